This design comes from an exercise in tuning for small area, a short achievable clock period and few clock cycles per item on the open sky130 flow, not from production work.
RTL that was checked went through simulation tests only; none was proved equivalent to the original.
The runs stand in the order in which they began. Some may have run side by side, so a run need not build on the results above it, and the first need not be the original design.
Some runs may be left out. An edit can pass the tests and still lose a function that they never use.
The RTL of run 1 was laid out without a check of its function.
Power figures rest on the tool's default switching activity, not on a simulated workload.

<file path="run.sh">
#!/bin/bash
# synth_recipe.tcl (not shown) runs the flow's synth.tcl, then flattens the netlist and writes it again
# the make line also repeats each setting of config.mk as NAME=value (left out here)
make -C /OpenROAD-flow-scripts/flow DESIGN_CONFIG=/design/flow/config.mk WORK_HOME=/design/flow/orfs CLKGATE_MAP_FILE= SYNTH_SCRIPT=/design/flow/synth_recipe.tcl finish
</file>
<file path="config.mk">
export PLATFORM = sky130hd
export DESIGN_NAME = gfu
export DESIGN_NICKNAME = gfu
export VERILOG_FILES = /design/flow/design.v
export SDC_FILE = /design/flow/constraint.sdc
export NUM_CORES = 4
export LEC_CHECK = 0
export CAP_MARGIN = 20
export CORE_MARGIN = 2
export CORE_UTILIZATION = 40
export SLEW_MARGIN = 20
</file>
<file path="constraint.sdc">
create_clock -name core_clock -period 8.0 [get_ports {clk}]
set_input_delay 1.6000 -clock core_clock [delete_from_list [all_inputs] [get_ports {clk}]]
set_output_delay 1.6000 -clock core_clock [all_outputs]
set_load 0.01 [all_outputs]
</file>
<file path="design.v">
module gfu (
    input  wire        clk,
    input  wire        rst,
    input  wire        in_valid,
    output wire        in_ready,
    input  wire [3:0]  in_op,
    input  wire [7:0]  in_xtag,
    input  wire [63:0] in_x,
    input  wire [7:0]  in_ytag,
    input  wire [63:0] in_y,
    input  wire        in_ove,
    input  wire        in_dze,
    input  wire        in_trunc,
    input  wire        in_mix,
    output reg         out_valid,
    output reg  [1:0]  out_kind,
    output wire [7:0]  out_tag,
    output reg  [63:0] out_data,
    output reg  [15:0] out_code
);
    localparam [3:0] GADD = 4'd0, GSUB = 4'd1, GMUL = 4'd2, GDIV = 4'd3,
                     GQUO = 4'd4, GREM = 4'd5, GNEG = 4'd6, GLT = 4'd7,
                     GLE = 4'd8, GEQ = 4'd9, GCMP = 4'd10, EQ = 4'd11;
    localparam [1:0] K_RESULT = 2'd0, K_FAULT = 2'd1, K_DISPATCH = 2'd2,
                     K_FLOAT = 2'd3;
    localparam [7:0] T_FIXNUM = 8'h00, T_FLONUM = 8'h01,
                     T_UNINIT = 8'h07, T_POISON = 8'h08;
    localparam [1:0] P_DEC = 2'd0, P_PREP = 2'd1, P_STEP = 2'd2, P_FIN = 2'd3;
    reg        busy;           
    reg [1:0]  ph;             
    reg        go_it;          
    reg [3:0]  op;
    reg [7:0]  xt, yt;
    reg        ove, dze, trunc, mix;
    reg [65:0] X;              
    reg [63:0] Y;              
    reg [67:0] P;              
    reg        S;              
    reg        swp;            
    reg        an, bn;         
    reg [6:0]  sh;             
    reg [6:0]  cnt;            
    reg        o_t3;           
    assign out_tag = {6'd0, o_t3, o_t3};
    wire is_mul = (op == GMUL);
    wire fin    = busy && ((ph == P_DEC && !go_it) || ph == P_FIN);
    assign in_ready = !busy || fin;
    wire acc    = in_valid && in_ready;
    function is_reserved(input [7:0] t);
        if (t[7])
            is_reserved = (t[4:0] >= 5'h0A) && (t[4:0] <= 5'h0F);
        else
            is_reserved = (t >= 8'h09) && (t <= 8'h3F);
    endfunction
    function [6:0] blen(input [63:0] v);
        integer i;
        begin
            blen = 7'd0;
            for (i = 0; i < 64; i = i + 1)
                if (v[i]) blen = i + 1;
        end
    endfunction
    function is_mask(input [63:0] v);
        is_mask = ~|(v[63:1] & ~v[62:0]);
    endfunction
    wire [63:0] x = X[63:0];
    wire [63:0] y = Y;
    wire x_poison = (xt == T_POISON);
    wire x_uninit = (xt == T_UNINIT);
    wire x_resv   = is_reserved(xt);
    wire y_used   = (op != GNEG);
    wire y_poison = y_used && (yt == T_POISON);
    wire y_uninit = y_used && (yt == T_UNINIT);
    wire y_resv   = y_used && is_reserved(yt);
    wire eq   = (x == y);
    wire same = (xt[7] && yt[7]) ? ((xt[4:0] == yt[4:0]) && eq)
                                 : ((xt == yt) && eq);
    wire x_fix = (xt == T_FIXNUM);
    wire y_fix = (yt == T_FIXNUM);
    wire x_flo = (xt == T_FLONUM);
    wire y_flo = (yt == T_FLONUM);
    wire fix_pair = x_fix && (op == GNEG || y_fix);
    wire flo_pair = x_flo && (op == GNEG || y_flo);
    wire [63:0] fix_opnd = x_fix ? x : y;
    wire small53 = fix_opnd[63]
                 ? (&fix_opnd[63:53])
                 : (~|fix_opnd[63:54] && (!fix_opnd[53] || ~|fix_opnd[52:0]));
    wire mixed_ok = mix && (op != GNEG) &&
                    ((x_fix && y_flo) || (x_flo && y_fix)) && small53;
    reg         a_use, a_inv;
    reg  [63:0] a_b;
    always @(*) begin
        a_use = 1'b1;
        a_inv = 1'b1;
        a_b   = y;
        if (ph == P_FIN) begin
            a_use = 1'b0;
            a_b   = (op == GREM) ? P[63:0] : Y;
            a_inv = (op == GREM) ? an : (an ^ bn);
        end else if (op == GADD) begin
            a_inv = 1'b0;
        end else if (op == GNEG) begin
            a_use = 1'b0;
            a_b   = x;
        end else if (op == GDIV || op == GQUO || op == GREM) begin
            a_use = 1'b0;
            a_b   = x;
            a_inv = x[63];
        end
    end
    wire [64:0] a_opa = a_use ? {x[63], x} : 65'd0;
    wire [64:0] a_opb = {a_b[63], a_b} ^ {65{a_inv}};
    wire [64:0] asum  = a_opa + a_opb + {64'd0, a_inv};
    wire        a_ovf = asum[64] != asum[63];
    wire        lt    = asum[64];             
    wire [63:0] xs = x ^ {64{x[63]}};
    wire [63:0] ys = y ^ {64{y[63]}};
    wire [6:0]  xbl = blen(xs);
    wire [6:0]  ybl = blen(ys);
    wire [5:0]  xdig = (xbl + 7'd2) >> 1;     
    wire [5:0]  ydig = (ybl + 7'd2) >> 1;
    wire        m_swp = xdig < ydig;
    wire [5:0]  mdig = m_swp ? xdig : ydig;
    wire [6:0]  xal = xbl + {6'd0, x[63] && is_mask(xs)};
    wire [6:0]  yal = ybl + {6'd0, y[63] && is_mask(ys)};
    wire [7:0]  dq  = {1'b0, xal} - {1'b0, yal};
    wire [63:0] sh_in  = (is_mul && swp) ? x : y;
    wire [65:0] sh_out = {{2{sh_in[63]}}, sh_in} << sh;
    wire [2:0] bd   = Y[63:61];
    wire       d_ng = is_mul ? bd[2] : !bn;
    wire       d_1  = is_mul ? (bd[1] ^ bd[0]) : 1'b1;
    wire       d_2  = is_mul ? ((bd == 3'b011) || (bd == 3'b100)) : 1'b0;
    wire [67:0] mX  = d_1 ? {{2{X[65]}}, X} : d_2 ? {X[65], X, 1'b0} : 68'd0;
    wire [67:0] s_a = is_mul ? {P[65:0], 2'b00} : P;
    wire [67:0] s_r = s_a + (mX ^ {68{d_ng}}) + {67'd0, d_ng};
    wire        s_big = !(&s_r[67:64] || ~|s_r[67:64]);
    wire        q_bit = !s_r[67];
    reg  [1:0]  n_kind;
    reg         n_t3;
    reg  [63:0] n_data;
    reg  [15:0] n_code;
    wire        p_ovf = S || !(&P[67:63] || ~|P[67:63]);
    wire        r_nz  = |P[63:0];
    always @(*) begin
        n_kind = K_RESULT;
        n_t3   = 1'b0;
        n_data = 64'd0;
        n_code = 16'd0;
        if (ph == P_FIN) begin
            if (is_mul) begin
                if (p_ovf && ove) begin
                    n_kind = K_DISPATCH; n_code = 16'd18;
                end else
                    n_data = P[63:0];
            end else if (op == GREM) begin
                n_data = asum[63:0];
            end else if (op == GDIV && r_nz && !trunc) begin
                n_kind = K_DISPATCH; n_code = 16'd3;
            end else if (!(an ^ bn) && Y[63] && ove) begin
                n_kind = K_DISPATCH; n_code = {12'd1, op};
            end else
                n_data = asum[63:0];
        end else if (x_poison) begin
            n_kind = K_FAULT; n_data = x; n_code = 16'h1600;
        end else if (x_uninit) begin
            n_kind = K_FAULT; n_data = {56'd0, xt}; n_code = 16'h0B01;
        end else if (x_resv) begin
            n_kind = K_FAULT; n_data = {56'd0, xt}; n_code = 16'h0B02;
        end else if (y_poison) begin
            n_kind = K_FAULT; n_data = y; n_code = 16'h1600;
        end else if (y_uninit) begin
            n_kind = K_FAULT; n_data = {52'd0, 4'd1, yt}; n_code = 16'h0B01;
        end else if (y_resv) begin
            n_kind = K_FAULT; n_data = {52'd0, 4'd1, yt}; n_code = 16'h0B02;
        end else if (op == EQ) begin
            n_t3 = 1'b1; n_data = same ? 64'd1 : 64'd2;
        end else if (fix_pair) begin
            case (op)
            GADD, GSUB, GNEG:
                if (a_ovf && ove) begin
                    n_kind = K_DISPATCH; n_code = {12'd1, op};
                end else
                    n_data = asum[63:0];
            GLT: begin n_t3 = 1'b1; n_data = lt ? 64'd1 : 64'd2; end
            GLE: begin n_t3 = 1'b1; n_data = (lt || eq) ? 64'd1 : 64'd2; end
            GEQ: begin n_t3 = 1'b1; n_data = eq ? 64'd1 : 64'd2; end
            GCMP: n_data = lt ? 64'hFFFF_FFFF_FFFF_FFFF : (eq ? 64'd0 : 64'd1);
            GDIV, GQUO, GREM:        
                if (dze) begin
                    n_kind = K_FAULT; n_code = 16'h0D01;
                end else begin
                    n_t3 = 1'b1; n_data = 64'd5;
                end
            default: ;
            endcase
        end else if (op == GQUO || op == GREM) begin
            n_kind = K_DISPATCH; n_code = {12'd0, op};
        end else if (flo_pair || mixed_ok) begin
            n_kind = K_FLOAT;
        end else begin
            n_kind = K_DISPATCH; n_code = {12'd0, op};
        end
    end
    always @(posedge clk) begin
        out_valid <= fin && !rst;
        if (fin) begin
            out_kind <= n_kind;
            o_t3     <= n_t3;
            out_data <= n_data;
            out_code <= n_code;
        end
        if (busy) begin
            case (ph)
            P_DEC:
                if (go_it) begin
                    if (is_mul) begin
                        swp <= m_swp;
                        cnt <= {1'b0, mdig};
                        sh  <= 7'd64 - {mdig, 1'b0};
                        ph  <= P_PREP;
                    end else begin
                        P   <= {4'd0, asum[63:0]};
                        an  <= x[63];
                        bn  <= y[63];
                        sh  <= dq[6:0];
                        cnt <= dq[6:0] + 7'd1;
                        if (dq[7]) begin
                            Y  <= 64'd0;
                            ph <= P_FIN;
                        end else
                            ph <= P_PREP;
                    end
                end
            P_PREP: begin
                if (is_mul) begin
                    Y <= sh_out[63:0];
                    if (swp) X <= {{2{y[63]}}, y};
                    P <= 68'd0;
                    S <= 1'b0;
                end else begin
                    X <= sh_out;
                    Y <= 64'd0;
                end
                ph <= P_STEP;
            end
            P_STEP: begin
                if (is_mul) begin
                    P <= s_r;
                    S <= S || s_big;
                    Y <= {Y[61:0], 2'b00};
                end else begin
                    if (q_bit) P <= s_r;
                    Y <= {Y[62:0], q_bit};
                    X <= {X[65], X[65:1]};
                end
                cnt <= cnt - 7'd1;
                if (cnt == 7'd1) ph <= P_FIN;
            end
            default: ;
            endcase
        end
        if (fin) busy <= 1'b0;
        if (acc) begin
            busy  <= 1'b1;
            ph    <= P_DEC;
            op    <= in_op;
            xt    <= in_xtag;
            yt    <= in_ytag;
            X     <= {{2{in_x[63]}}, in_x};
            Y     <= in_y;
            ove   <= in_ove;
            dze   <= in_dze;
            trunc <= in_trunc;
            mix   <= in_mix;
            go_it <= (in_xtag == T_FIXNUM) && (in_ytag == T_FIXNUM) &&
                     ((in_op == GMUL) ||
                      ((in_op == GDIV || in_op == GQUO || in_op == GREM) &&
                       (in_y != 64'd0)));
        end
        if (rst) begin
            busy      <= 1'b0;
            out_valid <= 1'b0;
        end
    end
endmodule
</file>
==> results.json, run 1 <==
{
  "status": "timing/DRC/antenna clean",
  "critPathMaxFanout": 20,
  "final.fill_count": 10600,
  "min_period_ps": 7740,
  "io_buffers": 234,
  "ioPinCount": 247,
  "ys_seq_area_frac": 0.229,
  "rsz0062_at_grt": "false",
  "clkSinkCount": 321,
  "die-area_sq_um": 108000,
  "slowest_delay_ps": 650,
  "timing.critical_path.mode_cell": "o21ai_0",
  "synth_top_area_frac": 0.227,
  "drv_cap": 0,
  "die_h_um": 328,
  "hold_path_class": "register to register",
  "setup_tns_ps": 0,
  "grt_use_total": 0.388,
  "worst_setup_path_start_kind": "register",
  "firstDrtPassIters": 9,
  "crit_type": "register to register",
  "clkTransAtPathRegs_ps": 70,
  "syn_avg_cell_area_sq_um": 7.24,
  "relSlewSlack": 0.189,
  "routed_via_density": 6.65,
  "grt_max_degree": 143,
  "dp_hpwl_mm": 163,
  "drc_errors": 0,
  "synth.distinct_cells": 97,
  "r2r_cells": 26,
  "ys_warn_count": 1,
  "cts_tree": "built",
  "drt-initial-drc-count": 7123,
  "cts_hold_buffers": 0,
  "cts_made_buffers": 45,
  "clkLatencyLatePin_ps": 670,
  "syn_inst": 5803,
  "syn-cell-area_sq_um": 42000,
  "whs_ps": 559,
  "hold_violations": 0,
  "ys.flop_type": "edfxtp_1",
  "grt_overflow": 0,
  "vias": 47600,
  "cp.required_ps": 8350,
  "finClkSkew_ps": 32.7,
  "period_share": 0.967,
  "ys_async_sr_fraction": 0,
  "worstPathArrival_ps": 8090,
  "ys_top_cells_by_area": "edfxtp_1 (23%), nand2_1 (8.4%), mux2i_1 (7.8%)",
  "cp-end-kind": "register",
  "drive_gt1_frac": 0.0616,
  "nets": 6061,
  "wl_mm": 218,
  "routabilityCongestion": 1.02,
  "design_area_sq_um": 47400,
  "synth_top_cells_by_count": "nand2_1 (940), a21oi_1 (615), clkbuf_1 (445), o21ai_0 (424)",
  "peakVddDrop_mv": 0.168,
  "cts_max_level": 2,
  "initial_core_util": 0.405,
  "setup_ws_ps": 264,
  "wl_per_cell_um": 30.4,
  "dp_slack_ps": -340,
  "core_region_area_sq_um": 104000,
  "cts_max_path_buffers": 3,
  "max_freq_mhz": 129,
  "critPathSlowestCell": "edfxtp_1",
  "synth-edff-count": 317,
  "place_area_sq_um": 45800,
  "tightestPinTransition_ps": 1220,
  "ant_nets": 0,
  "die_w_um": 328,
  "synth_top_area_cell": "edfxtp_1",
  "power_density_nw_per_um2": 402,
  "grt_pass1_vias": 43600,
  "antenna_found_initial": 4,
  "worstHoldPathCells": 1,
  "setup_violations": 0,
  "rows": 118,
  "area_delta_synth_final_pct": 12.9,
  "maxSlewViolCount": 0,
  "yosysMostFrequentCell": "nand2_1",
  "synth-seq-cells": 321,
  "grt_pass1_wl_mm": 309,
  "p_leak_nw": 18.6,
  "cts-root-buf": "clkbuf_16"
}
[cell type report]
class                   count  area (sq um)  area share
multi-input cells        4814         30000       0.633
inverters                 123           468     0.00987
well taps                1380          1730      0.0364
clock inverters            31           397     0.00837
flip-flops and latches    321          9600       0.203
repair buffers            439          4070      0.0858
diodes                      3          7.51    0.000158
clock buffers              50          1140      0.0242
[flip-flops by register name, indices dropped and copies added (netlist names), 2 cells and up]
signal and cells:
yt 8, xt 8, sh 7, Y 64, X 66, out_data 64, ph 2, out_code 9
out_kind 2, cnt 7, P 68, op 4
[routing by layer]
layer  part of all wire  up-vias  global-route usage
met5            0.00029        -                   0
met4              0.073        8               0.239
met3               0.11      682              0.0841
met2               0.43     3269               0.588
met1               0.39    22700               0.503
li1                   -    21000                   -
[kinds of logic (layout without fill, tap and decap cells)]
kind of cell / after synthesis / in the layout / synth area share
AND/OR/NAND/NOR: 2087 / 2087 / 0.230
XOR/XNOR: 358 / 358 / 0.0750
AO/OA/AOI/OAI: 1857 / 1857 / 0.272
flip-flops: 321 / 321 / 0.229
other: 1 / 15 / 0.0000893
multiplexers: 338 / 338 / 0.0824
buffers and inverters: 679 / 643 / 0.0625
adder cells (fa/ha/maj): 162 / 162 / 0.0488
[what timing repair did]
item	4_1_cts	5_1_grt
setup endpoints to repair	5	66
pin swaps	0	1
endpoints found under the hold margin	0	0
gates resized for setup	2	3
setup buffers	0	3
gates cloned	0	0
[placed cells by master (no fill, tap or decap), drive strengths merged, types with 99 or more instances in the layout]
cell type and instances:
xnor2 267, a21oi 619, nand3 150, clkdlybuf4s50 234, edfxtp 317, nor2 329
a211oi 102, buf 205, nand2 940, ha 159, and3 99, a21o 109
o21ai 433, nor3 109, inv 125, a31oi 106, mux2i 329
[through the flow]
stage                     instances  utilization  power, mW
after floorplan                5814            -       11.7
after global placement         7073        0.441       16.3
after detailed placement       7074        0.441       16.3
after CTS                      7155        0.456       18.6
after global routing           7158        0.457       19.9
final                          7161        0.457       19.1
[worst max-delay path: cells and delay by family (launching register included)]
kind	cells	cell delay, ps
compound gates	15	4120
xor+xnor	2	350
fa+ha+maj	2	790
buf+inv	3	420
flops	1	650
simple gates	4	1060
[worst paths after layout]
| kind | startpoint | end | slack (ps) |
|---|---|---|---|
| setup reg to reg | Y[61] | P[62] | 260 |
| hold reg to reg | S | S | 560 |
| setup / recovery | Y[61] | P[62] | 260 |
| hold / removal | S | S | 560 |
[where the power goes]
group	total (mW)	switching, mW	internal (mW)
logic	13.2	8.47	4.73
registers	3.65	1.05	2.59
clock network	2.22	0.923	1.29
total	19.1	10.4	8.62
==> inputs of run 2 (changes only) <==
==> design.v (replaced) <==
module gfu (
    input  wire        clk,
    input  wire        rst,
    input  wire        in_valid,
    output wire        in_ready,
    input  wire [3:0]  in_op,
    input  wire [7:0]  in_xtag,
    input  wire [63:0] in_x,
    input  wire [7:0]  in_ytag,
    input  wire [63:0] in_y,
    input  wire        in_ove,
    input  wire        in_dze,
    input  wire        in_trunc,
    input  wire        in_mix,
    output reg         out_valid,
    output reg  [1:0]  out_kind,
    output wire [7:0]  out_tag,
    output wire [63:0] out_data,
    output reg  [15:0] out_code
);
    localparam [3:0] GADD = 4'd0, GSUB = 4'd1, GMUL = 4'd2, GDIV = 4'd3,
                     GQUO = 4'd4, GREM = 4'd5, GNEG = 4'd6, GLT = 4'd7,
                     GLE = 4'd8, GEQ = 4'd9, GCMP = 4'd10, EQ = 4'd11;
    localparam [1:0] K_RESULT = 2'd0, K_FAULT = 2'd1, K_DISPATCH = 2'd2,
                     K_FLOAT = 2'd3;
    localparam [7:0] T_FIXNUM = 8'h00, T_FLONUM = 8'h01,
                     T_UNINIT = 8'h07, T_POISON = 8'h08;
    localparam [1:0] P_DEC = 2'd0, P_PREP = 2'd1, P_STEP = 2'd2, P_FIN = 2'd3;
    localparam integer D_SUM = 0, D_X = 1, D_Y = 2, D_XT = 3, D_YT = 4,
                       D_TF = 5, D_CMP = 6, D_ZDIV = 7;
    localparam [1:0] C_SAME = 2'd0, C_LT = 2'd1, C_LE = 2'd2, C_EQ = 2'd3;
    reg        busy;           
    reg [1:0]  ph;             
    reg        go_it;          
    reg        is_mul, is_rem;
    reg [3:0]  op;
    reg [7:0]  xt, yt;
    reg        ove, trunc;
    reg [65:0] X;              
    reg [63:0] Y;              
    reg [67:0] P;              
    reg        S;              
    reg        an, bn;         
    reg [6:0]  lx, ly;         
    reg        mx, my;         
    reg [6:0]  cnt;            
    reg        corr;           
    reg        o_tf, o_cmp;    
    reg [1:0]  o_cond;         
    reg        o_sm, o_lt, o_eq;
    reg        o_t3;           
    reg        o_z;            
    reg [1:0]  d_kind;
    reg [15:0] d_code;
    reg        d_t3, d_z;
    reg [7:0]  d_src;
    reg [1:0]  d_cond;
    reg        d_same;
    reg        d_ovchk;        
    reg        c_ax, c_ap4, c_ap1, c_by, c_bx, c_bx2, c_bp, c_inv;
    assign out_tag  = {6'd0, o_t3, o_t3};
    reg o_tv;
    always @(*)
        case (o_cond)
        C_SAME: o_tv = o_sm && o_eq;
        C_LT:   o_tv = o_lt;
        C_LE:   o_tv = o_lt || o_eq;
        default: o_tv = o_eq;
        endcase
    assign out_data[63:2] = (P[63:2] & {62{!o_z}}) | {62{o_cmp && o_lt}};
    assign out_data[1:0]  = o_tf  ? {!o_tv, o_tv}
                          : o_cmp ? {o_lt, o_lt || !o_eq}
                          : (P[1:0] & {2{!o_z}});
    wire dec    = busy && ph == P_DEC;
    wire m_last = busy && is_mul && ph == P_STEP && cnt == 7'd0;
    wire fin    = (dec && !go_it) || (busy && ph == P_FIN) || m_last;
    assign in_ready = !busy || fin;
    wire acc    = in_valid && in_ready;
    function is_reserved(input [7:0] t);
        if (t[7])
            is_reserved = (t[4:0] >= 5'h0A) && (t[4:0] <= 5'h0F);
        else
            is_reserved = (t >= 8'h09) && (t <= 8'h3F);
    endfunction
    function [6:0] blen(input [63:0] v);
        reg [31:0] n1;  reg [31:0] e1;
        reg [15:0] n2;  reg [31:0] e2;
        reg [7:0]  n3;  reg [23:0] e3;
        reg [3:0]  n4;  reg [15:0] e4;
        reg [1:0]  n5;  reg [9:0]  e5;
        reg        n6;  reg [5:0]  e6;
        integer i;
        begin
            for (i = 0; i < 32; i = i + 1) begin
                n1[i] = v[2*i+1] | v[2*i];
                e1[i] = v[2*i+1];
            end
            for (i = 0; i < 16; i = i + 1) begin
                n2[i] = n1[2*i+1] | n1[2*i];
                e2[2*i +: 2] = n1[2*i+1] ? {1'b1, e1[2*i+1]} : {1'b0, e1[2*i]};
            end
            for (i = 0; i < 8; i = i + 1) begin
                n3[i] = n2[2*i+1] | n2[2*i];
                e3[3*i +: 3] = n2[2*i+1] ? {1'b1, e2[2*(2*i+1) +: 2]}
                                         : {1'b0, e2[2*(2*i) +: 2]};
            end
            for (i = 0; i < 4; i = i + 1) begin
                n4[i] = n3[2*i+1] | n3[2*i];
                e4[4*i +: 4] = n3[2*i+1] ? {1'b1, e3[3*(2*i+1) +: 3]}
                                         : {1'b0, e3[3*(2*i) +: 3]};
            end
            for (i = 0; i < 2; i = i + 1) begin
                n5[i] = n4[2*i+1] | n4[2*i];
                e5[5*i +: 5] = n4[2*i+1] ? {1'b1, e4[4*(2*i+1) +: 4]}
                                         : {1'b0, e4[4*(2*i) +: 4]};
            end
            n6 = n5[1] | n5[0];
            e6 = n5[1] ? {1'b1, e5[9:5]} : {1'b0, e5[4:0]};
            blen = n6 ? ({1'b0, e6} + 7'd1) : 7'd0;
        end
    endfunction
    function [7:0] sub8(input [7:0] a, input [7:0] b);
        reg [7:0] g, p, G, T;
        integer i, d;
        begin
            g = a & ~b;
            p = a ^ ~b;
            G = g;
            T = p;
            G[0] = g[0] | p[0];           
            T[0] = 1'b0;
            for (d = 1; d < 8; d = d * 2)
                for (i = 7; i >= d; i = i - 1) begin
                    G[i] = G[i] | (T[i] & G[i-d]);
                    T[i] = T[i] & T[i-d];
                end
            sub8 = p ^ {G[6:0], 1'b1};
        end
    endfunction
    function [6:0] inc7(input [6:0] a, input c);
        reg [6:0] t;
        integer i;
        begin
            t[0] = c;
            for (i = 1; i < 7; i = i + 1)
                t[i] = t[i-1] & a[i-1];
            inc7 = a ^ t;
        end
    endfunction
    function is_mask(input [63:0] v);
        is_mask = ~|(v[63:1] & ~v[62:0]);
    endfunction
    function [2:0] booth(input [2:0] b);    
        booth = {b[2], b[1] ^ b[0], (b == 3'b011) || (b == 3'b100)};
    endfunction
    reg  [1:0]  a_kind;
    reg  [15:0] a_code;
    reg         a_t3, a_z, a_ovchk;
    reg  [7:0]  a_src;
    reg  [1:0]  a_cond;
    wire        i_yuse = (in_op != GNEG);
    wire        i_xfix = (in_xtag == T_FIXNUM);
    wire        i_yfix = (in_ytag == T_FIXNUM);
    wire        i_xflo = (in_xtag == T_FLONUM);
    wire        i_yflo = (in_ytag == T_FLONUM);
    wire [63:0] i_fop  = i_xfix ? in_x : in_y;
    wire        i_s53  = i_fop[63]
                       ? (&i_fop[63:53])
                       : (~|i_fop[63:54] && (!i_fop[53] || ~|i_fop[52:0]));
    wire        i_div  = (in_op == GDIV || in_op == GQUO || in_op == GREM);
    wire        i_yz   = (in_y == 64'd0);
    wire        i_fix  = i_xfix && (!i_yuse || i_yfix);
    wire        i_go   = i_xfix && i_yfix && (in_op == GMUL || (i_div && !i_yz));
    wire        i_same = (in_xtag[7] && in_ytag[7]) ? (in_xtag[4:0] == in_ytag[4:0])
                                                    : (in_xtag == in_ytag);
    always @(*) begin
        a_kind  = K_RESULT;
        a_code  = 16'd0;
        a_t3    = 1'b0;
        a_z     = 1'b0;
        a_ovchk = 1'b0;
        a_src   = 8'd0;
        a_cond  = C_SAME;
        if (in_xtag == T_POISON) begin
            a_kind = K_FAULT; a_code = 16'h1600; a_src[D_X] = 1'b1;
        end else if (in_xtag == T_UNINIT) begin
            a_kind = K_FAULT; a_code = 16'h0B01; a_src[D_XT] = 1'b1;
        end else if (is_reserved(in_xtag)) begin
            a_kind = K_FAULT; a_code = 16'h0B02; a_src[D_XT] = 1'b1;
        end else if (i_yuse && in_ytag == T_POISON) begin
            a_kind = K_FAULT; a_code = 16'h1600; a_src[D_Y] = 1'b1;
        end else if (i_yuse && in_ytag == T_UNINIT) begin
            a_kind = K_FAULT; a_code = 16'h0B01; a_src[D_YT] = 1'b1;
        end else if (i_yuse && is_reserved(in_ytag)) begin
            a_kind = K_FAULT; a_code = 16'h0B02; a_src[D_YT] = 1'b1;
        end else if (in_op == EQ) begin
            a_t3 = 1'b1; a_src[D_TF] = 1'b1; a_cond = C_SAME;
        end else if (i_fix) begin
            case (in_op)
            GADD, GSUB, GNEG: begin
                a_src[D_SUM] = 1'b1; a_ovchk = in_ove;
            end
            GLT:  begin a_t3 = 1'b1; a_src[D_TF] = 1'b1; a_cond = C_LT; end
            GLE:  begin a_t3 = 1'b1; a_src[D_TF] = 1'b1; a_cond = C_LE; end
            GEQ:  begin a_t3 = 1'b1; a_src[D_TF] = 1'b1; a_cond = C_EQ; end
            GCMP: a_src[D_CMP] = 1'b1;
            default:                  
                if (in_dze) begin
                    a_kind = K_FAULT; a_z = 1'b1; a_code = 16'h0D01;
                end else begin
                    a_t3 = 1'b1; a_src[D_ZDIV] = 1'b1;
                end
            endcase
        end else if (in_op == GQUO || in_op == GREM) begin
            a_kind = K_DISPATCH; a_z = 1'b1; a_code = {12'd0, in_op};
        end else if ((i_xflo && (!i_yuse || i_yflo)) ||
                     (in_mix && i_yuse && ((i_xfix && i_yflo) || (i_xflo && i_yfix)) && i_s53)) begin
            a_kind = K_FLOAT; a_z = 1'b1;
        end else begin
            a_kind = K_DISPATCH; a_z = 1'b1; a_code = {12'd0, in_op};
        end
    end
    wire [63:0] x = X[63:0];
    wire [63:0] y = Y;
    wire [63:0] xs = x ^ {64{x[63]}};
    wire [63:0] ys = y ^ {64{y[63]}};
    wire [6:0]  xbl = blen(xs);
    wire [6:0]  ybl = blen(ys);
    wire        xms = x[63] && is_mask(xs);     
    wire        yms = y[63] && is_mask(ys);
    wire [7:0]  m_d   = sub8({1'b0, lx}, {1'b0, ly});
    wire        m_swp = m_d[7];
    wire [6:0]  mbl   = m_swp ? lx : ly;
    wire [5:0]  m_sh  = {~mbl[5:1], 1'b0};          
    wire [7:0]  dq    = sub8({1'b0, inc7(lx, mx)}, {1'b0, inc7(ly, my)});
    wire [5:0]  sh    = is_mul ? m_sh : dq[5:0];
    wire [63:0] sh_in  = (is_mul && m_swp) ? x : y;
    wire [65:0] sh_out = {{2{sh_in[63]}}, sh_in} << sh;
    wire [67:0] opa = ({68{c_ax}}  & {{2{X[65]}}, X})
                    | ({68{c_ap4}} & {P[65:0], 2'b00})
                    | ({68{c_ap1}} & P);
    wire [67:0] opb = ({68{c_by}}  & {{4{Y[63]}}, Y})
                    | ({68{c_bx}}  & {{2{X[65]}}, X})
                    | ({68{c_bx2}} & {X[65], X, 1'b0})
                    | ({68{c_bp}}  & {4'd0, P[63:0]});
    wire [67:0] sum   = opa + (opb ^ {68{c_inv}}) + {67'd0, c_inv};
    wire        a_ovf = sum[64] != sum[63];
    wire        lt    = sum[64];                
    wire        s_big = !(&sum[67:64] || ~|sum[67:64]);
    wire        q_bit = !sum[67];
    wire        m_ovf = S || s_big || a_ovf;
    reg  [1:0]  n_kind;
    reg         n_t3;
    reg         n_z;
    reg  [63:0] n_data;
    reg  [15:0] n_code;
    wire        r_nz = |P[63:0];
    always @(*) begin
        n_kind = K_RESULT;
        n_t3   = 1'b0;
        n_z    = 1'b0;
        n_data = sum[63:0];
        n_code = 16'd0;
        if (ph == P_STEP) begin                 
            if (m_ovf && ove) begin
                n_kind = K_DISPATCH; n_z = 1'b1; n_code = 16'd18;
            end
        end else if (ph == P_FIN) begin
            if (op == GDIV && r_nz && !trunc) begin
                n_kind = K_DISPATCH; n_z = 1'b1; n_code = 16'd3;
            end else if (!is_rem && !(an ^ bn) && Y[63] && ove) begin
                n_kind = K_DISPATCH; n_z = 1'b1; n_code = {12'd1, op};
            end
        end else begin
            n_t3   = d_t3;
            n_z    = d_z;
            n_kind = d_kind;
            n_code = d_code;
            if (d_ovchk && a_ovf) begin
                n_kind = K_DISPATCH; n_z = 1'b1; n_code = {12'd1, op};
            end
            n_data = ({64{d_src[D_SUM]}} & sum[63:0])
                   | ({64{d_src[D_X]}}   & x)
                   | ({64{d_src[D_Y]}}   & y)
                   | ({64{d_src[D_XT]}}  & {56'd0, xt})
                   | ({64{d_src[D_YT]}}  & {52'd0, 4'd1, yt})
                   | ({64{d_src[D_ZDIV]}} & 64'd5);
        end
    end
    wire [2:0] bk_prep = booth(sh_out[63:61]);
    wire [2:0] bk_step = booth(Y[61:59]);
    wire       i_arith = !(in_op == GNEG || i_div);    
    always @(posedge clk) begin
        out_valid <= fin && !rst;
        if (fin) begin
            out_kind <= n_kind;
            o_t3     <= n_t3;
            o_z      <= n_z;
            o_tf     <= dec && d_src[D_TF];
            o_cmp    <= dec && d_src[D_CMP];
            o_cond   <= d_cond;
            o_sm     <= d_same;
            o_lt     <= lt;
            o_eq     <= (x == y);
            out_code <= n_code;
            P        <= {4'd0, n_data};
        end
        {c_ax, c_ap4, c_ap1, c_by, c_bx, c_bx2, c_bp, c_inv} <= 8'd0;
        if (busy) begin
            case (ph)
            P_DEC:
                if (go_it) begin
                    lx <= xbl;
                    ly <= ybl;
                    mx <= xms;
                    my <= yms;
                    if (!is_mul) begin
                        P  <= {4'd0, sum[63:0]};
                        an <= x[63];
                        bn <= y[63];
                    end
                    ph <= P_PREP;
                end
            P_PREP: begin
                if (is_mul) begin
                    Y <= sh_out[63:0];
                    if (m_swp) X <= {{2{y[63]}}, y};
                    P <= 68'd0;
                    S <= 1'b0;
                    cnt <= {1'b0, mbl[5:1]};
                    c_ap4 <= 1'b1;
                    {c_inv, c_bx, c_bx2} <= bk_prep;
                    ph <= P_STEP;
                end else begin
                    X <= sh_out;
                    Y <= 64'd0;
                    cnt <= {1'b0, dq[5:0]};
                    if (dq[7]) begin             
                        c_bp  <= is_rem;
                        c_inv <= is_rem && an;
                        ph <= P_FIN;
                    end else begin
                        c_ap1 <= 1'b1;
                        c_bx  <= 1'b1;
                        c_inv <= !bn;
                        ph <= P_STEP;
                    end
                end
            end
            P_STEP: begin
                if (is_mul) begin
                    if (!m_last) P <= sum;
                    S <= S || s_big;
                    Y <= {Y[61:0], 2'b00};
                    c_ap4 <= 1'b1;
                    {c_inv, c_bx, c_bx2} <= bk_step;
                end else if (corr) begin
                    P <= sum;
                    corr <= 1'b0;
                    c_by  <= !is_rem;
                    c_bp  <= is_rem;
                    c_inv <= is_rem ? an : (an ^ bn);
                end else begin
                    P <= sum;
                    Y <= {Y[62:0], q_bit};
                    if (cnt != 7'd0)
                        X <= {X[65], X[65:1]};
                    c_ap1 <= 1'b1;
                    c_bx  <= 1'b1;
                    c_inv <= q_bit ? !bn : bn;
                    if (cnt == 7'd0) begin
                        if (!q_bit && (is_rem || (op == GDIV && !trunc)))
                            corr <= 1'b1;
                        else begin
                            c_ap1 <= 1'b0;
                            c_bx  <= 1'b0;
                            c_by  <= !is_rem;
                            c_bp  <= is_rem;
                            c_inv <= is_rem ? an : (an ^ bn);
                        end
                    end
                end
                cnt <= cnt - 7'd1;
                if ((cnt == 7'd0 && !(!is_mul && !q_bit && (is_rem || (op == GDIV && !trunc))))
                    || corr)
                    ph <= P_FIN;
            end
            default: ;
            endcase
        end
        if (fin) busy <= 1'b0;
        if (acc) begin
            busy   <= 1'b1;
            ph     <= P_DEC;
            op     <= in_op;
            is_mul <= (in_op == GMUL);
            is_rem <= (in_op == GREM);
            xt     <= in_xtag;
            yt     <= in_ytag;
            X      <= {{2{in_x[63]}}, in_x};
            Y      <= in_y;
            ove    <= in_ove;
            trunc  <= in_trunc;
            go_it  <= i_go;
            corr   <= 1'b0;
            d_kind <= a_kind;
            d_code <= a_code;
            d_t3   <= a_t3;
            d_z    <= a_z;
            d_src  <= a_src;
            d_cond <= a_cond;
            d_same <= i_same;
            d_ovchk <= a_ovchk;
            c_ax   <= i_arith;
            c_by   <= i_arith;
            c_bx   <= !i_arith;
            c_ap4  <= 1'b0;
            c_ap1  <= 1'b0;
            c_bx2  <= 1'b0;
            c_bp   <= 1'b0;
            c_inv  <= (in_op == GADD) ? 1'b0 : i_div ? in_x[63] : 1'b1;
        end
        if (rst) begin
            busy      <= 1'b0;
            out_valid <= 1'b0;
        end
    end
endmodule
--- a/config.mk
+++ b/config.mk
@@ -8,4 +8,5 @@
 export CAP_MARGIN = 20
 export CORE_MARGIN = 2
-export CORE_UTILIZATION = 40
+export CORE_UTILIZATION = 45
+export SETUP_SLACK_MARGIN = 3.5
 export SLEW_MARGIN = 20
==> run 2 against run 1 <==
  * Global-route usage grew 9.7 points
  * Synthesized area fell by 16%
  * Critical path type unchanged
  * First-iteration DRC count up 22%
  * Fmax is 63% higher
  * Clock power shrank 9.9%
  * Hold slack got worse by 140 ps
  * Setup slack better by 3000 ps
  * Still clean
  * Synthesized cell count is 18% lower
==> results.json, run 2 <==
{
  "hold_violations": 0,
  "ys_warn_count": 1,
  "power_density_nw_per_um2": 249,
  "syn_inst": 4781,
  "cp-end-kind": "register",
  "peakVddDrop_mv": 0.196,
  "cts_max_level": 2,
  "die-area_sq_um": 80500,
  "area_delta_synth_final_pct": 23.4,
  "yosysMostFrequentCell": "nand2_1",
  "synth-edff-count": 225,
  "worstPathCellList": "inv_1, ha_4, a211o_4, a211oi_4, a21boi_4, buf_12, clkbuf_16, a21oi_1, a21oi_1, mux2i_1, mux2i_2, mux2i_1, mux2_4, mux2i_4, inv_1, ha_1, mux2_2, a32oi_1, o21ai_1",
  "synth_top_cells_by_count": "nand2_1 (582), o21ai_0 (497), a21oi_1 (405), clkbuf_1 (370), nor2_1 (255)",
  "ys.flop_type": "edfxtp_1",
  "cts_tree": "built",
  "routed_via_density": 7.28,
  "die_w_um": 284,
  "layout_commonest_cell": "nand2_1",
  "io_buffers": 234,
  "setup_tns_ps": 0,
  "worst_setup_path_start_kind": "register",
  "drc_errors": 0,
  "largest_reg_flops": 68,
  "cts_made_buffers": 41,
  "routabilityCongestion": 1.08,
  "hp-start": "d_same",
  "ys_async_sr_fraction": 0,
  "multiInputGateArea_sq_um": 25800,
  "synth-seq-cells": 306,
  "clkSinkCount": 306,
  "cp.required_ps": 8480,
  "nets": 5231,
  "setup_violations": 0,
  "worstPathArrival_ps": 5240,
  "drt-initial-drc-count": 8721,
  "p_leak_nw": 16.8,
  "max_freq_mhz": 210,
  "vias": 44000,
  "topRoutingLayerUsed": "met5",
  "grt_use_total": 0.485,
  "startpoint": "ly[4]",
  "finClkSkew_ps": 40.2,
  "grt_max_degree": 90,
  "drive_gt1_frac": 0.157,
  "synth.distinct_cells": 97,
  "initial_core_util": 0.454,
  "dp_hpwl_mm": 149,
  "firstDrtPassIters": 13,
  "clkLatencyLatePin_ps": 650,
  "cts_max_path_buffers": 3,
  "grt_overflow": 0,
  "clkTransAtPathRegs_ps": 60,
  "syn_avg_cell_area_sq_um": 7.36,
  "core_region_area_sq_um": 77500,
  "p_total_mw": 10.8,
  "layout_common_cells": "nand2_1 (575), o21ai_0 (466), a21oi_1 (383)",
  "wl_met2_mm": 80.7,
  "crit_type": "register to register",
  "ioPinCount": 247,
  "relSlewSlack": 0.156,
  "cts-root-buf": "clkbuf_16",
  "ant_nets": 0,
  "grt_pass1_wl_mm": 288,
  "hold_path_class": "register to register",
  "critPathMaxFanout": 8,
  "grt_pass1_vias": 38500,
  "slowest_delay_ps": 420,
  "antenna_found_initial": 11,
  "dr_wl_met3_mm": 33.7,
  "final.fill_count": 7455,
  "rows": 102,
  "wl_mm": 208,
  "drv_cap": 0,
  "ys_seq_area_frac": 0.238,
  "rsz0062_at_grt": "true",
  "maxSlewViolCount": 0,
  "min_period_ps": 4760,
  "largest-register": "P",
  "wl_per_cell_um": 34.4,
  "tightestPinTransition_ps": 1260,
  "rrSetupSlack_ps": 3240,
  "worstReg2RegStart": "ly[4]",
  "reg.largest.list": "P (68), X (66), Y (64)",
  "period_share": 0.594,
  "drt-met1-wl_mm": 77.6,
  "status": "timing/DRC/antenna clean",
  "critPathSlowestCell": "edfxtp_1",
  "synth_top_area_frac": 0.192,
  "die_h_um": 284,
  "seq_area_sq_um": 8410,
  "synth_top_area_cell": "edfxtp_1",
  "ys_top_cells_by_area": "edfxtp_1 (19%), o21ai_0 (7.1%), nand2_1 (6.2%)",
  "syn-cell-area_sq_um": 35200
}
## run 2: cell count changes in the layout (fill, tap and decap cells not counted), moves of 81 or more
cell      delta
nand2_1    -361
mux2i_1    -203
buf_4      +127
xnor2_1    -158
edfxtp_1    -92
ha_1        -87
a21oi_1    -231
inv_1      +116
nor2_1      -84
a22o_1      +81
## run 2: worst paths after layout
kind / endpoint / depth (start not counted)
worst max-delay path: c_bx / 19
worst min-delay path: o_sm / 0
worst max register to register: c_bx / 19
worst min register to register: o_sm / 0
## run 2: worst max-delay path, delay by kind of cell (launching register included)
kind,cells,cell delay (ps)
compound gates,7,1730
fa+ha+maj,2,510
flops,1,420
mux,6,1440
buf+inv,4,510
## run 2: per-stage QoR
stage                     utilization  hold WS [ps]  instance area, sq um  setup WS [ps]  std cells
final                           0.561           418                 43400           3240       6044
after global routing            0.561           439                 43400           3210       6042
after CTS                       0.540           419                 41800           3130       5964
after detailed placement        0.498           406                 38600           2090       5781
after global placement          0.498           401                 38600           2070       5781
after floorplan                     -           400                 35400           3330       4792
## run 2: layout make-up
| class | instances | area share |
|---|---|---|
| antenna | 2 | 0.000115 |
| clock buffer | 52 | 0.0250 |
| clock inverter | 23 | 0.00677 |
| inverter | 237 | 0.0207 |
| multi-input combinational | 3778 | 0.593 |
| sequential | 306 | 0.194 |
| tap | 1040 | 0.0300 |
| timing repair buffer | 606 | 0.131 |
## run 2: cell families after synthesis
logic type / after synthesis / share of synthesized area
xor gates and xnor gates: 216 / 0.0543
DFF: 306 / 0.238
and+or+nand+nor: 1467 / 0.195
muxes: 203 / 0.0617
adders and majority gates: 106 / 0.0381
other: 1 / 0.000107
buffers and inverters: 712 / 0.0792
AOI/OAI and AO/OA: 1770 / 0.334
## run 2: routing by layer
metal,global-route usage,up-vias
met4,0.265,10
met2,0.676,3930
met5,0,-
li1,-,18400
met3,0.184,851
met1,0.642,20800
## run 2: repair_timing
| item | 4_1_cts | 5_1_grt |
|---|---|---|
| hold endpoints to repair | 0 | 0 |
| setup buffers | 105 | 72 |
| cloned | 3 | 6 |
| pin swaps | 66 | 80 |
| setup endpoints to repair | 181 | 114 |
| resized for setup | 199 | 186 |
| hold buffers | 0 | 0 |
## run 2: report_power, final
part	internal [mW]	switching, mW
logic	2.21	3.98
registers	2.06	0.579
clock network	1.13	0.868
Testbench counts for the RTL of run 2, summed over its fixed seeds: cycles 14,376, ops 4,800.
==> inputs of run 3 (changes only) <==
--- a/design.v
+++ b/design.v
@@ -14,8 +14,8 @@
     input  wire        in_mix,
     output reg         out_valid,
-    output reg  [1:0]  out_kind,
+    output wire [1:0]  out_kind,
     output wire [7:0]  out_tag,
     output wire [63:0] out_data,
-    output reg  [15:0] out_code
+    output wire [15:0] out_code
 );
     localparam [3:0] GADD = 4'd0, GSUB = 4'd1, GMUL = 4'd2, GDIV = 4'd3,
@@ -43,5 +43,4 @@
     reg        an, bn;         
     reg [6:0]  lx, ly;         
-    reg        mx, my;         
     reg [6:0]  cnt;            
     reg        corr;           
@@ -51,4 +50,9 @@
     reg        o_t3;           
     reg        o_z;            
+    reg [1:0]  o_kind;
+    reg [15:0] o_code;
+    reg        o_ov;           
+    reg [3:0]  o_op;
+    reg [8:0]  o_tg;           
     reg [1:0]  d_kind;
     reg [15:0] d_code;
@@ -68,8 +72,11 @@
         default: o_tv = o_eq;
         endcase
-    assign out_data[63:2] = (P[63:2] & {62{!o_z}}) | {62{o_cmp && o_lt}};
+    assign out_kind = o_ov ? K_DISPATCH : o_kind;
+    assign out_code = o_ov ? {11'd0, 1'b1, o_op} : o_code;
+    wire [63:0] o_pay = (P[63:0] & {64{!(o_z || o_ov)}}) | {55'd0, o_tg};
+    assign out_data[63:2] = o_pay[63:2] | {62{o_cmp && o_lt}};
     assign out_data[1:0]  = o_tf  ? {!o_tv, o_tv}
                           : o_cmp ? {o_lt, o_lt || !o_eq}
-                          : (P[1:0] & {2{!o_z}});
+                          : o_pay[1:0];
     wire dec    = busy && ph == P_DEC;
     wire m_last = busy && is_mul && ph == P_STEP && cnt == 7'd0;
@@ -185,15 +192,15 @@
             a_kind = K_FAULT; a_code = 16'h1600; a_src[D_X] = 1'b1;
         end else if (in_xtag == T_UNINIT) begin
-            a_kind = K_FAULT; a_code = 16'h0B01; a_src[D_XT] = 1'b1;
+            a_kind = K_FAULT; a_code = 16'h0B01; a_src[D_XT] = 1'b1; a_z = 1'b1;
         end else if (is_reserved(in_xtag)) begin
-            a_kind = K_FAULT; a_code = 16'h0B02; a_src[D_XT] = 1'b1;
+            a_kind = K_FAULT; a_code = 16'h0B02; a_src[D_XT] = 1'b1; a_z = 1'b1;
         end else if (i_yuse && in_ytag == T_POISON) begin
             a_kind = K_FAULT; a_code = 16'h1600; a_src[D_Y] = 1'b1;
         end else if (i_yuse && in_ytag == T_UNINIT) begin
-            a_kind = K_FAULT; a_code = 16'h0B01; a_src[D_YT] = 1'b1;
+            a_kind = K_FAULT; a_code = 16'h0B01; a_src[D_YT] = 1'b1; a_z = 1'b1;
         end else if (i_yuse && is_reserved(in_ytag)) begin
-            a_kind = K_FAULT; a_code = 16'h0B02; a_src[D_YT] = 1'b1;
+            a_kind = K_FAULT; a_code = 16'h0B02; a_src[D_YT] = 1'b1; a_z = 1'b1;
         end else if (in_op == EQ) begin
-            a_t3 = 1'b1; a_src[D_TF] = 1'b1; a_cond = C_SAME;
+            a_t3 = 1'b1; a_src[D_TF] = 1'b1; a_z = 1'b1; a_cond = C_SAME;
         end else if (i_fix) begin
             case (in_op)
@@ -201,13 +208,13 @@
                 a_src[D_SUM] = 1'b1; a_ovchk = in_ove;
             end
-            GLT:  begin a_t3 = 1'b1; a_src[D_TF] = 1'b1; a_cond = C_LT; end
-            GLE:  begin a_t3 = 1'b1; a_src[D_TF] = 1'b1; a_cond = C_LE; end
-            GEQ:  begin a_t3 = 1'b1; a_src[D_TF] = 1'b1; a_cond = C_EQ; end
-            GCMP: a_src[D_CMP] = 1'b1;
+            GLT:  begin a_t3 = 1'b1; a_src[D_TF] = 1'b1; a_z = 1'b1; a_cond = C_LT; end
+            GLE:  begin a_t3 = 1'b1; a_src[D_TF] = 1'b1; a_z = 1'b1; a_cond = C_LE; end
+            GEQ:  begin a_t3 = 1'b1; a_src[D_TF] = 1'b1; a_z = 1'b1; a_cond = C_EQ; end
+            GCMP: begin a_src[D_CMP] = 1'b1; a_z = 1'b1; end
             default:                  
                 if (in_dze) begin
                     a_kind = K_FAULT; a_z = 1'b1; a_code = 16'h0D01;
                 end else begin
-                    a_t3 = 1'b1; a_src[D_ZDIV] = 1'b1;
+                    a_t3 = 1'b1; a_src[D_ZDIV] = 1'b1; a_z = 1'b1;
                 end
             endcase
@@ -229,9 +236,9 @@
     wire        xms = x[63] && is_mask(xs);     
     wire        yms = y[63] && is_mask(ys);
-    wire [7:0]  m_d   = sub8({1'b0, lx}, {1'b0, ly});
-    wire        m_swp = m_d[7];
+    wire [7:0]  l_d   = sub8({1'b0, lx}, {1'b0, ly});
+    wire        m_swp = l_d[7];
     wire [6:0]  mbl   = m_swp ? lx : ly;
     wire [5:0]  m_sh  = {~mbl[5:1], 1'b0};          
-    wire [7:0]  dq    = sub8({1'b0, inc7(lx, mx)}, {1'b0, inc7(ly, my)});
+    wire [7:0]  dq    = l_d;
     wire [5:0]  sh    = is_mul ? m_sh : dq[5:0];
     wire [63:0] sh_in  = (is_mul && m_swp) ? x : y;
@@ -253,5 +260,4 @@
     reg         n_t3;
     reg         n_z;
-    reg  [63:0] n_data;
     reg  [15:0] n_code;
     wire        r_nz = |P[63:0];
@@ -260,10 +266,6 @@
         n_t3   = 1'b0;
         n_z    = 1'b0;
-        n_data = sum[63:0];
         n_code = 16'd0;
         if (ph == P_STEP) begin                 
-            if (m_ovf && ove) begin
-                n_kind = K_DISPATCH; n_z = 1'b1; n_code = 16'd18;
-            end
         end else if (ph == P_FIN) begin
             if (op == GDIV && r_nz && !trunc) begin
@@ -277,13 +279,4 @@
             n_kind = d_kind;
             n_code = d_code;
-            if (d_ovchk && a_ovf) begin
-                n_kind = K_DISPATCH; n_z = 1'b1; n_code = {12'd1, op};
-            end
-            n_data = ({64{d_src[D_SUM]}} & sum[63:0])
-                   | ({64{d_src[D_X]}}   & x)
-                   | ({64{d_src[D_Y]}}   & y)
-                   | ({64{d_src[D_XT]}}  & {56'd0, xt})
-                   | ({64{d_src[D_YT]}}  & {52'd0, 4'd1, yt})
-                   | ({64{d_src[D_ZDIV]}} & 64'd5);
         end
     end
@@ -294,5 +287,7 @@
         out_valid <= fin && !rst;
         if (fin) begin
-            out_kind <= n_kind;
+            o_kind   <= n_kind;
+            o_op     <= op;
+            o_ov     <= (ph == P_STEP) ? (m_ovf && ove) : (dec && d_ovchk && a_ovf);
             o_t3     <= n_t3;
             o_z      <= n_z;
@@ -303,6 +298,10 @@
             o_lt     <= lt;
             o_eq     <= (x == y);
-            out_code <= n_code;
-            P        <= {4'd0, n_data};
+            o_code   <= n_code;
+            P        <= {4'd0, sum[63:0]};
+            o_tg     <= !dec ? 9'd0
+                      : d_src[D_XT] ? {1'b0, xt}
+                      : d_src[D_YT] ? {1'b1, yt}
+                      : d_src[D_ZDIV] ? 9'd5 : 9'd0;
         end
         {c_ax, c_ap4, c_ap1, c_by, c_bx, c_bx2, c_bp, c_inv} <= 8'd0;
@@ -311,8 +310,6 @@
             P_DEC:
                 if (go_it) begin
-                    lx <= xbl;
-                    ly <= ybl;
-                    mx <= xms;
-                    my <= yms;
+                    lx <= is_mul ? xbl : inc7(xbl, xms);
+                    ly <= is_mul ? ybl : inc7(ybl, yms);
                     if (!is_mul) begin
                         P  <= {4'd0, sum[63:0]};
@@ -412,12 +409,13 @@
             d_same <= i_same;
             d_ovchk <= a_ovchk;
-            c_ax   <= i_arith;
-            c_by   <= i_arith;
-            c_bx   <= !i_arith;
+            c_ax   <= a_src[D_X] || (i_arith && !a_src[D_Y]);
+            c_by   <= a_src[D_Y] || (i_arith && !a_src[D_X]);
+            c_bx   <= !i_arith && !a_src[D_X] && !a_src[D_Y];
             c_ap4  <= 1'b0;
             c_ap1  <= 1'b0;
             c_bx2  <= 1'b0;
             c_bp   <= 1'b0;
-            c_inv  <= (in_op == GADD) ? 1'b0 : i_div ? in_x[63] : 1'b1;
+            c_inv  <= (a_src[D_X] || a_src[D_Y] || in_op == GADD) ? 1'b0
+                    : i_div ? in_x[63] : 1'b1;
         end
         if (rst) begin
==> run 3 against run 2 <==
  * Global-route usage is 1.6 points lower
  * First-iteration DRC count is 26% lower
  * Critical path depth is 4 lower
  * Cell area is 3.2% lower
  * Combinational power is 3.5% lower
  * Fmax hardly changed
  * Critical path type unchanged
  * Still clean on timing, DRC and antenna
==> results.json, run 3 <==
{
  "grt_max_degree": 128,
  "worstPathCellList": "buf_12, a222oi_1, mux2_2, fa_2, a21o_1, a221oi_4, and2b_1, o21bai_2, a31o_4, a21bo_4, a32o_1, o31a_1, or4_1, a21o_1, and2_1",
  "firstDrtPassIters": 13,
  "ys_async_sr_fraction": 0,
  "crit_buf_inv": 1,
  "largest_reg_flops": 68,
  "min_period_ps": 4760,
  "worst_setup_path_start_kind": "register",
  "synth_top_cells_by_count": "nand2_1 (423), nor2_1 (299), clkbuf_1 (294), a21oi_1 (288), o21ai_0 (287)",
  "cts_hold_buffers": 0,
  "wl_mm": 191,
  "seq_area_sq_um": 8670,
  "setup_tns_ps": 0,
  "antenna_found_initial": 8,
  "cts-root-buf": "clkbuf_16",
  "rows": 100,
  "timing.critical_path.mode_cell": "a21o_1",
  "p_leak_nw": 16.9,
  "reg.largest.list": "P (68), X (66), Y (64)",
  "initial_core_util": 0.454,
  "critical-path-top-delay-family": "compound AO/OA/AOI/OAI gates",
  "relSlewSlack": 0.166,
  "vias": 39800,
  "status": "timing/DRC/antenna clean",
  "tightestPinTransition_ps": 1250,
  "finClkSkew_ps": 53.8,
  "synth-edff-count": 234,
  "crit_type": "register to register",
  "clkLatencyLatePin_ps": 650,
  "syn-cell-area_sq_um": 33700,
  "dp_hpwl_mm": 133,
  "drive_gt1_frac": 0.181,
  "slowest_delay_ps": 480,
  "power_density_nw_per_um2": 253,
  "syn_avg_cell_area_sq_um": 7.86,
  "ys_warn_count": 1,
  "hold_path_class": "register to register",
  "synth.distinct_cells": 101,
  "peakVddDrop_mv": 0.201,
  "ant_nets": 0,
  "grt_pass1_vias": 35900,
  "cts_max_level": 2,
  "maxSlewViolCount": 0,
  "rsz0062_at_grt": "true",
  "layout_common_cells": "nand2_1 (408), buf_4 (321), nor2_1 (285)",
  "grt_use_total": 0.469,
  "wl_per_cell_um": 34.4,
  "ys_seq_area_frac": 0.257,
  "grt_pass1_wl_mm": 264,
  "die_w_um": 278,
  "drt-initial-drc-count": 6493,
  "die_h_um": 278,
  "final.fill_count": 7020,
  "nets": 4799,
  "hold_violations": 0,
  "synth_top_area_cell": "edfxtp_1",
  "cp-end-kind": "register",
  "io_buffers": 234,
  "multiInputGateArea_sq_um": 24300,
  "layout_commonest_cell": "nand2_1",
  "drc_errors": 0,
  "clkSinkCount": 315,
  "max_freq_mhz": 210,
  "drv_cap": 0,
  "synth-seq-cells": 315,
  "syn_inst": 4291,
  "ys_top_cells_by_area": "edfxtp_1 (21%), mux2i_1 (6.9%), dfxtp_1 (4.8%)",
  "largest-register": "P",
  "ys.flop_type": "edfxtp_1",
  "grt_overflow": 0,
  "cts_made_buffers": 42,
  "routed_via_density": 7.17,
  "area_delta_synth_final_pct": 24.8,
  "routabilityCongestion": 1.07,
  "setup_violations": 0,
  "final_cells": 5553,
  "yosysMostFrequentCell": "nand2_1",
  "period_share": 0.595,
  "cp.required_ps": 8350,
  "worstPathArrival_ps": 5110,
  "synth_top_area_frac": 0.208,
  "cts_max_path_buffers": 3,
  "placed_cells": 5227,
  "clkTransAtPathRegs_ps": 60,
  "critPathMaxFanout": 7,
  "critPathSlowestCell": "a222oi_1",
  "ioPinCount": 247,
  "die-area_sq_um": 77100,
  "core_region_area_sq_um": 74300,
  "cts_tree": "built"
}
[run 3: cell types whose count changed after synthesis, moves of 27 or more]
cell,change
o21ai_0,-210
nand2_1,-159
a21oi_1,-117
mux2i_1,+85
clkbuf_1,-76
nor3_1,-46
nor2_1,+44
inv_1,-42
a22oi_1,-39
a22o_1,+38
a21o_1,+36
o2bb2ai_1,-29
o211ai_1,-27
[run 3: metal layers]
metal,wire length (um),vias up,global-route usage
met1,70100,19000,0.588
met2,76900,3212,0.667
met3,27400,811,0.173
met5,207,-,0.0169
li1,-,16800,-
met4,16600,12,0.318
[run 3: final timing paths]
path,start,to,slack (ps),cells after the start
setup / recovery,c_bp,S,3240,15
hold / removal,d_cond[1],o_cond[1],430,0
setup reg to reg,c_bp,S,3240,15
hold reg to reg,d_cond[1],o_cond[1],430,0
[run 3: cells by family after synthesis]
logic type	after synthesis	synth area share
AO/OA/AOI/OAI	1436	0.297
XOR/XNOR	225	0.0585
adder cells (fa/ha/maj)	101	0.0379
buffers and inverters	612	0.0739
flip-flops	315	0.257
multiplexers	303	0.0930
other	1	0.000111
AND/OR/NAND/NOR	1298	0.183
[run 3: what timing repair did]
item / CTS / global route
setup endpoints to repair: 274 / 99
resized for setup: 189 / 177
setup buffers: 147 / 83
pin swaps: 44 / 73
gates cloned: 9 / 2
[run 3: area by class of cell]
cell class / instances / share of cell area
multi-input cells: 3379 / 0.577
inverters: 193 / 0.0174
clock buffers: 50 / 0.0259
repair buffers: 612 / 0.138
clock inverters: 27 / 0.00645
well taps: 969 / 0.0288
flip-flops and latches: 315 / 0.206
diodes: 8 / 0.000476
[run 3: stage by stage]
step | util | total power [mW] | hold WS (ps) | cell area, sq um | setup slack, ps
after floorplan | - | 5.62 | 400 | 33800 | 3530
after global placement | 0.495 | 7.70 | 403 | 36800 | 2180
after detailed placement | 0.495 | 7.69 | 406 | 36800 | 2370
after CTS | 0.544 | 9.99 | 425 | 40500 | 3320
after global routing | 0.566 | 10.9 | 430 | 42000 | 3180
final | 0.566 | 10.6 | 427 | 42100 | 3240
[run 3: worst reg2reg max path: stages, from the launching register on]
cell and delay, ps:
dfxtp_4 390, buf_12 150, a222oi_1 480, mux2_2 420
fa_2 350, a21o_1 210, a221oi_4 310, and2b_1 180
o21bai_2 90, a31o_4 280, a21bo_4 230, a32o_1 210
o31a_1 290, or4_1 480, a21o_1 270, and2_1 160
[run 3: power breakdown]
| part | internal [mW] | total, mW | switching, mW |
|---|---|---|---|
| Sequential | 2.14 | 2.71 | 0.573 |
| Combinational | 2.16 | 5.98 | 3.82 |
| Clock | 1.08 | 1.94 | 0.857 |
| Total | 5.38 | 10.6 | 5.25 |
Testbench counts for the RTL of run 3, summed over its fixed seeds: cycles 14,376, ops 4,800.
==> inputs of run 4 (changes only) <==
--- a/config.mk
+++ b/config.mk
@@ -9,4 +9,4 @@
 export CORE_MARGIN = 2
 export CORE_UTILIZATION = 45
-export SETUP_SLACK_MARGIN = 3.5
+export SETUP_SLACK_MARGIN = 3.75
 export SLEW_MARGIN = 20
==> run 4 against run 3 <==
  * Still clean on timing, DRC and antenna
  * Die area is the same
  * Global-route usage grew 0.83 points
  * Setup slack lost 81 ps
  * Fmax shrank 1.7%
  * First-iteration DRC count grew 2.7%
  * Via count grew 0.77%
  * Total power grew 2.1%
  * Synthesized area is the same
  * Critical path type unchanged
  * Largest cell class unchanged
  * Largest power group unchanged
==> results.json, run 4 <==
{
  "status": "timing/DRC/antenna clean",
  "cp.required_ps": 8360,
  "synth-seq-cells": 315,
  "r2r_cells": 16,
  "antenna_found_initial": 18,
  "cts_tree": "built",
  "largest_reg_flops": 68,
  "yosysMostFrequentCell": "nand2_1",
  "wl_per_cell_um": 34.7,
  "p_leak_nw": 17.3,
  "firstDrtPassIters": 15,
  "grt_max_degree": 113,
  "synth.distinct_cells": 101,
  "rsz0062_at_grt": "true",
  "relSlewSlack": 0.255,
  "setup_tns_ps": 0,
  "critPathMaxFanout": 58,
  "ys_seq_area_frac": 0.257,
  "largest-register": "P",
  "area_delta_synth_final_pct": 27.0,
  "nets": 4819,
  "min_period_ps": 4840,
  "setup_violations": 0,
  "layout_common_cells": "nand2_1 (407), buf_4 (338), nor2_1 (281)",
  "hold_violations": 0,
  "drt-initial-drc-count": 6667,
  "syn_inst": 4291,
  "grt_pass1_vias": 36300,
  "worstHoldPathCells": 0,
  "drv_cap": 0,
  "clkLatencyLatePin_ps": 630,
  "core_region_area_sq_um": 74300,
  "finClkSkew_ps": 39.3,
  "initial_core_util": 0.454,
  "grt_pass1_wl_mm": 268,
  "reg.largest.list": "P (68), X (66), Y (64)",
  "ys.flop_type": "edfxtp_1",
  "ioPinCount": 247,
  "power_density_nw_per_um2": 254,
  "routabilityCongestion": 1.05,
  "routed_via_density": 7.20,
  "crit_type": "register to register",
  "ant_nets": 0,
  "synth-edff-count": 234,
  "cts_max_level": 2,
  "cts_made_buffers": 42,
  "ys_async_sr_fraction": 0,
  "clkSinkCount": 315,
  "rows": 100,
  "die_w_um": 278,
  "die-area_sq_um": 77100,
  "cts_hold_buffers": 0,
  "clkTransAtPathRegs_ps": 60,
  "dp_hpwl_mm": 135,
  "ys_warn_count": 1,
  "drive_gt1_frac": 0.196,
  "worst_setup_path_start_kind": "register",
  "grt_use_total": 0.478,
  "die_h_um": 278,
  "cp-end-kind": "register",
  "layout_commonest_cell": "nand2_1",
  "grt_overflow": 0,
  "syn-cell-area_sq_um": 33700,
  "ys_top_cells_by_area": "edfxtp_1 (21%), mux2i_1 (6.9%), dfxtp_1 (4.8%)",
  "maxSlewViolCount": 0,
  "peakVddDrop_mv": 0.190,
  "synth_top_cells_by_count": "nand2_1 (423), nor2_1 (299), clkbuf_1 (294), a21oi_1 (288), o21ai_0 (287)",
  "vias": 40100,
  "syn_avg_cell_area_sq_um": 7.86,
  "max_freq_mhz": 207,
  "wl_mm": 193,
  "period_share": 0.605,
  "cts_max_path_buffers": 3,
  "synth_top_area_cell": "edfxtp_1",
  "hold_path_class": "register to register",
  "synth_top_area_frac": 0.208,
  "whs_ps": 415,
  "io_buffers": 234,
  "drc_errors": 0,
  "worstPathArrival_ps": 5200,
  "tightestPinTransition_ps": 1110,
  "cts-root-buf": "clkbuf_16"
}
[run 4: per-layer routing]
| layer | wire length [um] | vias to the layer above | track usage | share of wire |
|---|---|---|---|---|
| li1 | - | 16800 | - | - |
| met1 | 72300 | 19100 | 0.609 | 0.37 |
| met2 | 76300 | 3366 | 0.672 | 0.39 |
| met3 | 27100 | 865 | 0.166 | 0.14 |
| met4 | 17500 | 10 | 0.331 | 0.091 |
| met5 | 68 | - | 0 | 0.00035 |
[run 4: final cells by class]
cell class	instances	area (sq um)
sequential	315	8670
multi-input combinational	3377	24700
inverter	193	733
tap	969	1210
timing repair buffer	634	6050
fill	6918	31500
antenna	6	15.0
clock buffer	52	1120
clock inverter	23	289
[run 4: where the power goes]
part           leakage, nW  internal [mW]  switching [mW]
sequential            2.92           2.14           0.580
clock                0.679           1.14           0.874
combinational         13.7           2.26            3.88
[run 4: kinds of logic (layout without fill, tap and decap cells)]
logic type / count (synthesis) / after routing / share of synthesized area
compound gates: 1436 / 1436 / 0.297
xor+xnor: 225 / 225 / 0.0585
fa+ha+maj: 101 / 101 / 0.0379
buf+inv: 612 / 902 / 0.0739
flops: 315 / 315 / 0.257
mux: 303 / 303 / 0.0930
other cells: 1 / 18 / 0.000111
simple gates: 1298 / 1300 / 0.183
[run 4: final timing paths]
path	start	to	slack [ps]
max	c_bx2	S	3160
min reg2reg	d_same	o_sm	420
max reg2reg	c_bx2	S	3160
min	d_same	o_sm	420
[run 4: timing repair]
item                                    4_1_cts  5_1_grt
setup buffers                               192       53
endpoints found under the setup margin      379      160
pin swaps                                    81       69
gates resized for setup                     313      177
gates cloned                                 10        1
[run 4: through the flow]
stage / power [mW] / cell area [sq um] / util / std cells / setup slack (ps)
4_1_cts: 10.2 / 41500 / 0.559 / 5509 / 3260
3_5_place_dp: 7.67 / 36900 / 0.496 / 5232 / 2290
6_report: 10.9 / 42800 / 0.576 / 5569 / 3160
5_1_grt: 11.1 / 42800 / 0.576 / 5564 / 3090
3_3_place_gp: 7.69 / 36900 / 0.496 / 5232 / 2060
2_1_floorplan: 5.63 / 33800 / - / 4302 / 3620
[run 4: critical path, cell delays in order (launching register included)]
cell and delay (ps):
dfxtp_2 430, buf_12 240, a22o_1 220, a221oi_1 250, xnor2_1 140, ha_2 430, nand4_1 250, nor4_2 370
o2111ai_2 260, o211ai_1 230, o21a_2 220, nor2_2 70, o211a_1 260, xnor2_1 180, or4_4 530, a21o_4 280
and2_1 160
==> inputs of run 5 (changes only) <==
--- a/design.v
+++ b/design.v
@@ -45,4 +45,5 @@
     reg [6:0]  cnt;            
     reg        corr;           
+    reg        ffin;           
     reg        o_tf, o_cmp;    
     reg [1:0]  o_cond;         
@@ -81,5 +82,7 @@
     wire dec    = busy && ph == P_DEC;
     wire m_last = busy && is_mul && ph == P_STEP && cnt == 7'd0;
-    wire fin    = (dec && !go_it) || (busy && ph == P_FIN) || m_last;
+    wire d_qz   = busy && !is_mul && ph == P_PREP && dq[7];
+    wire d_ff   = busy && !is_mul && ph == P_STEP && !corr && cnt == 7'd0 && ffin;
+    wire fin    = (dec && !go_it) || (busy && ph == P_FIN) || m_last || d_qz || d_ff;
     assign in_ready = !busy || fin;
     wire acc    = in_valid && in_ready;
@@ -268,4 +271,12 @@
         n_code = 16'd0;
         if (ph == P_STEP) begin                 
+            if (!is_mul && Y[62] && ove) begin
+                n_kind = K_DISPATCH; n_z = 1'b1; n_code = {12'd1, op};
+            end
+        end else if (ph == P_PREP) begin        
+            if (op == GDIV && r_nz && !trunc) begin
+                n_kind = K_DISPATCH; n_z = 1'b1; n_code = 16'd3;
+            end else if (!is_rem)
+                n_z = 1'b1;
         end else if (ph == P_FIN) begin
             if (op == GDIV && r_nz && !trunc) begin
@@ -289,5 +300,5 @@
             o_kind   <= n_kind;
             o_op     <= op;
-            o_ov     <= (ph == P_STEP) ? (m_ovf && ove) : (dec && d_ovchk && a_ovf);
+            o_ov     <= (ph == P_STEP && is_mul) ? (m_ovf && ove) : (dec && d_ovchk && a_ovf);
             o_t3     <= n_t3;
             o_z      <= n_z;
@@ -299,5 +310,6 @@
             o_eq     <= (x == y);
             o_code   <= n_code;
-            P        <= {4'd0, sum[63:0]};
+            P        <= (ph == P_STEP && !is_mul) ? {4'd0, Y[62:0], q_bit}
+                                                      : {4'd0, sum[63:0]};
             o_tg     <= !dec ? 9'd0
                       : d_src[D_XT] ? {1'b0, xt}
@@ -316,4 +328,6 @@
                         an <= x[63];
                         bn <= y[63];
+                        ffin <= (op == GQUO || (op == GDIV && trunc)) && (x[63] == y[63]);
+                        c_ax <= 1'b1;            
                     end
                     ph <= P_PREP;
@@ -359,5 +373,5 @@
                     c_inv <= is_rem ? an : (an ^ bn);
                 end else begin
-                    P <= sum;
+                    if (!d_ff) P <= sum;
                     Y <= {Y[62:0], q_bit};
                     if (cnt != 7'd0)
--- a/config.mk
+++ b/config.mk
@@ -9,4 +9,4 @@
 export CORE_MARGIN = 2
 export CORE_UTILIZATION = 45
-export SETUP_SLACK_MARGIN = 3.75
+export SETUP_SLACK_MARGIN = 3.5
 export SLEW_MARGIN = 20
==> run 5 against run 4 <==
  * Register-to-register slack improved by 160 ps
  * Synthesized cell count grew 13%
  * Die area is 7.9% higher
  * Critical path type unchanged
  * Largest power group unchanged
==> results.json, run 5 <==
{
  "power_density_nw_per_um2": 333,
  "clkTransAtPathRegs_ps": 70,
  "worstReg2RegStart": "c_bx2",
  "cp.required_ps": 8410,
  "finClkSkew_ps": 31.2,
  "comb_power_share": 0.671,
  "drive_gt1_frac": 0.178,
  "synth-compound-area-share": 0.321,
  "routabilityCongestion": 1.13,
  "hold_path_class": "register to register",
  "whs_ps": 416,
  "firstDrtPassIters": 15,
  "ant_nets": 0,
  "grt_pass1_vias": 40800,
  "grt_pass1_wl_mm": 321,
  "yosys.area_share.simple": 0.196,
  "synth_top_area_frac": 0.194,
  "ys.flop_type": "edfxtp_1",
  "worstPathArrival_ps": 5090,
  "syn_inst": 4867,
  "ys_warn_count": 1,
  "cts_tree": "built",
  "grt_use_total": 0.546,
  "drc_errors": 0,
  "worst_setup_path_start_kind": "register",
  "ys_async_sr_fraction": 0,
  "layout_common_cells": "nand2_1 (514), nor2_1 (406), a21oi_1 (386)",
  "clkLatencyLatePin_ps": 650,
  "largest_reg_flops": 68,
  "cts_max_path_buffers": 3,
  "cts_hold_buffers": 0,
  "intPower_mw": 6.96,
  "hold_violations": 0,
  "ys_seq_area_frac": 0.238,
  "cts_made_buffers": 42,
  "peakVddDrop_mv": 0.220,
  "muxShareOfSynthArea": 0.0802,
  "cts_max_level": 2,
  "crit_type": "register to register",
  "vias": 47100,
  "p_sw_mw": 8.39,
  "synth.distinct_cells": 110,
  "setup_tns_ps": 0,
  "synth_adder_area_share": 0.0351,
  "wl_mm": 241,
  "rows": 104,
  "routed_via_density": 7.55,
  "wl_per_cell_um": 38.5,
  "area_delta_synth_final_pct": 26.5,
  "setup_violations": 0,
  "synth_top_area_cell": "edfxtp_1",
  "die-area_sq_um": 83200,
  "cts-root-buf": "clkbuf_16",
  "maxSlewViolCount": 0,
  "synth_xor_xnor_area_share": 0.0531,
  "io_buffers": 234,
  "largest-register": "P",
  "rrSetupSlack_ps": 3320,
  "tightestPinTransition_ps": 1120,
  "grt_overflow": 0,
  "min_period_ps": 4680,
  "reg.largest.list": "P (68), X (66), Y (64)",
  "clkSinkCount": 316,
  "core_region_area_sq_um": 80300,
  "die_w_um": 289,
  "max_freq_mhz": 214,
  "layout_commonest_cell": "nand2_1",
  "synth_comb_area_leader": "compound AO/OA/AOI/OAI gates",
  "synth-seq-cells": 316,
  "grt_max_degree": 162,
  "status": "timing/DRC/antenna clean",
  "drt-initial-drc-count": 8857,
  "drv_cap": 0,
  "cp-end-kind": "register",
  "worstHoldPathCells": 0,
  "ys_top_cells_by_area": "edfxtp_1 (19%), a21oi_1 (5.6%), nand2_1 (5.4%)",
  "nets": 5390,
  "period_share": 0.585,
  "yosysMostFrequentCell": "nand2_1",
  "hold_end": "o_cond[0]",
  "critPathMaxFanout": 17,
  "p_leak_nw": 18.1,
  "syn_avg_cell_area_sq_um": 7.48,
  "antenna_found_initial": 18,
  "syn-cell-area_sq_um": 36400,
  "switching_share": 0.547,
  "dp_hpwl_mm": 168,
  "hp-start": "d_cond[0]",
  "die_h_um": 289,
  "initial_core_util": 0.454,
  "clock_power_share": 0.139,
  "r2r_cells": 17,
  "synth_top_cells_by_count": "nand2_1 (527), nor2_1 (420), a21oi_1 (406), o21ai_0 (371), clkbuf_1 (343)",
  "ioPinCount": 247,
  "relSlewSlack": 0.248,
  "pwr-share-seq": 0.190,
  "synth-edff-count": 235,
  "rr_endpoint": "o_ov",
  "rsz0062_at_grt": "true"
}
run 5: changes by cell type in the layout (fill, tap and decap cells not counted), sizes merged, moves of 51 or more:
cell	previous run	this run
a21oi	289	414
o211ai	44	98
nand2	423	527
o21ai	300	390
buf	392	450
nor2	300	421
a22o	123	72
run 5: timing repair:
item,in CTS,in global routing
endpoints found under the hold margin,0,0
pin swaps,49,97
setup buffers,165,108
resized for setup,178,277
gates cloned,6,10
endpoints found under the setup margin,219,139
run 5: power groups by stage:
stage          registers (mW)  clock network [mW]  logic (mW)
2_1_floorplan            2.56                   0        4.94
3_3_place_gp             3.21                   0        7.79
4_1_cts                  2.93                2.11        8.74
6_report                 2.91                2.14        10.3
3_5_place_dp             3.20                   0        7.80
5_1_grt                  2.91                2.17        10.3
run 5: final cells by class:
type | instances | area [sq um]
Fill cell | 7608 | 34200
Tap cell | 1060 | 1330
Clock inverter | 25 | 375
Timing Repair Buffer | 698 | 7040
Antenna cell | 22 | 55.1
Clock buffer | 50 | 1080
Inverter | 198 | 772
Multi-Input combinational cell | 3878 | 26700
Sequential cell | 316 | 8700
run 5: critical path, stage by stage, from the launching register on:
cell and delay [ps]:
dfxtp_4 440, buf_16 210, a22o_1 200, a221oi_1 280
xnor2_1 120, ha_2 400, nand4_1 260, nor4_4 370
inv_1 130, a211oi_4 330, o311ai_4 140, and4b_1 270
nor4_4 270, buf_4 200, nand2_1 100, nor4_4 320
o21bai_2 150, a31o_1 240
run 5: cells by family (layout without fill, tap and decap cells):
group | count (synthesis) | count (layout)
AO/OA/AOI/OAI | 1733 | 1733
adder cells (fa/ha/maj) | 101 | 101
multiplexers | 272 | 272
XOR/XNOR | 221 | 221
flip-flops | 316 | 316
other | 1 | 34
buffers and inverters | 685 | 971
AND/OR/NAND/NOR | 1538 | 1539
run 5: worst max path at each step:
stage	depth (start not counted)	slack [ps]	to	from
after floorplan	12	3530	Y[0]	lx[2]
after global placement	12	2350	d_code[0]	in_x[38]
after detailed placement	15	2320	o_ov	X[0]
after CTS	16	3410	o_ov	c_bp
after global routing	16	3150	o_ov	c_bx2
final	17	3320	o_ov	c_bx2
run 5: metrics by stage:
stage | cells | power, mW | instance area, sq um | worst slack (ps) | util
3_5_place_dp | 5861 | 11.0 | 39600 | 2320 | 0.493
4_1_cts | 6107 | 13.8 | 43600 | 3410 | 0.544
5_1_grt | 6225 | 15.4 | 46000 | 3150 | 0.573
6_report | 6247 | 15.3 | 46100 | 3320 | 0.574
3_3_place_gp | 5860 | 11.0 | 39600 | 2350 | 0.493
2_1_floorplan | 4878 | 7.51 | 36500 | 3530 | -
run 5: routing by layer:
layer  part of all wire  vias to the layer above  track usage
met4              0.098                       30        0.395
met2               0.37                     4672        0.702
met5             0.0046                        -       0.0466
li1                   -                    18800            -
met3               0.19                     1266        0.322
met1               0.35                    22300        0.660
Testbench counts for the RTL of run 5, summed over its fixed seeds: cycles 14,124, ops 4,800.
==> inputs of run 6 (changes only) <==
--- a/design.v
+++ b/design.v
@@ -292,5 +292,7 @@
         end
     end
-    wire [2:0] bk_prep = booth(sh_out[63:61]);
+    wire [65:0] mp_e   = {1'b0, sh_in, 1'b0};
+    wire [65:0] mp_sel = mp_e >> {mbl[5:1], 1'b0};
+    wire [2:0] bk_prep = booth(mp_sel[2:0]);
     wire [2:0] bk_step = booth(Y[61:59]);
     wire       i_arith = !(in_op == GNEG || i_div);    
==> run 6 against run 5 <==
  * Still clean
  * Cell area grew 5.0%
  * Sequential cell count is the same
  * Fmax shrank 0.50%
  * Global-route usage grew 3.9 points
  * Critical path type unchanged
  * Largest power group unchanged
  * Highest routed layer unchanged
==> results.json, run 6 <==
{
  "reg.largest.list": "P (68), X (66), Y (64)",
  "hp-start": "d_same",
  "antenna_found_initial": 38,
  "grt_max_degree": 98,
  "hold_path_class": "register to register",
  "largest_reg_flops": 68,
  "whs_ps": 424,
  "period_share": 0.588,
  "core_region_area_sq_um": 83700,
  "rsz0062_at_grt": "true",
  "switching_share": 0.555,
  "cts_made_buffers": 41,
  "wl_per_cell_um": 39.8,
  "worstPathArrival_ps": 5050,
  "min_period_ps": 4700,
  "clkSinkCount": 316,
  "cp-end-kind": "register",
  "p_sw_mw": 8.25,
  "dp_hpwl_mm": 181,
  "syn_avg_cell_area_sq_um": 7.39,
  "grt_use_total": 0.586,
  "syn_inst": 5150,
  "slowest_delay_ps": 930,
  "drt-met1-wl_mm": 87.3,
  "cts-root-buf": "clkbuf_16",
  "clkLatencyLatePin_ps": 650,
  "worstHoldPathCells": 0,
  "drc_errors": 0,
  "syn-cell-area_sq_um": 38000,
  "critPathSlowestCell": "a221oi_1",
  "cts_max_path_buffers": 3,
  "layout_commonest_cell": "nand2_1",
  "finClkSkew_ps": 39.2,
  "tightestPinTransition_ps": 1390,
  "synth_top_area_frac": 0.185,
  "io_buffers": 234,
  "synth.distinct_cells": 110,
  "hold_end": "o_sm",
  "nets": 5650,
  "p_leak_nw": 18.5,
  "worstReg2RegStart": "lx[4]",
  "cp.required_ps": 8340,
  "hold_violations": 0,
  "worst_setup_path_start_kind": "register",
  "dr_wl_met3_mm": 47.5,
  "grt_pass1_vias": 45300,
  "ys_warn_count": 1,
  "setup_violations": 0,
  "routed_via_density": 7.72,
  "r2r_cells": 11,
  "critical-path-top-delay-family": "compound AO/OA/AOI/OAI gates",
  "path_depth": 11,
  "drt-initial-drc-count": 10100,
  "setup_tns_ps": 0,
  "ioPinCount": 247,
  "rows": 106,
  "largest-register": "P",
  "crit_type": "register to register",
  "setup_ws_ps": 3300,
  "die_h_um": 295,
  "p_total_mw": 14.9,
  "synth-seq-cells": 316,
  "layout_common_cells": "nand2_1 (647), nor2_1 (403), buf_4 (367)",
  "wl_mm": 262,
  "crit_buf_inv": 1,
  "ys.flop_type": "edfxtp_1",
  "max_freq_mhz": 213,
  "cts_max_level": 2,
  "ys_top_cells_by_area": "edfxtp_1 (19%), nand2_1 (6.5%), o21ai_0 (5.3%)",
  "ys_seq_area_frac": 0.228,
  "initial_core_util": 0.455,
  "wl_met2_mm": 96.6,
  "cts_hold_buffers": 0,
  "die-area_sq_um": 86900,
  "dp_slack_ps": 2130,
  "firstDrtPassIters": 14,
  "maxSlewViolCount": 0,
  "synth_top_cells_by_count": "nand2_1 (660), nor2_1 (422), o21ai_0 (404), a21oi_1 (393), clkbuf_1 (374)",
  "comb_power_share": 0.668,
  "grt_overflow": 0,
  "topRoutingLayerUsed": "met5",
  "pwr-share-seq": 0.196,
  "synth-edff-count": 235,
  "vias": 50900,
  "rrSetupSlack_ps": 3300,
  "die_w_um": 295,
  "peakVddDrop_mv": 0.176,
  "clock_power_share": 0.135,
  "clkTransAtPathRegs_ps": 60,
  "ant_nets": 0,
  "yosysMostFrequentCell": "nand2_1",
  "drive_gt1_frac": 0.198,
  "cts_tree": "built",
  "power_density_nw_per_um2": 307,
  "area_delta_synth_final_pct": 27.2,
  "intPower_mw": 6.61,
  "rr_endpoint": "X[3]",
  "relSlewSlack": 0.0758,
  "worstPathCellList": "ha_4, nor2_1, nor4b_4, a21oi_4, buf_4, mux2i_1, mux2i_2, mux2i_4, nor3_2, a221oi_1, o31ai_1",
  "status": "timing/DRC/antenna clean",
  "drv_cap": 0,
  "grt_pass1_wl_mm": 357,
  "routabilityCongestion": 1.14,
  "synth_top_area_cell": "edfxtp_1",
  "ys_async_sr_fraction": 0,
  "critPathMaxFanout": 7
}
-- run 6: metrics by stage --
step                cells  instance area, sq um   util
finish               6597                 48400  0.578
global route         6570                 48300  0.577
CTS                  6475                 46000  0.550
detailed placement   6245                 41700  0.498
global placement     6245                 41700  0.498
floorplan            5161                 38200      -
-- run 6: how the worst max path moves through the flow --
stage             from         to  slack, ps
6_report         lx[4]       X[3]       3300
3_3_place_gp   in_x[7]  d_code[0]       1810
3_5_place_dp     lx[1]      X[64]       2130
2_1_floorplan    Y[63]       o_ov       3520
4_1_cts          lx[3]   in_ready       3450
5_1_grt          X[23]       c_bx       3350
-- run 6: worst register-to-register path, stage by stage, from the launching register on --
cell,delay (ps)
edfxtp_1,470
ha_4,240
nor2_1,130
nor4b_4,610
a21oi_4,240
buf_4,250
mux2i_1,600
mux2i_2,240
mux2i_4,370
nor3_2,160
a221oi_1,930
o31ai_1,170
-- run 6: cell families (layout without fill, tap and decap cells) --
logic type / count (synthesis) / count (layout) / share of synthesized area
muxes: 260 / 264 / 0.0773
adders and majority gates: 101 / 101 / 0.0336
buffers and inverters: 697 / 955 / 0.0740
and+or+nand+nor: 1691 / 1691 / 0.202
xor gates and xnor gates: 226 / 226 / 0.0522
DFF: 316 / 316 / 0.228
other: 1 / 51 / 0.0000986
AOI/OAI and AO/OA: 1858 / 1859 / 0.333
-- run 6: power by group through the flow --
| stage | clock [mW] | combinational [mW] | sequential (mW) |
|---|---|---|---|
| 6_report | 2.01 | 9.94 | 2.92 |
| 5_1_grt | 2.04 | 9.93 | 2.90 |
| 4_1_cts | 1.98 | 8.47 | 2.87 |
| 3_5_place_dp | 0 | 7.59 | 3.03 |
| 3_3_place_gp | 0 | 7.60 | 3.03 |
| 2_1_floorplan | 0 | 4.63 | 2.51 |
-- run 6: final cells by class --
type	instances	area, sq um
Antenna cell	39	97.6
Clock buffer	54	1080
Inverter	189	739
Tap cell	1134	1420
Sequential cell	316	8700
Timing Repair Buffer	693	6660
Fill cell	7728	35300
Clock inverter	19	279
Multi-Input combinational cell	4153	29400
-- run 6: routing by layer --
layer / vias to the layer above / GRT usage
li1: 20000 / -
met1: 23900 / 0.648
met2: 5307 / 0.749
met3: 1799 / 0.379
met4: 30 / 0.494
met5: - / 0.193
-- run 6: repair_timing --
| action | CTS | global route |
|---|---|---|
| pin swaps | 66 | 106 |
| gates cloned | 11 | 4 |
| endpoints found under the setup margin | 396 | 210 |
| setup buffers | 146 | 78 |
| gates resized for setup | 300 | 336 |
Testbench counts for the RTL of run 6, summed over its fixed seeds: cycles 14,124, ops 4,800.

-- static timing again, ports no longer ideal --
The flow's constraints put no driver on any port. The routed layouts listed below were extracted and timed again, unchanged, in two steps. Step 1, drivers: a clkbuf_16 drives clk and a buf_2 each remaining input, both assumed. Step 2 also shifts input and output timing later by t, the mid clock arrival at the registers, as if the neighbouring blocks saw the same clock. Three values: ideal ports, drivers, drivers and shift; two values: the first two.
run | t, ns | setup slack, ns | worst setup path at the end | latest minus earliest clock arrival (ns)
run 1 | 0.730 | 0.264 / 0.264 / 0.264 | register to register | 0.033 / 0.034
run 2 | 0.696 | 3.245 / 3.245 / 2.851 | input to register | 0.040 / 0.040
run 3 | 0.696 | 3.243 / 3.243 / 2.826 | input to register | 0.054 / 0.054
run 4 | 0.691 | 3.162 / 3.162 / 3.071 | input to register | 0.041 / 0.041
run 5 | 0.706 | 3.319 / 3.319 / 2.769 | input to register | 0.031 / 0.032
run 6 | 0.707 | 3.295 / 3.295 / 2.747 | input to register | 0.040 / 0.040
After both steps every run listed still meets setup and hold. For run 5, which loses most, drivers alone change the setup slack by 0.000 ns; drivers and shift together by -0.550 ns.
